Source: an optimization exercise on an open RTL-to-GDS flow (aim: small area). Production flows keep margins and buffers that such runs may drop.
Only simulation tests tie the RTL to the original design; equivalence was not proved.
The runs stand in the order in which they began. Some may have run side by side, so a run need not build on the results above it, and the first need not be the original design.
Not every run is shown, and edits may drop behaviour that the tests do not exercise.
No activity file was given, so power comes from the tool's default toggle rates.

### flow/config.mk
export PLATFORM = sky130hd
export DESIGN_NAME = posfb_top
export DESIGN_NICKNAME = posfb_top
export VERILOG_FILES = /design/flow/design.v
export SDC_FILE = /design/flow/constraint.sdc
export NUM_CORES = 4
export LEC_CHECK = 0
export CAP_MARGIN = 20
export CORE_MARGIN = 2
export CORE_UTILIZATION = 40
export PLACE_DENSITY = 0.6
export SLEW_MARGIN = 20
### flow/constraint.sdc
create_clock -name core_clock -period 9.0 [get_ports {clk}]
set_input_delay 1.8000 -clock core_clock [delete_from_list [all_inputs] [get_ports {clk}]]
set_output_delay 1.8000 -clock core_clock [all_outputs]
set_load 0.01 [all_outputs]
### flow/design.v
module posfb_channel (
    input  wire        clk,
    input  wire        rst,
    input  wire [31:0] tick,
    input  wire [24:0] tick_lim,     
    input  wire        enc_a,
    input  wire        enc_b,
    input  wire        enc_z,
    input  wire [2:0]  cfg_filt,
    input  wire        cfg_inv,
    input  wire [1:0]  cfg_idx_mode,
    input  wire [4:0]  cfg_dir_hyst,
    input  wire [23:0] cfg_index_nom,
    input  wire [7:0]  cfg_index_tol,
    input  wire        clr_quad,
    input  wire        clr_dirchg,
    input  wire        clr_cnterr,
    input  wire        clr_errs,
    output reg  [31:0] cnt,
    output reg         dir,
    output reg         dir_chg,
    output reg         quad_err,
    output reg         cnt_err,
    output reg         still,
    output reg         idx_valid,
    output reg  [31:0] idx_cnt,
    output reg  [31:0] idx_tick,
    output reg  [31:0] idx_diff,
    output reg  [15:0] quad_errs,
    output reg  [7:0]  idx_errs,
    output wire [31:0] stamp_new,    
    output wire [31:0] stamp_old,    
    output wire        spd_zero
);
    function [32:0] add32;
        input [31:0] a;
        input [31:0] b;
        input        ci;
        reg   [31:0] p, G, P;
        integer      i, l;
        begin
            p = a ^ b;
            G = a & b;
            P = p;
            G[0] = G[0] | (p[0] & ci);
            for (l = 1; l < 32; l = l * 2)
                for (i = 2 * l - 1; i < 32; i = i + 2 * l) begin
                    G[i] = G[i] | (P[i] & G[i-l]);
                    P[i] = P[i] & P[i-l];
                end
            for (l = 8; l >= 1; l = l / 2)
                for (i = 3 * l - 1; i < 32; i = i + 2 * l) begin
                    G[i] = G[i] | (P[i] & G[i-l]);
                    P[i] = P[i] & P[i-l];
                end
            add32[0] = p[0] ^ ci;
            for (i = 1; i < 32; i = i + 1)
                add32[i] = p[i] ^ G[i-1];
            add32[32] = G[31];
        end
    endfunction
    reg [2:0] sync1, sync2;
    always @(posedge clk) begin
        if (rst) begin
            sync1 <= 3'b000;
            sync2 <= 3'b000;
        end else begin
            sync1 <= {enc_z, enc_b, enc_a};
            sync2 <= sync1;
        end
    end
    reg  [4:0] filt_m;           
    always @(*) begin
        case (cfg_filt)
            3'd0:    filt_m = 5'd1;
            3'd1:    filt_m = 5'd3;
            3'd2:    filt_m = 5'd7;
            3'd3:    filt_m = 5'd15;
            default: filt_m = 5'd31;
        endcase
    end
    reg [2:0] filt_lvl;          
    reg [4:0] filt_cnt [0:2];
    integer i;
    always @(posedge clk) begin
        if (rst) begin
            filt_lvl <= 3'b000;
            for (i = 0; i < 3; i = i + 1)
                filt_cnt[i] <= 5'd0;
        end else begin
            for (i = 0; i < 3; i = i + 1) begin
                if (sync2[i] == filt_lvl[i]) begin
                    filt_cnt[i] <= 5'd0;
                end else if ((filt_cnt[i] | ~filt_m) == 5'h1f) begin
                    filt_lvl[i] <= sync2[i];
                    filt_cnt[i] <= 5'd0;
                end else begin
                    filt_cnt[i] <= filt_cnt[i] + 5'd1;
                end
            end
        end
    end
    reg [2:0] prev_lvl;
    always @(posedge clk) begin
        if (rst)
            prev_lvl <= 3'b000;
        else
            prev_lvl <= filt_lvl;
    end
    wire fa = filt_lvl[0];
    wire fb = filt_lvl[1];
    wire fz = filt_lvl[2];
    wire pa = prev_lvl[0];
    wire pb = prev_lvl[1];
    wire pz = prev_lvl[2];
    wire chg_a   = fa ^ pa;
    wire chg_b   = fb ^ pb;
    wire illegal = chg_a & chg_b;
    wire step    = chg_a ^ chg_b;
    wire fwd     = ~(chg_a ^ fa ^ fb);
    wire up      = fwd ^ cfg_inv;
    wire step_dn = step & ~up;
    reg [31:0] cnt_next;
    reg        all1, all0;
    always @(*) begin
        all1 = 1'b1;
        all0 = 1'b1;
        for (i = 0; i < 32; i = i + 1) begin
            cnt_next[i] = cnt[i] ^ (step & (step_dn ? all0 : all1));
            all1 = all1 & cnt[i];
            all0 = all0 & ~cnt[i];
        end
    end
    always @(posedge clk) begin
        if (rst)
            cnt <= 32'd0;
        else
            cnt <= cnt_next;
    end
    reg  [4:0] lag;
    wire       back     = up ^ ~dir;             
    wire [4:0] lag_mv  = back ? lag + 5'd1 : lag - 5'd1;
    wire       follow   = ~back & (lag == 5'd0);
    wire       dir_flip = step & ~follow & (lag_mv >= cfg_dir_hyst);
    wire       dir_next = dir ^ dir_flip;
    always @(posedge clk) begin
        if (rst) begin
            dir     <= 1'b0;
            lag    <= 5'd0;
            dir_chg <= 1'b0;
        end else begin
            dir <= dir_next;
            if (step)
                lag <= (follow | dir_flip) ? 5'd0 : lag_mv;
            if (dir_flip)
                dir_chg <= 1'b1;
            else if (clr_dirchg)
                dir_chg <= 1'b0;
        end
    end
    reg [31:0] stamp [0:4];      
    reg [2:0]  nsteps;           
    always @(posedge clk) begin
        if (step) begin
            stamp[0] <= tick;
            for (i = 1; i < 5; i = i + 1)
                stamp[i] <= stamp[i-1];
        end
    end
    always @(posedge clk) begin
        if (rst)
            nsteps <= 3'd0;
        else if (step) begin
            if (dir_flip)
                nsteps <= 3'd1;
            else if (nsteps != 3'd5)
                nsteps <= nsteps + 3'd1;
        end
    end
    assign stamp_new = stamp[0];
    assign stamp_old = stamp[4];
    assign spd_zero  = still | (nsteps != 3'd5);
    always @(posedge clk) begin
        if (rst)
            still <= 1'b1;
        else if (step)
            still <= 1'b0;
        else if (stamp[0][24:0] == tick_lim)
            still <= 1'b1;
    end
    reg idx_event;
    always @(*) begin
        case (cfg_idx_mode)
            2'd1:    idx_event = fz & ~pz;
            2'd2:    idx_event = (fz & fa & fb) & ~(pz & pa & pb);
            default: idx_event = 1'b0;
        endcase
    end
    reg        chg_since_idx;    
    reg        chk_pend;         
    reg        chk_any_k;        
    reg        chk_down;         
    wire [6:0]  itk_lo = {1'b0, tick[5:0]} - {2'b00, filt_m} - 7'd3;
    reg  [31:0] itk;
    reg         itk_b;
    always @(*) begin
        itk[5:0] = itk_lo[5:0];
        itk_b    = itk_lo[6];
        for (i = 6; i < 32; i = i + 1) begin
            itk[i] = tick[i] ^ itk_b;
            itk_b  = itk_b & ~tick[i];
        end
    end
    wire [32:0] diff_new = add32(cnt_next, ~idx_cnt, 1'b1);
    wire       err_quad = illegal;
    wire       idx_fail;
    always @(posedge clk) begin
        if (rst) begin
            idx_cnt       <= 32'd0;
            idx_tick      <= 32'd0;
            idx_diff      <= 32'd0;
            idx_valid     <= 1'b0;
            chk_pend      <= 1'b0;
        end else begin
            chk_pend <= 1'b0;
            if (idx_event) begin
                idx_cnt  <= cnt_next;
                idx_tick <= itk;
                if (idx_valid && !err_quad) begin
                    idx_diff <= diff_new[31:0];
                    chk_pend <= 1'b1;
                end
            end
            if (err_quad || idx_fail)
                idx_valid <= 1'b0;
            else if (idx_event)
                idx_valid <= 1'b1;
        end
    end
    always @(posedge clk) begin
        if (idx_event) begin
            chg_since_idx <= 1'b0;
            if (idx_valid && !err_quad) begin
                chk_any_k <= chg_since_idx | dir_flip;
                chk_down  <= dir_next;
            end
        end else if (dir_flip) begin
            chg_since_idx <= 1'b1;
        end
    end
    wire        chk_neg = chk_any_k ? idx_diff[31] : chk_down;
    wire [31:0] nom_x   = {8'd0, cfg_index_nom} ^ {32{~chk_neg}};
    wire [32:0] err_s   = add32(idx_diff, nom_x, ~chk_neg);
    wire [31:0] err_k   = err_s[31:0];
    function in_tol;
        input [31:0] x;
        input [7:0]  tol;
        reg   [8:0]  s;
        begin
            s = {1'b0, x[7:0]} + {1'b0, tol};
            in_tol = (~|x[31:8] & (x[7:0] <= tol)) | (&x[31:8] & s[8]);
        end
    endfunction
    wire idx_ok = in_tol(err_k, cfg_index_tol) |
                  (chk_any_k & in_tol(idx_diff, cfg_index_tol));
    assign idx_fail = chk_pend & ~idx_ok;
    reg [15:0] qe_inc;
    reg [7:0]  ie_inc;
    reg        qe_c, ie_c;
    always @(*) begin
        qe_c = 1'b1;
        for (i = 0; i < 16; i = i + 1) begin
            qe_inc[i] = quad_errs[i] ^ qe_c;
            qe_c      = qe_c & quad_errs[i];
        end
        ie_c = 1'b1;
        for (i = 0; i < 8; i = i + 1) begin
            ie_inc[i] = idx_errs[i] ^ ie_c;
            ie_c      = ie_c & idx_errs[i];
        end
    end
    always @(posedge clk) begin
        if (rst) begin
            quad_err  <= 1'b0;
            cnt_err   <= 1'b0;
            quad_errs <= 16'd0;
            idx_errs  <= 8'd0;
        end else begin
            if (err_quad)
                quad_err <= 1'b1;
            else if (clr_quad)
                quad_err <= 1'b0;
            if (err_quad || idx_fail)
                cnt_err <= 1'b1;
            else if (clr_cnterr)
                cnt_err <= 1'b0;
            if (clr_errs)
                quad_errs <= {15'd0, err_quad};
            else if (err_quad && !(&quad_errs))
                quad_errs <= qe_inc;
            if (clr_errs)
                idx_errs <= {7'd0, idx_fail};
            else if (idx_fail && !(&idx_errs))
                idx_errs <= ie_inc;
        end
    end
endmodule
module posfb_top (
    input  wire        clk,
    input  wire        rst,
    input  wire [2:0]  enc_a,
    input  wire [2:0]  enc_b,
    input  wire [2:0]  enc_z,
    input  wire [8:0]  cfg_filt,
    input  wire [2:0]  cfg_inv,
    input  wire [5:0]  cfg_idx_mode,
    input  wire [14:0] cfg_dir_hyst,
    input  wire [71:0] cfg_index_nom,
    input  wire [23:0] cfg_index_tol,
    input  wire [23:0] still_lim,
    input  wire [2:0]  clr_quad,
    input  wire [2:0]  clr_dirchg,
    input  wire [2:0]  clr_cnterr,
    input  wire [2:0]  clr_errs,
    input  wire        spd_req,
    input  wire [1:0]  spd_ch,
    output reg         spd_busy,
    output reg         spd_done,
    output wire [31:0] spd_val,
    output wire [95:0] cnt,
    output wire [2:0]  dir,
    output wire [2:0]  dir_chg,
    output wire [2:0]  quad_err,
    output wire [2:0]  cnt_err,
    output wire [2:0]  still,
    output wire [2:0]  idx_valid,
    output wire [95:0] idx_cnt,
    output wire [95:0] idx_tick,
    output wire [95:0] idx_diff,
    output wire [47:0] quad_errs,
    output wire [23:0] idx_errs
);
    function [32:0] add32;
        input [31:0] a;
        input [31:0] b;
        input        ci;
        reg   [31:0] p, G, P;
        integer      i, l;
        begin
            p = a ^ b;
            G = a & b;
            P = p;
            G[0] = G[0] | (p[0] & ci);
            for (l = 1; l < 32; l = l * 2)
                for (i = 2 * l - 1; i < 32; i = i + 2 * l) begin
                    G[i] = G[i] | (P[i] & G[i-l]);
                    P[i] = P[i] & P[i-l];
                end
            for (l = 8; l >= 1; l = l / 2)
                for (i = 3 * l - 1; i < 32; i = i + 2 * l) begin
                    G[i] = G[i] | (P[i] & G[i-l]);
                    P[i] = P[i] & P[i-l];
                end
            add32[0] = p[0] ^ ci;
            for (i = 1; i < 32; i = i + 1)
                add32[i] = p[i] ^ G[i-1];
            add32[32] = G[31];
        end
    endfunction
    integer i;
    reg [31:0] tick;
    reg [31:0] tick_inc;
    reg        tick_c;
    always @(*) begin
        tick_c = 1'b1;
        for (i = 0; i < 32; i = i + 1) begin
            tick_inc[i] = tick[i] ^ tick_c;
            tick_c      = tick_c & tick[i];
        end
    end
    reg [24:0] tick_lim;
    reg [24:0] lim_inc;
    reg        lim_c;
    always @(*) begin
        lim_c = 1'b1;
        for (i = 0; i < 25; i = i + 1) begin
            lim_inc[i] = tick_lim[i] ^ lim_c;
            lim_c      = lim_c & tick_lim[i];
        end
    end
    always @(posedge clk) begin
        if (rst) begin
            tick     <= 32'd0;
            tick_lim <= {1'b1, ~still_lim};
        end else begin
            tick     <= tick_inc;
            tick_lim <= lim_inc;
        end
    end
    wire [95:0] st_new;
    wire [95:0] st_old;
    wire [2:0]  spd_zero;
    genvar c;
    generate
        for (c = 0; c < 3; c = c + 1) begin : ch
            posfb_channel u_ch (
                .clk           (clk),
                .rst           (rst),
                .tick          (tick),
                .tick_lim      (tick_lim),
                .enc_a         (enc_a[c]),
                .enc_b         (enc_b[c]),
                .enc_z         (enc_z[c]),
                .cfg_filt      (cfg_filt[3*c +: 3]),
                .cfg_inv       (cfg_inv[c]),
                .cfg_idx_mode  (cfg_idx_mode[2*c +: 2]),
                .cfg_dir_hyst  (cfg_dir_hyst[5*c +: 5]),
                .cfg_index_nom (cfg_index_nom[24*c +: 24]),
                .cfg_index_tol (cfg_index_tol[8*c +: 8]),
                .clr_quad      (clr_quad[c]),
                .clr_dirchg    (clr_dirchg[c]),
                .clr_cnterr    (clr_cnterr[c]),
                .clr_errs      (clr_errs[c]),
                .cnt           (cnt[32*c +: 32]),
                .dir           (dir[c]),
                .dir_chg       (dir_chg[c]),
                .quad_err      (quad_err[c]),
                .cnt_err       (cnt_err[c]),
                .still         (still[c]),
                .idx_valid     (idx_valid[c]),
                .idx_cnt       (idx_cnt[32*c +: 32]),
                .idx_tick      (idx_tick[32*c +: 32]),
                .idx_diff      (idx_diff[32*c +: 32]),
                .quad_errs     (quad_errs[16*c +: 16]),
                .idx_errs      (idx_errs[8*c +: 8]),
                .stamp_new     (st_new[32*c +: 32]),
                .stamp_old     (st_old[32*c +: 32]),
                .spd_zero      (spd_zero[c])
            );
        end
    endgenerate
    reg [31:0] sel_new, sel_old;
    reg        sel_zero, sel_dir;
    always @(*) begin
        case (spd_ch)
            2'd0: begin
                sel_new = st_new[31:0];  sel_old = st_old[31:0];
                sel_zero = spd_zero[0];  sel_dir = dir[0];
            end
            2'd1: begin
                sel_new = st_new[63:32]; sel_old = st_old[63:32];
                sel_zero = spd_zero[1];  sel_dir = dir[1];
            end
            default: begin
                sel_new = st_new[95:64]; sel_old = st_old[95:64];
                sel_zero = spd_zero[2];  sel_dir = dir[2];
            end
        endcase
    end
    localparam [31:0] NUM = 32'd1280000000;
    reg [31:0] div_r;        
    reg [31:0] div_d;        
    reg [28:0] div_q;        
    reg [4:0]  div_i;        
    reg [1:0]  div_ph;       
    reg        div_zero;
    reg        div_neg;
    wire [31:0] r_shift = {div_r[30:0], NUM[div_i]};
    reg  [31:0] op_a, op_b;
    reg         op_ci;
    always @(*) begin
        case (div_ph)
            2'd1:    begin op_a = tick;           op_b = div_r; op_ci = 1'b0; end
            2'd2:    begin op_a = div_r;          op_b = div_d; op_ci = 1'b1; end
            2'd3:    begin op_a = {3'd0, div_q};  op_b = div_d; op_ci = 1'b1; end
            default: begin op_a = r_shift;        op_b = div_d; op_ci = 1'b1; end
        endcase
    end
    wire [32:0] op_s = add32(op_a, ~op_b, op_ci);
    wire        op_ge = op_s[32];
    always @(posedge clk) begin
        if (rst) begin
            spd_busy <= 1'b0;
            spd_done <= 1'b0;
        end else begin
            spd_done <= 1'b0;
            if (!spd_busy) begin
                if (spd_req)
                    spd_busy <= 1'b1;
            end else if (div_ph == 2'd0 && div_i == 5'd0) begin
                spd_busy <= 1'b0;
                spd_done <= 1'b1;
            end
        end
    end
    always @(posedge clk) begin
        if (!spd_busy) begin
            if (spd_req) begin
                div_r    <= sel_new;
                div_d    <= sel_old;
                div_ph   <= 2'd1;
                div_zero <= sel_zero;
                div_neg  <= sel_dir;
            end
        end else begin
            case (div_ph)
                2'd1: begin
                    div_q  <= {op_s[26:0], 2'b00};
                    div_ph <= 2'd2;
                end
                2'd2: begin
                    div_d    <= op_s[31:0];
                    div_zero <= div_zero | op_s[31];
                    div_ph   <= 2'd3;
                end
                2'd3: begin
                    if (op_ge)
                        div_d <= {3'd0, div_q};
                    div_r   <= 32'd2;        
                    div_q   <= 29'd0;
                    div_i   <= 5'd28;
                    div_neg <= div_neg & ~div_zero;
                    div_ph  <= 2'd0;
                end
                default: begin
                    div_r <= op_ge ? op_s[31:0] : r_shift;
                    div_q <= {div_q[27:0], op_ge & ~div_zero};
                    div_i <= div_i - 5'd1;
                end
            endcase
        end
    end
    wire [31:0] val_x = {4'd0, div_q[28:1]} ^ {32{div_neg}};
    reg  [31:0] val;
    reg         val_c;
    always @(*) begin
        val_c = div_q[0] ^ div_neg;
        for (i = 0; i < 32; i = i + 1) begin
            val[i] = val_x[i] ^ val_c;
            val_c  = val_c & val_x[i];
        end
    end
    assign spd_val = val;
endmodule
### flow/run.sh
#!/bin/bash
# synth_recipe.tcl (not shown) runs the flow's synth.tcl, then flattens the netlist and writes it again
# the make line also repeats each setting of config.mk as NAME=value (left out here)
make -C /OpenROAD-flow-scripts/flow DESIGN_CONFIG=/design/flow/config.mk WORK_HOME=/design/flow/orfs CLKGATE_MAP_FILE= SYNTH_SCRIPT=/design/flow/synth_recipe.tcl finish
==> results.tsv, run 1 <==
metric	value	unit
Synthesis Warnings	4	
CTS Hold Buffers Added	0	
vias in the first global route	46410	
clock network power share	0.430	
status	complete, no violations	
input/output buffers	686	
gate count after technology mapping	6148	
GR peak layer	met2	
synthesized area per cell	10.51	sq um
post-layout net count	7669	
post-synthesis mux area share	0.03765	
Setup Viol. Count Final	0	
switching part of the total power	0.2592	
Lkg Pwr	0.02995	uW
# DRC	0	
register share of total power	0.452	
RSZ-0062 raised after global routing	yes	
Cell Int Power	9953	uW
Startpoint Class	register	
Mapped Area	64610	sq um
Post-DP Area	73770	sq um
Reg clk slew, reported paths	0.06	ns
Die W	405.9	microns
drt first-iter violations	3496	
Worst Max-Slew Pin Slew	1.150	ns
antenna violations before repair	17	
combinational fraction of design power	0.118	
maximum capacitance violations	0	
Syn-to-layout area delta	21.47	%
Worst Path Max Fanout	6	
DR vias	47767	
TritonRoute pass-1 iters	6	
GR Layer Usage met2	0.3703	
CTS Buf Count	137	
row cnt	147	
routed len/inst	21.78	microns
largest net degree at the start of global routing	163	
Final Hold Viols	0	
post-synthesis compound-gate area fraction	0.1067	
I/O Pins	687	
Worst path most repeated cell	ha_1	
ys async rst share	0	
Post-synth EDFFs	588	
Initial Util	0.4024	
Max Root-Sink Buffers	3	
met1 Track Usage GR	0.3098	
antenna-violating nets left	0	
DIE AREA	164800	sq um
Distinct cells, synth	88	
Simple-Gate Fraction of Synth Area	0.1231	
slowest cell on the critical path	edfxtp_1	
DR vias/cell	5.273	
fill count	14611	
share of cells above drive strength 1	0.05369	
TritonCTS clock tree	built	
clk latency of the worst-skew pair	0.80	ns
Post-Route WL	197.3	mm
clk sinks	1232	
Worst Setup End Kind	primary output	
H-tree level count	4	
first-pass GRT wire length	293.7	mm
critical setup path kind	register to primary output	
global-route usage over all layers	0.2361	
fmax	0.1144	GHz
WP data required	7.20	ns
Total Power	13440	uW
pwr dens	171.2	nW/um^2
Seq/Total Area, Yosys	0.4728	
Psw	3483	uW
fin crit share	0.9710	
Worst slew margin	0.2335	
crit path DAT	6.94	ns
CP peak stage delay	0.48	ns
syn nets	7040	
grt total ovfl	0	
Max Transition Viols Final	0	
adder-cell share of the synthesized area	0.1519	
Max Clock Skew	0.03658	ns
root buf cell	clkbuf_16	
Die Y	405.9	microns
HP Class	register to register	
Final GP Congestion	0.9201	
Core Area	160600	sq um
Top FF cell, synth	dfxtp_1	
post-DP HPWL	149.0	mm
CP bufs+invs	1	
GR Util met3	0.06869	
VDD IR-drop max	0.1955	mV
main combinational cell family by area after synthesis	adder cells	
post-route cell area	78480	sq um
Worst path top cell family by delay	adder cells	
final hold slack	0.3972	ns
XOR/XNOR Fraction of Synth Area	0.06490	
Yosys reg bits	1232	
Final min period	8.739	ns
[power groups by stage]
stage | combinational, uW | clock (uW) | sequential [uW]
detailed placement | 1570 | 0 | 6190
finish | 1590 | 5770 | 6080
CTS | 1580 | 5900 | 6070
floorplan | 1030 | 0 | 6140
global route | 1750 | 6120 | 6080
global placement | 1540 | 0 | 6190
[worst register-to-register path, delay by kind of cell (launching register included)]
family / cells / cell delay (ns)
AOI/OAI and AO/OA: 3 / 0.48
xor gates and xnor gates: 1 / 0.12
adders and majority gates: 28 / 6.09
buffers and inverters: 4 / 0.43
DFF: 1 / 0.56
[flip-flops by register name, indices dropped and copies added (netlist names), 5 cells and up]
signal / cells
ch.u_ch.sync2: 9
ch.u_ch.idx_errs: 24
ch.u_ch.cnt: 96
ch.u_ch.filt_lvl: 9
ch.u_ch.nsteps: 9
ch.u_ch.idx_tick: 96
ch.u_ch.filt_cnt: 45
ch.u_ch.sync1: 9
ch.u_ch.quad_errs: 48
div_r: 32
ch.u_ch.lag: 15
ch.u_ch.idx_diff: 96
tick: 32
div_q: 29
ch.u_ch.idx_cnt: 96
div_i: 5
div_d: 32
ch.u_ch.stamp: 480
tick_lim: 25
ch.u_ch.prev_lvl: 9
[what timing repair did]
action / CTS / global route
setup buffers: 2 / 0
pin swaps: 0 / 0
resized for setup: 4 / 3
endpoints found under the setup margin: 4 / 6
[cells in the final DEF, fill, tap and decap left out, drive strengths merged, types with 32 or more instances in the layout]
| master | Yosys | routed |
|---|---|---|
| inv | 459 | 464 |
| o21ai | 186 | 186 |
| o22ai | 37 | 37 |
| clkinv | 1 | 42 |
| edfxtp | 588 | 588 |
| ha | 594 | 594 |
| nor2 | 544 | 544 |
| dfxtp | 644 | 644 |
| a21oi | 362 | 362 |
| nor2b | 161 | 161 |
| o21a | 36 | 36 |
| buf | 40 | 66 |
| nor3 | 66 | 66 |
| clkdlybuf4s50 | 0 | 677 |
| xor2 | 236 | 236 |
| fa | 119 | 119 |
| a21o | 66 | 66 |
| nand2b | 37 | 37 |
| nor4 | 55 | 55 |
| a211oi | 186 | 186 |
| nand2 | 503 | 503 |
| a22oi | 41 | 41 |
| mux2 | 32 | 32 |
| nand3 | 87 | 87 |
| nand4 | 89 | 89 |
| clkbuf | 219 | 186 |
| xnor2 | 233 | 233 |
| mux2i | 207 | 207 |
[area by class of cell]
class,count,area (sq um),area share
timing repair buffer,749,7385,0.09410
antenna,7,17.52,0.0002232
multi-input combinational,4197,31420,0.4004
sequential,1232,30550,0.3893
tap,2160,2703,0.03444
inverter,460,1727,0.02200
clock buffer,186,3815,0.04861
clock inverter,68,857.1,0.01092
[cells by family (layout without fill, tap and decap cells)]
family	Yosys count	count (layout)
AND/OR/NAND/NOR	1679	1679
flip-flops	1232	1232
AO/OA/AOI/OAI	1094	1094
buffers and inverters	719	1463
adder cells (fa/ha/maj)	713	713
XOR/XNOR	472	472
multiplexers	239	239
other	0	7
[Yosys cell counts (9+ instances only)]
library cell	number	share of area
dfxtp_1	644	0.20
ha_1	594	0.12
edfxtp_1	588	0.27
nor2_1	544	0.032
nand2_1	503	0.029
inv_1	459	0.027
a21oi_1	362	0.028
xor2_1	235	0.032
xnor2_1	232	0.031
clkbuf_1	219	0.013
mux2i_1	207	0.032
o21ai_0	186	0.014
a211oi_1	185	0.021
nor2b_1	161	0.016
fa_1	119	0.037
nand3_1	87	0.0067
nand4_1	86	0.0083
a21o_1	66	0.0077
nor3_1	65	0.0050
nor4_1	53	0.0051
a22oi_1	41	0.0048
nand2b_1	37	0.0036
o22ai_1	37	0.0036
o21a_1	36	0.0042
mux2_2	32	0.0056
a31oi_1	31	0.0030
o21bai_1	25	0.0029
or3_1	24	0.0023
o211ai_1	23	0.0027
buf_4	20	0.0023
buf_1	19	0.0011
and3_1	15	0.0015
o31ai_1	15	0.0017
or2_2	15	0.0015
a22o_1	14	0.0019
or4_1	14	0.0016
and4_1	13	0.0018
a2111oi_0	11	0.0015
and2_1	10	0.00097
a41oi_1	9	0.0012
[per-stage QoR]
step                setup TNS, ns  instances  utilization  setup WS [ns]
global route              -0.2614       9055       0.4887       -0.09315
finish                          0       9059       0.4888         0.2607
global placement           -1.950       8796       0.4594        -0.4298
CTS                             0       9052       0.4886       0.003052
detailed placement         -2.674       8796       0.4594        -0.5530
floorplan                       0       6148            -         0.1054
[path summary, 6_finish.rpt]
check	start	to	slack, ns	cells past startpoint
hold reg to reg	ch[1].u_ch.stamp[2][20]	ch[1].u_ch.stamp[3][20]	0.40	0
setup reg to reg	tick[2]	ch[1].u_ch.idx_tick[31]	1.25	36
hold / removal	ch[1].u_ch.stamp[2][20]	ch[1].u_ch.stamp[3][20]	0.40	0
setup / recovery	div_neg	spd_val[30]	0.26	30
[metal layers]
metal	vias to the layer above	routed length, microns
li1	22874	-
met1	23179	84790
met2	1391	88860
met3	303	16310
met4	20	7209
met5	-	122
==> run 2: changes to the inputs <==
--- a/flow/config.mk
+++ b/flow/config.mk
@@ -9,4 +9,4 @@
 export CORE_MARGIN = 2
-export CORE_UTILIZATION = 40
-export PLACE_DENSITY = 0.6
+export CORE_UTILIZATION = 60
+export PLACE_DENSITY = 0.7
 export SLEW_MARGIN = 20
==> run 2 against run 1 <==
Against the previous run: clock power down 5.0%; sequential power about the same; critical path depth up 7; first-iteration DRC count down 0.31%; fmax up 1.7%; final cell count down 8.4%; design area down 1.5%; die area down 33%; non-clock buffer count up 5; register-to-register slack better by 0.09 ns; global-route usage up 9.3 points; critical endpoint is now ch[1].u_ch.idx_tick[31]; largest cell class unchanged.
==> results.tsv, run 2 <==
metric	value	unit	change
GR Layer Usage met2	0.5260		+0.1558
first-pass GRT wire length	280.6	mm	-4.5%
maximum capacitance violations	0		unchanged
Worst Max-Slew Pin Slew	1.053	ns	-0.09647 ns
RSZ-0062 raised after global routing	no		
TritonCTS clock tree	built		
gate count after technology mapping	6148		unchanged
vias in the first global route	47498		+2.3%
VDD IR-drop max	0.1398	mV	-28%
CTS Buf Count	133		-2.9%
Startpoint Class	primary input		
Worst Hold Path EP	ch[2].u_ch.stamp[2][23]		
pre-CTS WS	-0.3018	ns	+0.2511 ns
max FFs per register	480		unchanged
top cells by area, synth	edfxtp_1 (27%), dfxtp_1 (20%), ha_1 (12%)		
Yosys reg bits	1232		unchanged
Total Power	13090	uW	-2.6%
most frequent cells in the layout	clkdlybuf4s50_1 (678), dfxtp_1 (643), ha_1 (589)		
count leader, synth	dfxtp_1		
HP Class	register to register		
Distinct cells, synth	88		unchanged
antenna violations before repair	20		+3
Die W	332.1	microns	-18%
global-route usage over all layers	0.3294		+0.09328
share of cells above drive strength 1	0.05416		+0.0004746
fmax	0.1164	GHz	+1.7%
crit path DAT	9.25	ns	+2.31 ns
WP data required	9.66	ns	+2.46 ns
Max Clock Skew	0.04348	ns	+0.006903 ns
syn nets	7040		unchanged
DR vias/cell	5.762		+9.3%
RR Startpoint	tick[2]		
antenna-violating nets left	0		unchanged
Worst Setup End Kind	register		
synthesized area per cell	10.51	sq um	unchanged
routed len/inst	22.11	microns	+1.5%
Reg with most FFs	ch.u_ch.stamp		
Commonest cells post-synth	dfxtp_1 (644), ha_1 (594), edfxtp_1 (588)		
Seq/Total Area, Yosys	0.4728		unchanged
input/output buffers	686		unchanged
CP peak stage delay	0.45	ns	-0.03 ns
TritonRoute pass-1 iters	8		+2
Mapped Area	64610	sq um	unchanged
Synthesis Warnings	4		unchanged
Worst R2R End	ch[1].u_ch.idx_tick[31]		
H-tree level count	4		unchanged
Top FF cell, synth	dfxtp_1		
fill count	7901		-46%
post-synth top area share	0.2733		unchanged
Post-Route WL	183.5	mm	-7.0%
Final min period	8.592	ns	-0.1470 ns
Core Area	106900	sq um	-33%
Post-synth EDFFs	588		unchanged
commonest non-fill, non-tap cell in the layout	clkdlybuf4s50_1		
# DRC	0		unchanged
clk latency of the worst-skew pair	0.78	ns	-0.02 ns
ys async rst share	0		unchanged
post-DP HPWL	136.7	mm	-8.2%
met1 Track Usage GR	0.4206		+0.1108
grt total ovfl	0		unchanged
Worst slew margin	0.2978		+0.06431
worst reg-to-reg setup slack	1.34	ns	+0.09 ns
GR Util met3	0.08425		+0.01556
root buf cell	clkbuf_16		
row cnt	120		-18%
Final Hold Viols	0		unchanged
cts repair resizes	0		-4
pwr dens	169.2	nW/um^2	-1.2%
fin crit share	0.9547		-0.01633
DIE AREA	110300	sq um	-33%
Syn-to-layout area delta	19.70	%	
post-synth top area cell	edfxtp_1		
worst r2r path cells	36		unchanged
critical setup path kind	primary input to register		
Lkg Pwr	0.02990	uW	-0.15%
Max Transition Viols Final	0		unchanged
final hold slack	0.3928	ns	-0.004387 ns
largest net degree at the start of global routing	97		-40%
drt first-iter violations	3485		-0.31%
I/O Pins	687		unchanged
Hold Path Cell Cnt	0		unchanged
Die Y	332.1	microns	-18%
Worst path most repeated cell	ha_1		
DR vias	47828		+0.13%
Placed Instances	8046		-8.5%
Worst Path Max Fanout	3		-3
CTS Hold Buffers Added	0		unchanged
Setup Viol. Count Final	0		unchanged
clk sinks	1232		unchanged
Final GP Congestion	0.9455		+2.8%
final worst slack	0.4077	ns	+0.1470 ns
Max Root-Sink Buffers	3		unchanged
GR peak layer	met2		
# Post-CTS Setup Buffers	0		-2
post-layout net count	7670		+0.013%
status	complete, no violations		
Initial Util	0.6044		+0.2020
Reg clk slew, reported paths	0.06	ns	about the same
slowest cell on the critical path	clkdlybuf4s50_1		
final std cells w/o fill	8300		-8.4%
hold path start	ch[2].u_ch.stamp[1][23]		
[run 2: changes by cell type in the layout (fill, tap and decap cells not counted), moves of 5 or more]
cell and delta:
clkbuf_1 -10, clkbuf_16 -5, clkinv_2 +8, buf_4 +8
[run 2: worst max path at each step]
stage / start / to / slack, ns / cells past startpoint
final: cfg_filt[4] / ch[1].u_ch.idx_tick[31] / 0.41 / 37
after global routing: cfg_filt[4] / ch[1].u_ch.idx_tick[31] / 0.05 / 37
after CTS: div_neg / spd_val[29] / 0.01 / 30
after detailed placement: cfg_filt[4] / ch[1].u_ch.idx_tick[31] / -0.30 / 37
after global placement: cfg_filt[1] / ch[0].u_ch.idx_tick[31] / -0.17 / 37
after floorplan: ch[1].u_ch.filt_lvl[1] / ch[1].u_ch.idx_diff[21] / 0.11 / 22
[run 2: routing by layer]
layer / wire, microns / part of all wire / vias to the layer above
li1: - / - / 22854
met1: 75020 / 0.41 / 22958
met2: 84300 / 0.46 / 1613
met3: 15320 / 0.083 / 385
met4: 8758 / 0.048 / 18
met5: 112 / 0.00061 / -
[run 2: kinds of logic (layout without fill, tap and decap cells)]
kind of cell	after synthesis	after routing	share of synthesized area
other cells	0	10	0
simple gates	1679	1679	0.1231
fa+ha+maj	713	713	0.1519
mux	239	239	0.03765
flops	1232	1232	0.4728
xor+xnor	472	472	0.06490
compound gates	1094	1094	0.1067
buf+inv	719	1458	0.04295
[run 2: where the power goes]
part	switching, uW	internal (uW)	leakage [uW]
clock	2360	3120	0.00216
sequential	105	5960	0.0101
combinational	873	667	0.0176
total	3340	9750	0.0299
[run 2: cell type report]
class	count	area, sq um	area share
Antenna cell	10	25.02	0.0003236
Clock buffer	170	3638	0.04705
Clock inverter	74	815.8	0.01055
Inverter	460	1727	0.02233
Multi-Input combinational cell	4197	31420	0.4063
Sequential cell	1232	30550	0.3951
Tap cell	1403	1755	0.02270
Timing Repair Buffer	754	7402	0.09571
[run 2: through the flow]
step	setup TNS, ns	util	cell area [sq um]
6_report	0	0.7234	77340
5_1_grt	0	0.7234	77340
4_1_cts	0	0.7229	77280
3_5_place_dp	-1.429	0.6813	72830
3_3_place_gp	-0.5721	0.6813	72830
2_1_floorplan	0	-	64610
[run 2: worst max-delay path, delay by kind of cell]
family	cells	cell delay, ns
buffers and inverters	4	0.64
AND/OR/NAND/NOR	1	0.33
XOR/XNOR	1	0.12
AO/OA/AOI/OAI	3	0.46
adder cells (fa/ha/maj)	28	5.91
==> run 3: changes to the inputs <==
--- a/flow/config.mk
+++ b/flow/config.mk
@@ -10,2 +10,3 @@
 export CORE_UTILIZATION = 60
+export CTS_BUF_LIST = sky130_fd_sc_hd__clkbuf_4
 export PLACE_DENSITY = 0.7
==> run 3 against run 2 <==
Against the previous run: final cell count grew 3.9%; routed wire length is essentially flat; still clean; fmax shrank 0.81%; first-iteration DRC count grew 3.3%; critical path depth shrank 10; design area shrank 0.56%; critical path type is now register to primary output; largest power group unchanged; combinational power is essentially flat; highest routed layer unchanged; hold slack lost 0.037 ns; flip-flop and latch count is the same; synthesized cell count is the same; clock power shrank 13%.
==> results.tsv, run 3 <==
metric	value	unit	change
clk sinks	1232		unchanged
Worst Path Max Fanout	19		+16
fmax	0.1154	GHz	-0.81%
Top FF cell, synth	dfxtp_1		
Worst Setup End Kind	primary output		
post-layout util	0.7194		-0.004062
commonest non-fill, non-tap cell in the layout	clkdlybuf4s50_1		
DIE AREA	110300	sq um	unchanged
pwr dens	161.2	nW/um^2	-4.7%
top cells by area, synth	edfxtp_1 (27%), dfxtp_1 (20%), ha_1 (12%)		
Commonest cells post-synth	dfxtp_1 (644), ha_1 (594), edfxtp_1 (588)		
DR vias/cell	5.678		-1.5%
Final Hold Viols	0		unchanged
post-layout net count	7868		+2.6%
status	complete, no violations		
Final GP Congestion	0.9455		unchanged
routed len/inst	21.29	microns	-3.7%
Initial Util	0.6044		unchanged
VDD IR-drop max	0.1182	mV	-15%
ys async rst share	0		unchanged
post-DP HPWL	136.7	mm	unchanged
grt total ovfl	0		unchanged
# DRC	0		unchanged
Worst path most repeated cell	ha_1		
Worst slew margin	0.3068		+0.009000
TritonRoute pass-1 iters	6		-2
WP data required	7.20	ns	-2.46 ns
syn nets	7040		unchanged
HP Class	register to register		
first-pass GRT wire length	282.4	mm	+0.65%
Startpoint Class	register		
count leader, synth	dfxtp_1		
Max Root-Sink Buffers	4		+1
WL met3	15.45	mm	+0.86%
clk latency of the worst-skew pair	1.26	ns	+0.48 ns
share of cells above drive strength 1	0.09476		+0.04060
Worst Max-Slew Pin Slew	1.029	ns	-0.02475 ns
row cnt	120		unchanged
critical setup path kind	register to primary output		
Die Y	332.1	microns	unchanged
maximum capacitance violations	0		unchanged
synthesized area per cell	10.51	sq um	unchanged
top sig layer	met5		
post-synth top area cell	edfxtp_1		
Max Clock Skew	0.1561	ns	+0.1126 ns
most frequent cells in the layout	clkdlybuf4s50_1 (677), dfxtp_1 (643), edfxtp_1 (588)		
input/output buffers	686		unchanged
crit path DAT	6.86	ns	-2.39 ns
vias in the first global route	48974		+3.1%
TritonCTS clock tree	built		
Post-Route WL	183.6	mm	about the same
Post-synth EDFFs	588		unchanged
Reg clk slew, reported paths	0.06	ns	about the same
Seq/Total Area, Yosys	0.4728		unchanged
largest net degree at the start of global routing	97		unchanged
Die W	332.1	microns	unchanged
drt first-iter violations	3601		+3.3%
Core Area	106900	sq um	unchanged
Setup Viol. Count Final	0		unchanged
slowest cell on the critical path	clkdlybuf4s50_1		
post-synth top area share	0.2733		unchanged
Synthesis Warnings	4		unchanged
Syn-to-layout area delta	19.03	%	
antenna violations before repair	22		+10%
max FFs per register	480		unchanged
CP peak stage delay	0.52	ns	+0.07 ns
Distinct cells, synth	88		unchanged
met2 routed WL	84.11	mm	-0.22%
Metal-1 WL	74.88	mm	-0.19%
Yosys reg bits	1232		unchanged
# Post-CTS Setup Buffers	0		unchanged
H-tree level count	5		+1
antenna-violating nets left	0		unchanged
Lkg Pwr	0.03007	uW	+0.57%
Mapped Area	64610	sq um	unchanged
gate count after technology mapping	6148		unchanged
CTS Buf Count	331		+150%
final hold slack	0.3556	ns	-0.03724 ns
root buf cell	clkbuf_4		
global-route usage over all layers	0.3301		+0.0007301
I/O Pins	687		unchanged
fin crit share	0.9625		+0.007776
Final min period	8.662	ns	+0.06999 ns
Max Transition Viols Final	0		unchanged
Reg with most FFs	ch.u_ch.stamp		
DR vias	48951		+2.3%
## run 3: layer usage
layer | vias up | track usage
li1 | 23417 | -
met1 | 23350 | 0.4142
met2 | 1744 | 0.5227
met3 | 424 | 0.09184
met4 | 16 | 0.1689
met5 | - | 0
## run 3: area by class of cell
type	instances	area, sq um
multi-input combinational	4197	31450
sequential	1232	30550
fill	8106	30000
timing repair buffer	754	7363
clock buffer	486	3649
tap	1403	1755
inverter	460	1727
clock inverter	68	352.8
antenna	21	52.55
## run 3: report_power, final
group,internal (uW),switching [uW]
registers,5960,106
logic,665,872
clock network,2540,2250
## run 3: final timing paths
| kind | from | endpoint | slack [ns] | cells after the start |
|---|---|---|---|---|
| setup / recovery | div_neg | spd_val[25] | 0.34 | 27 |
| hold / removal | ch[1].u_ch.stamp[1][9] | ch[1].u_ch.stamp[2][9] | 0.36 | 0 |
| setup reg to reg | tick[2] | ch[2].u_ch.idx_tick[31] | 1.20 | 36 |
| hold reg to reg | ch[1].u_ch.stamp[1][9] | ch[1].u_ch.stamp[2][9] | 0.36 | 0 |
## run 3: worst max-delay path: cells and delay by family (launching register included)
family / cells / cell delay (ns)
flip-flops: 1 / 0.48
adder cells (fa/ha/maj): 24 / 4.31
XOR/XNOR: 1 / 0.15
buffers and inverters: 2 / 0.73
## run 3: kinds of logic (layout without fill, tap and decap cells)
logic type	count (synthesis)	after routing	share of synthesized area
adders and majority gates	713	713	0.1519
xor gates and xnor gates	472	472	0.06490
buffers and inverters	719	1768	0.04295
DFF	1232	1232	0.4728
AOI/OAI and AO/OA	1094	1094	0.1067
muxes	239	239	0.03765
other	0	21	0
and+or+nand+nor	1679	1679	0.1231
## run 3: metrics by stage
| stage | power, uW | instance area, sq um | TNS [ns] | cells | setup slack, ns |
|---|---|---|---|---|---|
| detailed placement | 7701 | 72830 | -1.429 | 8046 | -0.3018 |
| floorplan | 7177 | 64610 | 0 | 6148 | 0.1054 |
| global route | 12950 | 76900 | -0.2248 | 8620 | -0.06100 |
| CTS | 12480 | 76820 | 0 | 8600 | 0.01174 |
| global placement | 7673 | 72830 | -0.5721 | 8046 | -0.1680 |
| finish | 12400 | 76900 | 0 | 8621 | 0.3377 |
## run 3: repair_timing
item	CTS	global route
resized for setup	23	13
hold endpoints to repair	0	0
setup endpoints to repair	6	7
pin swaps	0	1
hold buffers	0	0
==> run 4: changes to the inputs <==
==> flow/flow/run.sh (new file) <==
#!/bin/bash
set -euo pipefail
bash standard.sh finish "BUFFER_PORTS_ARGS=-buffer_cell sky130_fd_sc_hd__buf_1" > flow_make.log 2>&1
==> flow/standard.sh (new file) <==
#!/bin/bash
# synth_recipe.tcl (not shown) runs the flow's synth.tcl, then flattens the netlist and writes it again
# the make line also repeats each setting of config.mk as NAME=value (left out here)
make -C /OpenROAD-flow-scripts/flow DESIGN_CONFIG=/design/flow/config.mk WORK_HOME=/design/flow/orfs CLKGATE_MAP_FILE= SYNTH_SCRIPT=/design/flow/synth_recipe.tcl "${@:-finish}"
removed: flow/run.sh
==> run 4 against run 3 <==
Against the previous run: still clean; design area is 5.5% lower; core utilization is 3.9 points lower; clock skew is 0.048 ns lower; clock power is 1% higher; flip-flop and latch count stayed put; die area stayed put; highest routed layer unchanged.
==> results.tsv, run 4 <==
metric	value	unit	change
antenna violations before repair	21		-4.5%
HP Class	register to register		
max FFs per register	480		unchanged
row cnt	120		unchanged
fin crit share	0.9557		-0.006735
Worst slew margin	0.2871		-0.01972
DR vias	48729		-0.45%
Placed Instances	8036		-0.12%
root buf cell	clkbuf_4		
Die Y	332.1	microns	unchanged
WP data required	7.20	ns	about the same
fmax	0.1163	GHz	+0.71%
Reg with most FFs	ch.u_ch.stamp		
TritonCTS clock tree	built		
CP peak stage delay	0.50	ns	-0.02 ns
global-route usage over all layers	0.3173		-0.01279
Lkg Pwr	0.02846	uW	-5.4%
post-route cell area	72690	sq um	-5.5%
Max Clock Skew	0.1082	ns	-0.04786 ns
Post-DP Area	68520	sq um	-5.9%
clk latency of the worst-skew pair	1.21	ns	-0.05 ns
clk sinks	1232		unchanged
area taken by multi-input logic gates	31460	sq um	about the same
Worst Max-Slew Pin Slew	1.069	ns	+0.04083 ns
Final min period	8.602	ns	-0.06061 ns
gate count after technology mapping	6148		unchanged
count leader, synth	dfxtp_1		
first-pass GRT wire length	272.4	mm	-3.6%
final worst slack	0.3983	ns	+0.06061 ns
# DRC	0		unchanged
DIE AREA	110300	sq um	unchanged
RSZ-0062 raised after global routing	no		
crit path DAT	6.80	ns	-0.06 ns
status	complete, no violations		
TritonRoute pass-1 iters	6		unchanged
critical setup path kind	register to primary output		
Setup Viol. Count Final	0		unchanged
synthesized area per cell	10.51	sq um	unchanged
vias in the first global route	47740		-2.5%
input/output buffers	686		unchanged
setup tns final	0	ns	unchanged
drt first-iter violations	3658		+1.6%
Max Transition Viols Final	0		unchanged
pre-CTS WS	-0.05644	ns	+0.2454 ns
Synthesis Warnings	4		unchanged
post-synth top area cell	edfxtp_1		
fill count	8483		+4.7%
Final Hold Viols	0		unchanged
Core Area	106900	sq um	unchanged
Sequential cell area	30550	sq um	unchanged
most frequent cells in the layout	buf_1 (680), dfxtp_1 (643), edfxtp_1 (588)		
Commonest cells post-synth	dfxtp_1 (644), ha_1 (594), edfxtp_1 (588)		
Distinct cells, synth	88		unchanged
top cells by area, synth	edfxtp_1 (27%), dfxtp_1 (20%), ha_1 (12%)		
Initial Util	0.6044		unchanged
grt total ovfl	0		unchanged
CTS Buf Count	332		+0.30%
Max Root-Sink Buffers	4		unchanged
Post-Route WL	177.5	mm	-3.3%
Syn-to-layout area delta	12.50	%	
final std cells w/o fill	8613		-0.093%
largest net degree at the start of global routing	184		+90%
routed len/inst	20.60	microns	-3.2%
Final GP Congestion	0.9355		-1.1%
antenna-violating nets left	0		unchanged
post-layout net count	7862		-0.076%
share of cells above drive strength 1	0.09407		-0.0006947
Post-synth EDFFs	588		unchanged
H-tree level count	5		unchanged
Top FF cell, synth	dfxtp_1		
maximum capacitance violations	0		unchanged
VDD IR-drop max	0.1589	mV	+34%
I/O Pins	687		unchanged
Yosys reg bits	1232		unchanged
Reg clk slew, reported paths	0.06	ns	about the same
Startpoint Class	register		
ys async rst share	0		unchanged
post-DP HPWL	131.6	mm	-3.8%
pwr dens	170.3	nW/um^2	+5.6%
DR vias/cell	5.658		-0.36%
Total Power	12380	uW	-0.18%
syn nets	7040		unchanged
Worst Path Max Fanout	7		-12
slowest cell on the critical path	edfxtp_1		
post-synth top area share	0.2733		unchanged
Mapped Area	64610	sq um	unchanged
commonest non-fill, non-tap cell in the layout	buf_1		
Seq/Total Area, Yosys	0.4728		unchanged
Worst Setup End Kind	primary output		
Worst path most repeated cell	ha_2		
Die W	332.1	microns	unchanged
[run 4: per-layer routing]
| layer | GRT usage | share of wire | up-vias |
|---|---|---|---|
| met5 | 0 | 0.00056 | - |
| met4 | 0.1506 | 0.045 | 16 |
| met3 | 0.08798 | 0.085 | 371 |
| met2 | 0.5013 | 0.46 | 1737 |
| met1 | 0.4043 | 0.41 | 23118 |
| li1 | - | - | 23487 |
[run 4: final cells by class]
| cell class | instances | share of cell area |
|---|---|---|
| Antenna cell | 13 | 0.0004476 |
| Clock buffer | 481 | 0.04968 |
| Clock inverter | 80 | 0.006249 |
| Inverter | 460 | 0.02376 |
| Multi-Input combinational cell | 4197 | 0.4328 |
| Sequential cell | 1232 | 0.4203 |
| Tap cell | 1403 | 0.02415 |
| Timing Repair Buffer | 747 | 0.04262 |
[run 4: worst max-delay path, delay by kind of cell, from the launching register on]
kind                     cells  cell delay [ns]
adder cells (fa/ha/maj)     27             4.65
XOR/XNOR                     1             0.19
flip-flops                   1             0.50
AND/OR/NAND/NOR              1             0.15
buffers and inverters        1             0.15
[run 4: cell families (layout without fill, tap and decap cells)]
kind of cell             count (synthesis)  in the layout  share of synthesized area
AO/OA/AOI/OAI                         1094           1094                     0.1067
adder cells (fa/ha/maj)                713            713                     0.1519
XOR/XNOR                               472            472                    0.06490
AND/OR/NAND/NOR                       1679           1679                     0.1231
buffers and inverters                  719           1768                    0.04295
multiplexers                           239            239                    0.03765
other                                    0             13                          0
flip-flops                            1232           1232                     0.4728
[run 4: metrics by stage]
stage / hold slack (ns) / utilization
6_report: 0.3460 / 0.6799
5_1_grt: 0.3196 / 0.6799
4_1_cts: 0.3306 / 0.6793
3_5_place_dp: 0.4045 / 0.6410
2_1_floorplan: 0.4003 / -
3_3_place_gp: 0.4002 / 0.6410
[run 4: path summary, 6_finish.rpt]
kind                                start                       to  slack [ns]  cells after the start
setup / recovery                  div_neg              spd_val[29]        0.40                     30
hold / removal    ch[0].u_ch.stamp[2][24]  ch[0].u_ch.stamp[3][24]        0.35                      0
setup reg to reg                  tick[2]  ch[0].u_ch.idx_tick[31]        1.23                     36
hold reg to reg   ch[0].u_ch.stamp[2][24]  ch[0].u_ch.stamp[3][24]        0.35                      0
[run 4: what timing repair did]
action	4_1_cts	5_1_grt
setup buffers	3	0
endpoints found under the setup margin	5	6
resized for setup	5	12
pin swaps	1	1
hold buffers	0	0
[run 4: report_power, final]
group	switching (uW)	total, uW	internal [uW]
Clock	2280	4860	2580
Combinational	870	1450	575
Sequential	108	6070	5960
Total	3260	12400	9120
==> run 5: changes to the inputs <==
==> flow/run.sh (new file) <==
#!/bin/bash
# synth_recipe.tcl (not shown) runs the flow's synth.tcl, then flattens the netlist and writes it again
# the make line also repeats each setting of config.mk as NAME=value (left out here)
make -C /OpenROAD-flow-scripts/flow DESIGN_CONFIG=/design/flow/config.mk WORK_HOME=/design/flow/orfs CLKGATE_MAP_FILE= SYNTH_SCRIPT=/design/flow/synth_recipe.tcl finish
--- a/flow/config.mk
+++ b/flow/config.mk
@@ -10,3 +10,3 @@
 export CORE_UTILIZATION = 60
-export CTS_BUF_LIST = sky130_fd_sc_hd__clkbuf_4
+export CTS_BUF_LIST = sky130_fd_sc_hd__clkbuf_2 sky130_fd_sc_hd__clkbuf_4
 export PLACE_DENSITY = 0.7
removed: flow/flow/run.sh
removed: flow/standard.sh
==> run 5 against run 4 <==
Against the previous run: clock power is 1% lower; critical path depth decreased by 3; die area stayed put; non-clock buffer count up 7; design area increased by 5.8%; routed wire length rose by 3.4%; critical path type unchanged; highest routed layer unchanged.
==> results.tsv, run 5 <==
metric	value	unit	change
worst r2r path cells	36		unchanged
CTS Hold Buffers Added	0		unchanged
clk latency of the worst-skew pair	1.26	ns	+0.05 ns
DR vias/cell	5.678		+0.36%
syn nets	7040		unchanged
Final min period	8.662	ns	+0.06061 ns
Worst path top cell family by delay	adder cells		
fill count	8106		-4.4%
gate count after technology mapping	6148		unchanged
I/O Pins	687		unchanged
Commonest cells post-synth	dfxtp_1 (644), ha_1 (594), edfxtp_1 (588)		
Lkg Pwr	0.03007	uW	+5.7%
critical setup path kind	register to primary output		
cell count along the critical path	27		-10%
grt total ovfl	0		unchanged
crit path DAT	6.86	ns	+0.06 ns
Sequential cell area	30550	sq um	unchanged
Die W	332.1	microns	unchanged
count leader, synth	dfxtp_1		
Setup Viol. Count Final	0		unchanged
Reg with most FFs	ch.u_ch.stamp		
input/output buffers	686		unchanged
fin crit share	0.9625		+0.006735
most frequent cells in the layout	clkdlybuf4s50_1 (677), dfxtp_1 (643), edfxtp_1 (588)		
final worst slack	0.3377	ns	-0.06061 ns
worst reg-to-reg setup slack	1.20	ns	-0.03 ns
antenna-violating nets left	0		unchanged
Seq/Total Area, Yosys	0.4728		unchanged
crit path launch	div_neg		
pwr dens	161.2	nW/um^2	-5.3%
Die Y	332.1	microns	unchanged
post-synth top area share	0.2733		unchanged
global-route usage over all layers	0.3301		+0.01279
Worst Max-Slew Pin Slew	1.029	ns	-0.04083 ns
CTS Buf Count	331		-0.30%
Core Area	106900	sq um	unchanged
Mapped Area	64610	sq um	unchanged
pre-CTS WS	-0.3018	ns	-0.2454 ns
max FFs per register	480		unchanged
Startpoint Class	register		
Max Transition Viols Final	0		unchanged
Distinct cells, synth	88		unchanged
VDD IR-drop max	0.1182	mV	-26%
clk sinks	1232		unchanged
# DRC	0		unchanged
antenna violations before repair	22		+4.8%
post-DP HPWL	136.7	mm	+3.9%
Worst R2R End	ch[2].u_ch.idx_tick[31]		
WP data required	7.20	ns	about the same
Synthesis Warnings	4		unchanged
DR vias	48951		+0.46%
post-synth top area cell	edfxtp_1		
status	complete, no violations		
Max Root-Sink Buffers	4		unchanged
commonest non-fill, non-tap cell in the layout	clkdlybuf4s50_1		
# Post-CTS Setup Buffers	0		-3
Reg clk slew, reported paths	0.06	ns	about the same
post-layout net count	7868		+0.076%
synthesized area per cell	10.51	sq um	unchanged
drt first-iter violations	3601		-1.6%
maximum capacitance violations	0		unchanged
ys async rst share	0		unchanged
CP bufs+invs	2		+1
Worst Path Max Fanout	19		+12
Post-synth EDFFs	588		unchanged
share of cells above drive strength 1	0.09476		+0.0006947
fmax	0.1154	GHz	-0.70%
TritonRoute pass-1 iters	6		unchanged
DIE AREA	110300	sq um	unchanged
H-tree level count	5		unchanged
TritonCTS clock tree	built		
hold path start	ch[1].u_ch.stamp[1][9]		
final hold slack	0.3556	ns	+0.009606 ns
Syn-to-layout area delta	19.03	%	
Post-Route WL	183.6	mm	+3.4%
row cnt	120		unchanged
slowest cell on the critical path	clkdlybuf4s50_1		
HP Class	register to register		
Worst Setup End Kind	primary output		
RR Startpoint	tick[2]		
CP Capture Point	spd_val[25]		
vias in the first global route	48974		+2.6%
Worst path most repeated cell	ha_1		
CP peak stage delay	0.52	ns	+0.02 ns
Final Hold Viols	0		unchanged
Top FF cell, synth	dfxtp_1		
area taken by multi-input logic gates	31450	sq um	about the same
root buf cell	clkbuf_4		
Initial Util	0.6044		unchanged
top cells by area, synth	edfxtp_1 (27%), dfxtp_1 (20%), ha_1 (12%)		
Worst slew margin	0.3068		+0.01972
Yosys reg bits	1232		unchanged
routed len/inst	21.29	microns	+3.3%
largest net degree at the start of global routing	97		-47%
first-pass GRT wire length	282.4	mm	+3.7%
Final GP Congestion	0.9455		+1.1%
Max Clock Skew	0.1561	ns	+0.04786 ns
==> run 5: power by group <==
group | leakage [uW] | internal, uW | total, uW | switching (uW)
combinational | 0.0175 | 665 | 1540 | 872
clock | 0.00241 | 2540 | 4790 | 2250
sequential | 0.0101 | 5960 | 6070 | 106
total | 0.0301 | 9170 | 12400 | 3230
==> run 5: cells by family (layout without fill, tap and decap cells) <==
logic type,after synthesis,after routing,share of synthesized area
other,0,21,0
AOI/OAI and AO/OA,1094,1094,0.1067
muxes,239,239,0.03765
adders and majority gates,713,713,0.1519
buffers and inverters,719,1768,0.04295
xor gates and xnor gates,472,472,0.06490
DFF,1232,1232,0.4728
and+or+nand+nor,1679,1679,0.1231
==> run 5: metrics by stage <==
stage	power [uW]	utilization	setup TNS [ns]	cell area (sq um)	cells
6_report	12400	0.7194	0	76900	8621
5_1_grt	12950	0.7193	-0.2248	76900	8620
4_1_cts	12480	0.7186	0	76820	8600
3_5_place_dp	7701	0.6813	-1.429	72830	8046
3_3_place_gp	7673	0.6813	-0.5721	72830	8046
2_1_floorplan	7177	-	0	64610	6148
==> run 5: area by class of cell <==
type                       count  share of cell area
multi-input combinational   4197              0.4090
tap                         1403             0.02283
antenna                       21           0.0006833
clock inverter                68            0.004588
inverter                     460             0.02245
sequential                  1232              0.3973
clock buffer                 486             0.04744
timing repair buffer         754             0.09575
==> run 5: repair_timing <==
action,4_1_cts,5_1_grt
setup endpoints to repair,6,7
pin swaps,0,1
resized for setup,23,13
==> run 5: routing by layer <==
| layer | vias up | GRT usage | part of all wire | wire length [microns] |
|---|---|---|---|---|
| met5 | - | 0 | 0.00054 | 99 |
| met4 | 16 | 0.1689 | 0.049 | 9032 |
| met3 | 424 | 0.09184 | 0.084 | 15450 |
| met2 | 1744 | 0.5227 | 0.46 | 84110 |
| met1 | 23350 | 0.4142 | 0.41 | 74880 |
| li1 | 23417 | - | - | - |
==> run 5: how the worst min path moves through the flow <==
stage,slack [ns],depth (start not counted),end
after floorplan,0.40,0,ch[0].u_ch.stamp[2][0]
after global placement,0.40,0,ch[0].u_ch.stamp[4][11]
after detailed placement,0.40,0,ch[0].u_ch.stamp[2][22]
after CTS,0.34,0,ch[2].u_ch.stamp[4][20]
after global routing,0.35,0,ch[2].u_ch.stamp[4][20]
final,0.36,0,ch[1].u_ch.stamp[2][9]
==> run 5: worst reg2reg max path: cells and delay by family (launching register included) <==
| family | cells | cell delay, ns |
|---|---|---|
| compound gates | 3 | 0.41 |
| buf+inv | 4 | 0.50 |
| fa+ha+maj | 28 | 5.99 |
| flops | 1 | 0.53 |
| xor+xnor | 1 | 0.12 |
==> run 6: changes to the inputs <==
--- a/flow/design.v
+++ b/flow/design.v
@@ -213,3 +213,8 @@
     end
-    wire [32:0] diff_new = add32(cnt_next, ~idx_cnt, 1'b1);
+    wire        chk_neg;
+    wire [31:0] nom_x;
+    wire [32:0] add_s = add32(chk_pend ? idx_diff : cnt_next,
+                              chk_pend ? nom_x : ~idx_cnt,
+                              chk_pend ? ~chk_neg : 1'b1);
+    wire [31:0] diff_new = add_s[31:0];
     wire       err_quad = illegal;
@@ -229,3 +234,3 @@
                 if (idx_valid && !err_quad) begin
-                    idx_diff <= diff_new[31:0];
+                    idx_diff <= diff_new;
                     chk_pend <= 1'b1;
@@ -250,6 +255,5 @@
     end
-    wire        chk_neg = chk_any_k ? idx_diff[31] : chk_down;
-    wire [31:0] nom_x   = {8'd0, cfg_index_nom} ^ {32{~chk_neg}};
-    wire [32:0] err_s   = add32(idx_diff, nom_x, ~chk_neg);
-    wire [31:0] err_k   = err_s[31:0];
+    assign      chk_neg = chk_any_k ? idx_diff[31] : chk_down;
+    assign      nom_x   = {8'd0, cfg_index_nom} ^ {32{~chk_neg}};
+    wire [31:0] err_k   = add_s[31:0];
     function in_tol;
==> flow/flow/run.sh (new file) <==
#!/bin/bash
set -euo pipefail
bash standard.sh finish "BUFFER_PORTS_ARGS=-buffer_cell sky130_fd_sc_hd__buf_1" > flow_make.log 2>&1
==> flow/standard.sh (new file) <==
#!/bin/bash
# synth_recipe.tcl (not shown) runs the flow's synth.tcl, then flattens the netlist and writes it again
# the make line also repeats each setting of config.mk as NAME=value (left out here)
make -C /OpenROAD-flow-scripts/flow DESIGN_CONFIG=/design/flow/config.mk WORK_HOME=/design/flow/orfs CLKGATE_MAP_FILE= SYNTH_SCRIPT=/design/flow/synth_recipe.tcl "${@:-finish}"
--- a/flow/config.mk
+++ b/flow/config.mk
@@ -10,3 +10,3 @@
 export CORE_UTILIZATION = 60
-export CTS_BUF_LIST = sky130_fd_sc_hd__clkbuf_2 sky130_fd_sc_hd__clkbuf_4
+export CTS_BUF_LIST = sky130_fd_sc_hd__clkbuf_4
 export PLACE_DENSITY = 0.7
removed: flow/run.sh
==> run 6 against run 5 <==
Against the previous run: sequential power barely moved; first-iteration DRC count rose by 19%; non-clock buffer count rose by 10; clock skew fell by 0.070 ns; register-to-register slack got worse by 0.29 ns; critical path depth rose by 3; critical endpoint is now spd_val[29]; highest routed layer unchanged.
==> results.tsv, run 6 <==
metric	value	unit	change
main combinational cell family by area after synthesis	simple AND/OR/NAND/NOR gates		
post-route cell area	71010	sq um	-7.7%
post-layout util	0.6832		-0.03620
H-tree level count	5		unchanged
combinational fraction of design power	0.118		-0.006
Post-Route WL	187.3	mm	+2.0%
Setup Viol. Count Final	0		unchanged
share of cells above drive strength 1	0.1060		+0.01125
slowest cell on the critical path	edfxtp_1		
antenna violations before repair	11		-50%
root buf cell	clkbuf_4		
Reg clk slew, reported paths	0.07	ns	about the same
CP peak stage delay	0.50	ns	-0.02 ns
status	complete, no violations		
Post-DP Area	66800	sq um	-8.3%
Seq/Total Area, Yosys	0.4845		+0.01161
ys async rst share	0		unchanged
fin crit share	0.9685		+0.005992
Synthesis Warnings	4		unchanged
Psw	3351	uW	+3.6%
global-route usage over all layers	0.3408		+0.01068
max FFs per register	480		unchanged
Max Clock Skew	0.08657	ns	-0.06952 ns
CTS Buf Count	336		+1.5%
crit path DAT	6.92	ns	+0.06 ns
DR vias/cell	5.864		+3.3%
largest net degree at the start of global routing	199		+110%
Max Transition Viols Final	0		unchanged
Worst Max-Slew Pin Slew	1.034	ns	+0.005281 ns
Reg with most FFs	ch.u_ch.stamp		
CTS Hold Buffers Added	0		unchanged
post-synthesis mux area share	0.05300		+0.01535
Worst Path Max Fanout	5		-14
VDD IR-drop max	0.1240	mV	+4.9%
count leader, synth	nor2_1		
register share of total power	0.488		about the same
Yosys reg bits	1232		unchanged
Commonest cells post-synth	nor2_1 (715), dfxtp_1 (644), edfxtp_1 (588)		
clk sinks	1232		unchanged
commonest non-fill, non-tap cell in the layout	nor2_1		
vias in the first global route	47758		-2.5%
post-layout net count	7663		-2.6%
row cnt	118		-1.7%
input/output buffers	686		unchanged
Mapped Area	63060	sq um	-2.4%
Startpoint Class	register		
clk latency of the worst-skew pair	1.21	ns	-0.05 ns
fill count	8506		+4.9%
Die Y	328.2	microns	-1.2%
Post-synth EDFFs	588		unchanged
post-synthesis compound-gate area fraction	0.1154		+0.008693
Top FF cell, synth	dfxtp_1		
Lkg Pwr	0.02734	uW	-9.1%
Die W	328.2	microns	-1.2%
TritonCTS clock tree	built		
antenna-violating nets left	0		unchanged
Worst slew margin	0.3108		+0.003977
XOR/XNOR Fraction of Synth Area	0.05018		-0.01472
switching part of the total power	0.2686		+0.007779
Syn-to-layout area delta	12.61	%	
Final GP Congestion	0.9773		+3.4%
TritonRoute pass-1 iters	9		+3
syn nets	6879		-2.3%
pwr dens	175.7	nW/um^2	+9.0%
Initial Util	0.6067		+0.002325
drt first-iter violations	4282		+19%
gate count after technology mapping	6118		-0.49%
Final min period	8.716	ns	+0.05393 ns
Final Hold Viols	0		unchanged
clock network power share	0.394		+0.007
post-DP HPWL	136.5	mm	-0.17%
top cells by area, synth	edfxtp_1 (28%), dfxtp_1 (20%), ha_1 (10%)		
Cell Int Power	9125	uW	-0.44%
most frequent cells in the layout	nor2_1 (714), buf_1 (680), dfxtp_1 (640)		
Simple-Gate Fraction of Synth Area	0.1357		+0.01265
DIE AREA	107700	sq um	-2.4%
Max Root-Sink Buffers	4		unchanged
critical setup path kind	register to primary output		
post-synth top area cell	edfxtp_1		
grt total ovfl	0		unchanged
first-pass GRT wire length	281.1	mm	-0.49%
post-synth top area share	0.2800		+0.006713
Worst path most repeated cell	ha_1		
I/O Pins	687		unchanged
Core Area	103900	sq um	-2.8%
# DRC	0		unchanged
routed len/inst	21.97	microns	+3.2%
adder-cell share of the synthesized area	0.1243		-0.02762
DR vias	49974		+2.1%
HP Class	register to register		
Worst Setup End Kind	primary output		
synthesized area per cell	10.31	sq um	-1.9%
fmax	0.1147	GHz	-0.62%
Distinct cells, synth	91		+3.4%
WP data required	7.20	ns	about the same
maximum capacitance violations	0		unchanged
-- run 6: through the flow --
stage	hold slack [ns]	setup TNS [ns]	instances	worst slack (ns)	total power [uW]
finish	0.3534	0	8522	0.2838	12480
global route	0.3615	-0.05281	8521	-0.01845	13020
CTS	0.3557	0	8510	0.01343	12530
detailed placement	0.4045	0	7941	0.04579	7641
global placement	0.4001	0	7941	0.2253	7610
floorplan	0.4003	-0.01716	6118	-0.01716	7181
-- run 6: critical path, delay by kind of cell, from the launching register on --
| family | cells | cell delay (ns) |
|---|---|---|
| adders and majority gates | 26 | 4.60 |
| DFF | 1 | 0.50 |
| xor gates and xnor gates | 1 | 0.14 |
| and+or+nand+nor | 1 | 0.13 |
| buffers and inverters | 2 | 0.34 |
-- run 6: power by group through the flow --
stage               clock network [uW]  logic [uW]  registers [uW]
floorplan                            0        1030            6150
global placement                     0        1410            6200
detailed placement                   0        1440            6200
CTS                               5000        1450            6080
global route                      5310        1620            6090
finish                            4920        1470            6080
-- run 6: metal layers --
metal  track usage  part of all wire  vias to the layer above
met4        0.1552             0.045                        6
met3       0.08394             0.087                      397
met5             0           0.00018                        -
met2        0.5399              0.46                     2224
met1        0.4427              0.41                    23778
li1              -                 -                    23569
-- run 6: worst paths after layout --
| path | cells after the start | endpoint | start | slack, ns |
|---|---|---|---|---|
| worst max-delay path | 30 | spd_val[29] | div_neg | 0.28 |
| worst min-delay path | 0 | ch[1].u_ch.stamp[3][14] | ch[1].u_ch.stamp[2][14] | 0.35 |
| worst max register to register | 24 | ch[0].u_ch.idx_errs[7] | ch[0].u_ch.idx_diff[31] | 0.91 |
| worst min register to register | 0 | ch[1].u_ch.stamp[3][14] | ch[1].u_ch.stamp[2][14] | 0.35 |
-- run 6: cell type report --
| cell class | count | area, sq um | share of cell area |
|---|---|---|---|
| Multi-Input combinational cell | 4287 | 30340 | 0.4273 |
| Sequential cell | 1232 | 30560 | 0.4303 |
| Clock inverter | 88 | 491.7 | 0.006925 |
| Antenna cell | 11 | 27.53 | 0.0003877 |
| Tap cell | 1380 | 1727 | 0.02432 |
| Timing Repair Buffer | 764 | 3213 | 0.04525 |
| Clock buffer | 479 | 3596 | 0.05064 |
| Inverter | 281 | 1055 | 0.01485 |
-- run 6: what timing repair did --
item                                    4_1_cts  5_1_grt
pin swaps                                     1        2
endpoints found under the setup margin        8        5
gates resized for setup                      17        6
setup buffers                                 2        1
-- run 6: cell families after synthesis --
kind of cell / count (synthesis)
and+or+nand+nor: 1858
xor gates and xnor gates: 353
buffers and inverters: 599
DFF: 1232
muxes: 320
adders and majority gates: 582
AOI/OAI and AO/OA: 1174
==> run 7: changes to the inputs <==
==> flow/flow/run.sh (replaced) <==
#!/bin/bash
set -euo pipefail
bash standard.sh finish "BUFFER_PORTS_ARGS=-buffer_cell sky130_fd_sc_hd__buf_1" \
  "CTS_ARGS=-sink_clustering_enable -repair_clock_nets -buf_list sky130_fd_sc_hd__clkbuf_4 -dont_use_dummy_load" \
  > flow_make.log 2>&1
==> run 7 against run 6 <==
Against the previous run: routed wire length decreased by 0.72%; die area unchanged; fmax increased by 0.55%; hold slack got worse by 0.027 ns; synthesized cell count unchanged; design area decreased by 2.2%; first-iteration DRC count decreased by 2.7%; register-to-register slack about the same; synthesized area unchanged; core utilization decreased by 1.5 points; clock power decreased by 24%.
==> results.tsv, run 7 <==
metric	value	unit	change
status	complete, no violations		
DR vias/cell	5.938		+1.3%
antenna-violating nets left	0		unchanged
Psw	3045	uW	-9.1%
Worst Path Max Fanout	5		unchanged
Final Hold Viols	0		unchanged
CTS Buf Count	336		unchanged
fmax	0.1154	GHz	+0.55%
post-synth top area cell	edfxtp_1		
gate count after technology mapping	6118		unchanged
Post-synth EDFFs	588		unchanged
Final min period	8.668	ns	-0.04797 ns
syn nets	6879		unchanged
clk sinks	1232		unchanged
Max Clock Skew	0.1207	ns	+0.03410 ns
Top FF cell, synth	dfxtp_1		
VDD IR-drop max	0.1111	mV	-10%
Worst path most repeated cell	ha_1		
Max Root-Sink Buffers	4		unchanged
Startpoint Class	register		
I/O Pins	687		unchanged
DIE AREA	107700	sq um	unchanged
routed len/inst	22.43	microns	+2.1%
Yosys reg bits	1232		unchanged
Initial Util	0.6067		unchanged
Synthesis Warnings	4		unchanged
HP Class	register to register		
combinational fraction of design power	0.130		+0.012
post-route cell area	69440	sq um	-2.2%
root buf cell	clkbuf_4		
largest net degree at the start of global routing	199		unchanged
post-synth top area share	0.2800		unchanged
Distinct cells, synth	91		unchanged
# DRC	0		unchanged
Post-DP Area	66800	sq um	unchanged
TritonRoute pass-1 iters	6		-3
fin crit share	0.9631		-0.005330
clock network power share	0.331		-0.063
Max Transition Viols Final	0		unchanged
vias in the first global route	47350		-0.85%
CP bufs+invs	2		unchanged
grt total ovfl	0		unchanged
Commonest cells post-synth	nor2_1 (715), dfxtp_1 (644), edfxtp_1 (588)		
Worst Max-Slew Pin Slew	1.093	ns	+0.05965 ns
CP peak stage delay	0.49	ns	about the same
Setup Viol. Count Final	0		unchanged
count leader, synth	nor2_1		
slowest cell on the critical path	edfxtp_1		
register share of total power	0.539		+0.051
Worst Setup End Kind	primary output		
pre-CTS WS	0.04579	ns	unchanged
maximum capacitance violations	0		unchanged
pwr dens	162.5	nW/um^2	-7.5%
Cell Int Power	8242	uW	-9.7%
Die Y	328.2	microns	unchanged
TritonCTS clock tree	built		
most frequent cells in the layout	nor2_1 (714), buf_1 (680), dfxtp_1 (640)		
antenna violations before repair	11		unchanged
final worst slack	0.3318	ns	+0.04797 ns
Core Area	103900	sq um	unchanged
max FFs per register	480		unchanged
Hold Path Cell Cnt	0		unchanged
Worst slew margin	0.2710		-0.03977
input/output buffers	686		unchanged
crit path DAT	6.87	ns	-0.05 ns
worst reg-to-reg setup slack	0.92	ns	about the same
Worst path top cell family by delay	adder cells		
worst r2r path cells	25		+4.2%
switching part of the total power	0.2698		+0.001190
Seq/Total Area, Yosys	0.4845		unchanged
ys async rst share	0		unchanged
share of cells above drive strength 1	0.08536		-0.02065
RR Startpoint	ch[1].u_ch.chk_any_k		
Total Power	11290	uW	-9.5%
Post-Route WL	185.9	mm	-0.72%
H-tree level count	5		unchanged
commonest non-fill, non-tap cell in the layout	nor2_1		
first-pass GRT wire length	278.9	mm	-0.77%
Worst R2R End	ch[1].u_ch.cnt_err		
drt first-iter violations	4165		-2.7%
global-route usage over all layers	0.3387		-0.002056
WP data required	7.20	ns	about the same
Reg clk slew, reported paths	0.06	ns	about the same
Final GP Congestion	0.9773		unchanged
synthesized area per cell	10.31	sq um	unchanged
critical setup path kind	register to primary output		
Mapped Area	63060	sq um	unchanged
clk latency of the worst-skew pair	1.18	ns	-0.03 ns
post-DP HPWL	136.5	mm	unchanged
Worst Hold Path EP	ch[1].u_ch.stamp[3][14]		
post-layout net count	7663		unchanged
row cnt	118		unchanged
hold path start	ch[1].u_ch.stamp[2][14]		
Die W	328.2	microns	unchanged
top cells by area, synth	edfxtp_1 (28%), dfxtp_1 (20%), ha_1 (10%)		
Syn-to-layout area delta	10.12	%	
Lkg Pwr	0.02644	uW	-3.3%
DR vias	49218		-1.5%
fill count	8617		+1.3%
Reg with most FFs	ch.u_ch.stamp		
RSZ-0062 raised after global routing	no		
-- run 7: cell counts after synthesis --
No cell type changed its count.
-- run 7: how the worst max path moves through the flow --
stage	start	endpoint	slack, ns	depth (start not counted)
2_1_floorplan	ch[2].u_ch.filt_lvl[1]	ch[2].u_ch.idx_errs[7]	-0.02	31
3_3_place_gp	cfg_filt[7]	ch[2].u_ch.idx_tick[31]	0.23	40
3_5_place_dp	cfg_filt[1]	ch[0].u_ch.idx_tick[31]	0.05	40
4_1_cts	div_neg	spd_val[29]	0.02	30
5_1_grt	div_neg	spd_val[29]	0.002	30
6_report	div_neg	spd_val[29]	0.33	30
-- run 7: kinds of logic after synthesis --
kind of cell    synth area share
mux                      0.05300
simple gates              0.1357
xor+xnor                 0.05018
buf+inv                  0.03698
fa+ha+maj                 0.1243
flops                     0.4845
compound gates            0.1154
-- run 7: area by class of cell --
| class | instances | area, sq um | area share |
|---|---|---|---|
| Inverter | 281 | 1055 | 0.01519 |
| Timing Repair Buffer | 764 | 3213 | 0.04627 |
| Multi-Input combinational cell | 4287 | 30340 | 0.4370 |
| Sequential cell | 1232 | 30560 | 0.4401 |
| Clock buffer | 336 | 2522 | 0.03633 |
| Tap cell | 1380 | 1727 | 0.02487 |
| Antenna cell | 9 | 22.52 | 0.0003243 |
-- run 7: power by group through the flow --
stage | sequential, uW | combinational, uW | clock (uW)
CTS | 6080 | 1450 | 3810
detailed placement | 6200 | 1440 | 0
floorplan | 6150 | 1030 | 0
global route | 6090 | 1620 | 4080
finish | 6090 | 1470 | 3730
global placement | 6200 | 1410 | 0
-- run 7: repair_timing --
item,in CTS,in global routing
setup buffers,2,1
hold buffers,0,0
pin swaps,1,2
endpoints found under the setup margin,8,5
cloned,0,0
resized for setup,17,6
endpoints found under the hold margin,0,0
-- run 7: layer usage --
metal,up-vias,part of all wire,GRT usage
met5,-,0.00016,0
met4,4,0.044,0.1528
met3,350,0.083,0.08110
met2,2022,0.46,0.5377
met1,23509,0.41,0.4413
li1,23333,-,-
-- run 7: stage by stage --
stage                     utilization  hold slack, ns  cells  TNS [ns]
final                          0.6681          0.3264   8289         0
after global placement         0.6426          0.4001   7941         0
after detailed placement       0.6426          0.4045   7941         0
after global routing           0.6680          0.3574   8287         0
after floorplan                     -          0.4003   6118  -0.01716
after CTS                      0.6676          0.3305   8279         0
-- run 7: worst register-to-register path: cells and delay by family, from the launching register on --
kind            cells  cell delay (ns)
compound gates     12             3.38
fa+ha+maj           3             1.61
buf+inv             1             0.36
flops               1             0.42
mux                 2             0.69
simple gates        7             1.45
==> run 8: changes to the inputs <==
--- a/flow/design.v
+++ b/flow/design.v
@@ -465,2 +465,3 @@
     reg [31:0] div_r;        
+    reg        div_lsb;      
     reg [31:0] div_d;        
@@ -471,15 +472,7 @@
     reg        div_neg;
-    wire [31:0] r_shift = {div_r[30:0], NUM[div_i]};
-    reg  [31:0] op_a, op_b;
-    reg         op_ci;
-    always @(*) begin
-        case (div_ph)
-            2'd1:    begin op_a = tick;           op_b = div_r; op_ci = 1'b0; end
-            2'd2:    begin op_a = div_r;          op_b = div_d; op_ci = 1'b1; end
-            2'd3:    begin op_a = {3'd0, div_q};  op_b = div_d; op_ci = 1'b1; end
-            default: begin op_a = r_shift;        op_b = div_d; op_ci = 1'b1; end
-        endcase
-    end
-    wire [32:0] op_s = add32(op_a, ~op_b, op_ci);
-    wire        op_ge = op_s[32];
+    wire [31:0] r_shift = {div_r[30:0], (div_ph == 2'd0) ? NUM[div_i] : div_lsb};
+    wire [31:0] op_b    = (div_ph == 2'd1) ? tick : div_d;
+    wire [32:0] op_s    = add32(r_shift, ~op_b, 1'b1);
+    wire        op_ge   = op_s[32];
+    wire        use_4t  = (op_s[31:29] == 3'd0) && ({3'd0, div_q} >= op_s[28:0]) ? 1'b1 : 1'b0;
     always @(posedge clk) begin
@@ -502,3 +495,4 @@
             if (spd_req) begin
-                div_r    <= sel_new;
+                div_r    <= {1'b0, sel_new[31:1]};
+                div_lsb  <= sel_new[0];
                 div_d    <= sel_old;
@@ -511,3 +505,3 @@
                 2'd1: begin
-                    div_q  <= {op_s[26:0], 2'b00};
+                    div_q  <= {~op_s[26:0], 2'b00};
                     div_ph <= 2'd2;
@@ -515,14 +509,9 @@
                 2'd2: begin
-                    div_d    <= op_s[31:0];
+                    div_d    <= use_4t ? {3'd0, div_q} : op_s[31:0];
+                    div_r    <= 32'd2;       
+                    div_q    <= 29'd0;
+                    div_i    <= 5'd28;
                     div_zero <= div_zero | op_s[31];
-                    div_ph   <= 2'd3;
-                end
-                2'd3: begin
-                    if (op_ge)
-                        div_d <= {3'd0, div_q};
-                    div_r   <= 32'd2;        
-                    div_q   <= 29'd0;
-                    div_i   <= 5'd28;
-                    div_neg <= div_neg & ~div_zero;
-                    div_ph  <= 2'd0;
+                    div_neg  <= div_neg & ~(div_zero | op_s[31]);
+                    div_ph   <= 2'd0;
                 end
==> flow/flow/run.sh (replaced) <==
#!/bin/bash
set -euo pipefail
bash standard.sh finish "BUFFER_PORTS_ARGS=-buffer_cell sky130_fd_sc_hd__buf_1" \
  "CTS_ARGS=-sink_clustering_enable -repair_clock_nets -buf_list sky130_fd_sc_hd__clkbuf_4 -sink_clustering_size 8 -sink_clustering_max_diameter 50 -dont_use_dummy_load" \
  > flow_make.log 2>&1
--- a/flow/config.mk
+++ b/flow/config.mk
@@ -10,3 +10,2 @@
 export CORE_UTILIZATION = 60
-export CTS_BUF_LIST = sky130_fd_sc_hd__clkbuf_4
 export PLACE_DENSITY = 0.7
==> run 8 against run 7 <==
Against the previous run: still clean; sequential power fell by 0.7%; core utilization fell by 0.89 points; via count fell by 2.2%; final cell count shrank 2.2%; clock-buffer cell count down 155; critical endpoint unchanged; largest cell class unchanged; highest routed layer unchanged.
==> results.tsv, run 8 <==
metric	value	unit	change
RR Startpoint	ch[2].u_ch.filt_lvl[1]		
HP Class	register to register		
Worst Setup End Kind	primary output		
Setup Viol. Count Final	0		unchanged
Max Root-Sink Buffers	3		-1
maximum capacitance violations	0		unchanged
Worst R2R End	ch[2].u_ch.idx_errs[1]		
final worst slack	0.3028	ns	-0.02897 ns
antenna-violating nets left	0		unchanged
Startpoint Class	register		
post-route cell area	68320	sq um	-1.6%
worst r2r path cells	28		+12%
Die W	327.6	microns	-0.17%
vias in the first global route	45243		-4.4%
clk sinks	1232		unchanged
fmax	0.1150	GHz	-0.33%
drt first-iter violations	4240		+1.8%
Distinct cells, synth	90		-1.1%
Initial Util	0.6064		about the same
Post-Route WL	184.0	mm	-1.0%
share of cells above drive strength 1	0.06671		-0.01866
pre-CTS WS	-0.08754	ns	-0.1333 ns
Die Y	327.6	microns	-0.17%
Lkg Pwr	0.02613	uW	-1.2%
Max Clock Skew	0.1248	ns	+0.004091 ns
clk latency of the worst-skew pair	1.13	ns	-0.05 ns
count leader, synth	nor2_1		
Core Area	103600	sq um	-0.28%
CP bufs+invs	1		-1
row cnt	118		unchanged
critical setup path kind	register to primary output		
Hold Path Cell Cnt	0		unchanged
routed len/inst	22.70	microns	+1.2%
post-layout net count	7503		-2.1%
Reg with most FFs	ch.u_ch.stamp		
area taken by multi-input logic gates	30150	sq um	-0.65%
Commonest cells post-synth	nor2_1 (696), dfxtp_1 (644), edfxtp_1 (588)		
gate count after technology mapping	6036		-1.3%
Seq/Total Area, Yosys	0.4861		+0.001630
Worst Path Max Fanout	5		unchanged
# DRC	0		unchanged
I/O Pins	687		unchanged
root buf cell	clkbuf_4		
Final Hold Viols	0		unchanged
WP data required	7.20	ns	about the same
Worst path top cell family by delay	adder cells		
syn nets	6821		-0.84%
setup tns final	0	ns	unchanged
input/output buffers	686		unchanged
antenna violations before repair	24		+13
commonest non-fill, non-tap cell in the layout	nor2_1		
Post-DP Area	66890	sq um	+0.14%
fill count	8672		+0.64%
Top FF cell, synth	dfxtp_1		
DR vias/cell	5.940		about the same
TritonCTS clock tree	built		
most frequent cells in the layout	nor2_1 (695), buf_1 (680), dfxtp_1 (640)		
Yosys reg bits	1232		unchanged
ys async rst share	0		unchanged
Syn-to-layout area delta	8.710	%	
post-synth top area cell	edfxtp_1		
global-route usage over all layers	0.3348		-0.003938
Reg clk slew, reported paths	0.09	ns	+0.03 ns
Final GP Congestion	0.9822		+0.50%
crit path DAT	6.90	ns	+0.03 ns
first-pass GRT wire length	273.9	mm	-1.8%
post-synth top area share	0.2809		+0.0009421
status	complete, no violations		
Synthesis Warnings	4		unchanged
CP peak stage delay	0.47	ns	-0.02 ns
Max Transition Viols Final	0		unchanged
CTS Buf Count	181		-46%
largest net degree at the start of global routing	169		-15%
fin crit share	0.9664		+0.003219
grt total ovfl	0		unchanged
Sequential cell area	30560	sq um	unchanged
top cells by area, synth	edfxtp_1 (28%), dfxtp_1 (21%), ha_1 (11%)		
max FFs per register	480		unchanged
Post-synth EDFFs	588		unchanged
VDD IR-drop max	0.1074	mV	-3.3%
slowest cell on the critical path	edfxtp_1		
Worst slew margin	0.2724		+0.001359
hold path start	ch[1].u_ch.stamp[2][3]		
DR vias	48147		-2.2%
Worst path most repeated cell	ha_1		
worst reg-to-reg setup slack	0.54	ns	-0.38 ns
Worst Hold Path EP	ch[1].u_ch.stamp[3][3]		
TritonRoute pass-1 iters	6		unchanged
DIE AREA	107400	sq um	-0.33%
Mapped Area	62850	sq um	-0.34%
Worst Max-Slew Pin Slew	1.091	ns	-0.002038 ns
Final min period	8.697	ns	+0.02897 ns
post-DP HPWL	137.6	mm	+0.82%
synthesized area per cell	10.41	sq um	+1.0%
pwr dens	153.9	nW/um^2	-5.3%
H-tree level count	4		-1
-- run 8: cell count changes after synthesis, moves of 15 or more --
| cell | change |
|---|---|
| a222oi_1 | -15 |
| o22ai_1 | +28 |
| and2_0 | -15 |
| a22o_1 | -15 |
| clkbuf_1 | -21 |
| mux2i_1 | +27 |
| ha_1 | +25 |
| o21ai_0 | -16 |
| mux2_2 | -20 |
| nor2_1 | -19 |
| a22oi_1 | -16 |
| nand2_1 | -28 |
| nor2b_1 | +17 |
| a211oi_1 | +21 |
-- run 8: final cells by class --
cell class / instances / area share
Inverter: 272 / 0.01496
Timing Repair Buffer: 800 / 0.05104
Tap cell: 1380 / 0.02527
Multi-Input combinational cell: 4231 / 0.4412
Sequential cell: 1232 / 0.4472
Antenna cell: 10 / 0.0003663
Clock buffer: 181 / 0.01989
-- run 8: timing repair --
| action | CTS | global route |
|---|---|---|
| setup endpoints to repair | 0 | 4 |
| setup buffers | 0 | 4 |
| gates resized for setup | 0 | 8 |
| hold buffers | 0 | 0 |
-- run 8: cells by family after synthesis --
logic type               after synthesis  synth area share
buffers and inverters                573           0.03570
AO/OA/AOI/OAI                       1146            0.1117
multiplexers                         323           0.05300
adder cells (fa/ha/maj)              606            0.1294
AND/OR/NAND/NOR                     1806            0.1343
XOR/XNOR                             350           0.04993
flip-flops                          1232            0.4861
-- run 8: where the power goes --
group	switching [uW]	total (uW)	internal, uW
Sequential	98.1	6050	5950
Combinational	1010	1700	688
Clock	1850	2760	919
-- run 8: worst max-delay path by stage --
| stage | from | end | slack [ns] | cells past startpoint |
|---|---|---|---|---|
| 2_1_floorplan | ch[2].u_ch.filt_lvl[1] | ch[2].u_ch.cnt_err | 0.27 | 29 |
| 3_3_place_gp | cfg_inv[2] | ch[2].u_ch.idx_errs[4] | 0.04 | 27 |
| 3_5_place_dp | cfg_inv[2] | ch[2].u_ch.idx_errs[3] | -0.09 | 28 |
| 4_1_cts | div_q[2] | spd_val[29] | 0.02 | 30 |
| 5_1_grt | div_q[0] | spd_val[30] | -0.02 | 32 |
| 6_report | div_neg | spd_val[29] | 0.30 | 31 |
-- run 8: worst register-to-register path, delay by kind of cell (launching register included) --
family,cells,cell delay [ns]
buf+inv,2,0.58
fa+ha+maj,3,1.35
simple gates,11,3.24
flops,1,0.50
compound gates,10,2.41
xor+xnor,2,0.36
-- run 8: per-stage QoR --
step	hold WS [ns]	utilization	total power (uW)	std cells
after floorplan	0.4003	-	7322	6036
after global placement	0.4001	0.6454	7804	7910
after detailed placement	0.4045	0.6454	7846	7910
after CTS	0.3684	0.6585	10550	8091
after global routing	0.3754	0.6592	10960	8105
final	0.3665	0.6592	10520	8106
-- run 8: layer usage --
| layer | vias up | wire length [microns] | global-route usage |
|---|---|---|---|
| li1 | 22825 | - | - |
| met1 | 22946 | 76160 | 0.4521 |
| met2 | 1960 | 82690 | 0.5159 |
| met3 | 388 | 17550 | 0.08490 |
| met4 | 28 | 7407 | 0.1380 |
| met5 | - | 173 | 0 |
==> run 9: changes to the inputs <==
==> flow/flow/run.sh (replaced) <==
#!/bin/bash
set -euo pipefail
bash standard.sh finish "BUFFER_PORTS_ARGS=-buffer_cell sky130_fd_sc_hd__buf_1" \
  "CTS_ARGS=-sink_clustering_enable -repair_clock_nets -buf_list sky130_fd_sc_hd__clkbuf_4 -sink_clustering_size 10 -sink_clustering_max_diameter 45 -dont_use_dummy_load" \
  > flow_make.log 2>&1
==> run 9 against run 8 <==
Against the previous run: sequential share of layout area is 0.078 points higher; design area fell by 0.17%; register-to-register slack better by 0.08 ns; critical path depth unchanged; clock skew fell by 0.0089 ns; worst setup slack gained 0.0013 ns; clock power down 5%; combinational power about the same; critical path type unchanged; critical endpoint unchanged.
==> results.tsv, run 9 <==
metric	value	unit	change
slowest cell on the critical path	edfxtp_1		
gate count after technology mapping	6036		unchanged
syn nets	6821		unchanged
Final Hold Viols	0		unchanged
root buf cell	clkbuf_4		
DR vias/cell	5.925		-0.24%
post-DP HPWL	137.6	mm	unchanged
fmax	0.1150	GHz	about the same
VDD IR-drop max	0.1065	mV	-0.86%
Seq/Total Area, Yosys	0.4861		unchanged
first-pass GRT wire length	272.8	mm	-0.42%
post-layout net count	7485		-0.24%
Max Clock Skew	0.1159	ns	-0.008895 ns
Initial Util	0.6064		unchanged
RR Startpoint	ch[2].u_ch.filt_lvl[1]		
commonest non-fill, non-tap cell in the layout	nor2_1		
global-route usage over all layers	0.3333		-0.001531
Startpoint Class	register		
DIE AREA	107400	sq um	unchanged
critical setup path kind	register to primary output		
fin crit share	0.9662		about the same
Worst slew margin	0.2669		-0.005537
Max Root-Sink Buffers	3		unchanged
Yosys reg bits	1232		unchanged
Top FF cell, synth	dfxtp_1		
crit path DAT	6.90	ns	about the same
count leader, synth	nor2_1		
Worst path most repeated cell	ha_1		
largest net degree at the start of global routing	169		unchanged
post-synth top area share	0.2809		unchanged
Total Power	10360	uW	-1.5%
max FFs per register	480		unchanged
post-synth top area cell	edfxtp_1		
Lkg Pwr	0.02605	uW	-0.31%
Syn-to-layout area delta	8.521	%	
Distinct cells, synth	90		unchanged
grt total ovfl	0		unchanged
Final GP Congestion	0.9822		unchanged
Mapped Area	62850	sq um	unchanged
Reg with most FFs	ch.u_ch.stamp		
synthesized area per cell	10.41	sq um	unchanged
clk latency of the worst-skew pair	1.12	ns	about the same
input/output buffers	686		unchanged
final hold slack	0.3791	ns	+0.01264 ns
pwr dens	151.9	nW/um^2	-1.3%
Reg clk slew, reported paths	0.10	ns	about the same
vias in the first global route	45079		-0.36%
status	complete, no violations		
CTS Buf Count	162		-10%
Final min period	8.696	ns	-0.001256 ns
Worst Max-Slew Pin Slew	1.100	ns	+0.008306 ns
clk sinks	1232		unchanged
hold path start	ch[1].u_ch.stamp[2][3]		
Worst Setup End Kind	primary output		
DR vias	47960		-0.39%
Commonest cells post-synth	nor2_1 (696), dfxtp_1 (644), edfxtp_1 (588)		
crit path launch	div_neg		
routed len/inst	22.60	microns	-0.43%
TritonCTS clock tree	built		
met2 routed WL	81.68	mm	-1.2%
antenna-violating nets left	0		unchanged
HP Class	register to register		
I/O Pins	687		unchanged
ys async rst share	0		unchanged
# DRC	0		unchanged
Core Area	103600	sq um	unchanged
share of cells above drive strength 1	0.06420		-0.002508
TritonRoute pass-1 iters	6		unchanged
CP peak stage delay	0.47	ns	about the same
antenna violations before repair	21		-13%
Max Transition Viols Final	0		unchanged
Post-Route WL	182.9	mm	-0.58%
drt first-iter violations	4185		-1.3%
WL met3	17.61	mm	+0.36%
Worst Path Max Fanout	5		unchanged
WP data required	7.20	ns	about the same
top sig layer	met5		
maximum capacitance violations	0		unchanged
H-tree level count	4		unchanged
top cells by area, synth	edfxtp_1 (28%), dfxtp_1 (21%), ha_1 (11%)		
Post-synth EDFFs	588		unchanged
CTS Hold Buffers Added	0		unchanged
Metal-1 WL	75.94	mm	-0.28%
Die W	327.6	microns	unchanged
row cnt	118		unchanged
Die Y	327.6	microns	unchanged
Synthesis Warnings	4		unchanged
most frequent cells in the layout	nor2_1 (695), buf_1 (680), dfxtp_1 (640)		
Setup Viol. Count Final	0		unchanged
## run 9: cells by family after synthesis
kind of cell / Yosys count / share of synthesized area
AND/OR/NAND/NOR: 1806 / 0.1343
flip-flops: 1232 / 0.4861
AO/OA/AOI/OAI: 1146 / 0.1117
adder cells (fa/ha/maj): 606 / 0.1294
buffers and inverters: 573 / 0.03570
XOR/XNOR: 350 / 0.04993
multiplexers: 323 / 0.05300
## run 9: final timing paths
check	end	slack (ns)	depth (start not counted)
worst max register to register	ch[2].u_ch.idx_errs[1]	0.62	28
worst min register to register	ch[1].u_ch.stamp[3][3]	0.38	0
worst max-delay path	spd_val[29]	0.30	31
worst min-delay path	ch[1].u_ch.stamp[3][3]	0.38	0
## run 9: timing repair
item	CTS	global route
setup endpoints to repair	0	6
hold endpoints to repair	0	0
setup buffers	0	5
gates resized for setup	0	6
## run 9: per-layer routing
metal / global-route usage / vias up
met1: 0.4507 / 22844
met2: 0.5118 / 1920
li1: - / 22788
met4: 0.1340 / 22
met5: 0 / -
met3: 0.08780 / 386
## run 9: power breakdown
part	switching (uW)	internal, uW
Combinational	1010	688
Clock	1780	826
Sequential	98.4	5960
## run 9: worst max-delay path: cells and delay by family, from the launching register on
| kind | cells | cell delay [ns] |
|---|---|---|
| AOI/OAI and AO/OA | 1 | 0.09 |
| adders and majority gates | 27 | 4.93 |
| DFF | 1 | 0.47 |
| buffers and inverters | 1 | 0.14 |
| and+or+nand+nor | 2 | 0.26 |
## run 9: metrics by stage
step / instance area (sq um) / cells / setup TNS, ns / util / setup slack [ns]
2_1_floorplan: 62870 / 6036 / 0 / - / 0.2701
3_3_place_gp: 66890 / 7910 / 0 / 0.6454 / 0.03541
3_5_place_dp: 66890 / 7910 / -0.6005 / 0.6454 / -0.08754
4_1_cts: 68100 / 8072 / 0 / 0.6571 / 0.06087
5_1_grt: 68200 / 8091 / -0.1001 / 0.6580 / -0.03436
6_report: 68200 / 8094 / 0 / 0.6580 / 0.3040
## run 9: final cells by class
type                       count  area, sq um
multi-input combinational   4231        30140
timing repair buffer         801         3495
sequential                  1232        30560
tap                         1380         1727
inverter                     272         1026
fill                        8699        35440
antenna                       16        40.04
clock buffer                 162         1216
==> run 10: changes to the inputs <==
==> flow/flow/run.sh (replaced) <==
#!/bin/bash
set -euo pipefail
bash standard.sh finish "BUFFER_PORTS_ARGS=-buffer_cell sky130_fd_sc_hd__buf_1" \
  "CTS_ARGS=-sink_clustering_enable -repair_clock_nets -buf_list sky130_fd_sc_hd__clkbuf_4 -sink_clustering_size 8 -sink_clustering_max_diameter 50 -dont_use_dummy_load" \
  > flow_make.log 2>&1
--- a/flow/config.mk
+++ b/flow/config.mk
@@ -7,2 +7,3 @@
 export LEC_CHECK = 0
+export ABC_AREA = 1
 export CAP_MARGIN = 20
==> run 10 against run 9 <==
Against the previous run: non-clock buffer count shrank 47; global-route usage grew 3.3 points; sequential power hardly changed; combinational power rose by 4%; critical path type unchanged; critical endpoint is now spd_val[27].
==> results.tsv, run 10 <==
metric	value	unit	change
status	complete, no violations		
Worst Setup End Kind	primary output		
syn nets	7388		+8.3%
ys async rst share	0		unchanged
CP peak stage delay	0.44	ns	-0.03 ns
post-synth top area cell	edfxtp_1		
Worst Path Max Fanout	3		-2
count leader, synth	nand2_1		
Post-Route WL	197.8	mm	+8.1%
GR Layer Usage met2	0.5603		+0.04847
CTS Buf Count	179		+10%
Worst path most repeated cell	ha_1		
post-DP HPWL	148.6	mm	+8.0%
top cells by area, synth	edfxtp_1 (28%), dfxtp_1 (21%), ha_1 (11%)		
Final min period	8.674	ns	-0.02158 ns
synthesized area per cell	9.433	sq um	-9.4%
gate count after technology mapping	6603		+9.4%
Lkg Pwr	0.02819	uW	+8.2%
CTS Hold Buffers Added	0		unchanged
GR Util met3	0.1066		+0.01882
worst reg-to-reg setup slack	1.19	ns	+0.57 ns
met1 Track Usage GR	0.4753		+0.02462
pwr dens	156.3	nW/um^2	+2.9%
Distinct cells, synth	65		-28%
Seq/Total Area, Yosys	0.4905		+0.004404
crit path DAT	6.87	ns	-0.03 ns
worst r2r path cells	32		+14%
DIE AREA	106400	sq um	-0.89%
crit path launch	div_neg		
routed len/inst	22.84	microns	+1.0%
clk sinks	1232		unchanged
DR vias/cell	5.824		-1.7%
Yosys reg bits	1232		unchanged
Placed Instances	8467		+7.0%
Final GP Congestion	0.9905		+0.85%
antenna-violating nets left	0		unchanged
Worst R2R End	ch[0].u_ch.cnt_err		
grt total ovfl	0		unchanged
I/O Pins	687		unchanged
drt first-iter violations	5624		+34%
critical setup path kind	register to primary output		
Die Y	326.2	microns	-0.44%
row cnt	118		unchanged
fmax	0.1153	GHz	+0.25%
maximum capacitance violations	0		unchanged
clk latency of the worst-skew pair	1.14	ns	+0.02 ns
Initial Util	0.6035		-0.002865
HP Class	register to register		
Max Clock Skew	0.1198	ns	+0.003904 ns
VDD IR-drop max	0.1113	mV	+4.5%
post-layout net count	8058		+7.7%
Reg with most FFs	ch.u_ch.stamp		
Die W	326.2	microns	-0.44%
Reg clk slew, reported paths	0.10	ns	about the same
antenna violations before repair	10		-52%
Max Root-Sink Buffers	3		unchanged
global-route usage over all layers	0.3658		+0.03251
largest net degree at the start of global routing	216		+28%
Startpoint Class	register		
Synthesis Warnings	4		unchanged
input/output buffers	686		unchanged
final std cells w/o fill	8660		+7.0%
H-tree level count	4		unchanged
vias in the first global route	47113		+4.5%
Post-synth EDFFs	588		unchanged
Worst Max-Slew Pin Slew	1.100	ns	+0.0001239 ns
# DRC	0		unchanged
WP data required	7.20	ns	about the same
post-layout util	0.6551		-0.002959
DR vias	50435		+5.2%
CP Capture Point	spd_val[27]		
first-pass GRT wire length	292.6	mm	+7.3%
Core Area	103200	sq um	-0.43%
root buf cell	clkbuf_4		
post-synth top area share	0.2835		+0.002545
Syn-to-layout area delta	8.546	%	about the same
GR peak layer	met2		
Top FF cell, synth	dfxtp_1		
Worst slew margin	0.2650		-0.001859
Commonest cells post-synth	nand2_1 (846), inv_1 (784), o21ai_0 (688)		
share of cells above drive strength 1	0.05268		-0.01152
most frequent cells in the layout	nand2_1 (846), inv_1 (778), o21ai_0 (686)		
max FFs per register	480		unchanged
commonest non-fill, non-tap cell in the layout	nand2_1		
TritonCTS clock tree	built		
RR Startpoint	ch[0].u_ch.idx_diff[31]		
Max Transition Viols Final	0		unchanged
Setup Viol. Count Final	0		unchanged
TritonRoute pass-1 iters	7		+1
Mapped Area	62280	sq um	-0.90%
fin crit share	0.9638		-0.002397
slowest cell on the critical path	edfxtp_1		
Final Hold Viols	0		unchanged
==> run 10: changes by cell type in the layout (fill, tap and decap cells not counted), sizes merged, moves of 102 or more <==
cell,delta
a211oi,-151
a21oi,+125
inv,+534
mux2i,-195
nand2,+396
nand3,+102
nor2,-142
nor2b,-102
o21ai,+408
xnor2,-106
==> run 10: area by class of cell <==
| class | instances | area [sq um] |
|---|---|---|
| fill | 8627 | 35600 |
| sequential | 1232 | 30550 |
| multi-input combinational | 4296 | 27740 |
| timing repair buffer | 754 | 3166 |
| inverter | 810 | 3057 |
| tap | 1380 | 1727 |
| clock buffer | 179 | 1344 |
| antenna | 9 | 22.52 |
==> run 10: where the power goes <==
part / internal (uW) / total (uW) / switching [uW]
clock network: 910 / 2750 / 1840
registers: 5960 / 6060 / 96.3
logic: 629 / 1760 / 1130
==> run 10: cells by family (layout without fill, tap and decap cells) <==
kind of cell | Yosys count | after routing | share of synthesized area
other | 0 | 9 | 0
xor gates and xnor gates | 336 | 336 | 0.04725
muxes | 50 | 50 | 0.008036
and+or+nand+nor | 1883 | 1883 | 0.1332
buffers and inverters | 1075 | 1743 | 0.06627
DFF | 1232 | 1232 | 0.4905
adders and majority gates | 606 | 606 | 0.1305
AOI/OAI and AO/OA | 1421 | 1421 | 0.1242
==> run 10: how the worst min path moves through the flow <==
stage	startpoint	endpoint	cells after the start
global route	ch[1].u_ch.stamp[3][0]	ch[1].u_ch.stamp[4][0]	0
detailed placement	ch[0].u_ch.sync1[0]	ch[0].u_ch.sync2[0]	2
floorplan	ch[0].u_ch.sync1[0]	ch[0].u_ch.sync2[0]	2
CTS	ch[1].u_ch.stamp[3][0]	ch[1].u_ch.stamp[4][0]	0
finish	ch[1].u_ch.stamp[3][0]	ch[1].u_ch.stamp[4][0]	0
global placement	ch[0].u_ch.sync1[1]	ch[0].u_ch.sync2[1]	2
==> run 10: worst max-delay path, delay by kind of cell (launching register included) <==
family,cells,cell delay (ns)
adders and majority gates,27,4.91
DFF,1,0.44
buffers and inverters,3,0.35
AOI/OAI and AO/OA,1,0.12
and+or+nand+nor,1,0.05
==> run 10: metrics by stage <==
step	instance area [sq um]	total power (uW)	TNS [ns]	hold slack (ns)	setup slack (ns)
after global placement	66120	7855	0	0.3998	0.3890
after detailed placement	66120	7901	0	0.3969	0.1823
final	67610	10560	0	0.3167	0.3256
after CTS	67540	10590	0	0.3226	0.008733
after global routing	67610	11050	-0.04552	0.3315	-0.02084
after floorplan	62290	7345	0	0.3883	0.5706
==> run 10: routing by layer <==
| layer | up-vias | share of wire |
|---|---|---|
| li1 | 23751 | - |
| met1 | 23843 | 0.39 |
| met2 | 2410 | 0.45 |
| met3 | 427 | 0.11 |
| met4 | 4 | 0.054 |
| met5 | - | 0.00014 |
==> run 10: timing repair <==
item / 4_1_cts / 5_1_grt
endpoints found under the hold margin: 0 / 0
pin swaps: 0 / 1
setup endpoints to repair: 6 / 6
resized for setup: 13 / 13
setup buffers: 5 / 0
==> run 11: changes to the inputs <==
==> flow/flow/run.sh (replaced) <==
#!/bin/bash
set -euo pipefail
bash standard.sh finish "BUFFER_PORTS_ARGS=-buffer_cell sky130_fd_sc_hd__buf_1" \
  "CTS_ARGS=-sink_clustering_enable -repair_clock_nets -buf_list sky130_fd_sc_hd__clkbuf_8 -sink_clustering_size 18 -sink_clustering_max_diameter 50 -dont_use_dummy_load" \
  > flow_make.log 2>&1
--- a/flow/config.mk
+++ b/flow/config.mk
@@ -7,3 +7,2 @@
 export LEC_CHECK = 0
-export ABC_AREA = 1
 export CAP_MARGIN = 20
==> run 11 against run 10 <==
Against the previous run: still clean on timing, DRC and antenna; design area grew 1.7%; register-to-register slack lost 0.69 ns; synthesized cell count shrank 8.6%; clock skew shrank 0.013 ns; global-route usage shrank 3.2 points; clock-buffer cell count shrank 46; hold slack gained 0.060 ns; power grew 3.2%; critical endpoint is now spd_val[29].
==> results.tsv, run 11 <==
metric	value	unit	change
VDD IR-drop max	0.1239	mV	+11%
post-synthesis mux area share	0.05300		+0.04496
post-layout util	0.6633		+0.008259
most frequent cells in the layout	nor2_1 (695), buf_1 (683), dfxtp_1 (640)		
drt first-iter violations	4226		-25%
ys async rst share	0		unchanged
Worst Max-Slew Pin Slew	1.130	ns	+0.02977 ns
DR vias	47766		-5.3%
fmax	0.1169	GHz	+1.4%
status	complete, no violations		
Worst slew margin	0.2469		-0.01807
Max Clock Skew	0.1065	ns	-0.01325 ns
Initial Util	0.6064		+0.002865
post-layout net count	7451		-7.5%
syn nets	6821		-7.7%
Distinct cells, synth	90		+38%
WP data required	7.20	ns	about the same
slowest cell on the critical path	edfxtp_1		
H-tree level count	4		unchanged
largest net degree at the start of global routing	169		-22%
worst reg-to-reg setup slack	0.50	ns	-0.69 ns
Max Transition Viols Final	0		unchanged
Post-DP Area	66890	sq um	+1.2%
clk latency of the worst-skew pair	0.84	ns	-0.30 ns
Setup Viol. Count Final	0		unchanged
I/O Pins	687		unchanged
pwr dens	158.6	nW/um^2	+1.5%
# Post-CTS Setup Buffers	0		-5
max FFs per register	480		unchanged
antenna-violating nets left	0		unchanged
maximum capacitance violations	0		unchanged
Startpoint Class	register		
Placed Instances	7910		-6.6%
post-synthesis compound-gate area fraction	0.1117		-0.01252
Worst path most repeated cell	ha_1		
Final GP Congestion	0.9822		-0.84%
input/output buffers	686		unchanged
CP Capture Point	spd_val[29]		
fill count	8578		-0.57%
post-DP HPWL	137.6	mm	-7.4%
post-synth top area share	0.2809		-0.002545
row cnt	118		unchanged
Post-synth EDFFs	588		unchanged
Die Y	327.6	microns	+0.45%
Final min period	8.557	ns	-0.1173 ns
worst r2r path cells	28		-13%
share of cells above drive strength 1	0.05852		+0.005848
crit path launch	div_q[2]		
Post-Route WL	183.0	mm	-7.5%
top cells by area, synth	edfxtp_1 (28%), dfxtp_1 (21%), ha_1 (11%)		
Synthesis Warnings	4		unchanged
gate count after technology mapping	6036		-8.6%
Reg with most FFs	ch.u_ch.stamp		
post-synth top area cell	edfxtp_1		
post-route cell area	68750	sq um	+1.7%
DR vias/cell	5.931		+1.8%
Yosys reg bits	1232		unchanged
CTS Hold Buffers Added	0		unchanged
routed len/inst	22.72	microns	-0.49%
Reg clk slew, reported paths	0.10	ns	about the same
Worst Path Max Fanout	4		+1
Max Root-Sink Buffers	3		unchanged
Final Hold Viols	0		unchanged
Syn-to-layout area delta	9.395	%	
Die W	327.6	microns	+0.45%
Simple-Gate Fraction of Synth Area	0.1343		+0.001034
main combinational cell family by area after synthesis	simple AND/OR/NAND/NOR gates		
RR Startpoint	ch[2].u_ch.filt_lvl[1]		
final std cells w/o fill	8053		-7.0%
global-route usage over all layers	0.3335		-0.03230
DIE AREA	107400	sq um	+0.89%
synthesized area per cell	10.41	sq um	+10%
fin crit share	0.9508		-0.01304
antenna violations before repair	23		+13
Commonest cells post-synth	nor2_1 (696), dfxtp_1 (644), edfxtp_1 (588)		
TritonCTS clock tree	built		
adder-cell share of the synthesized area	0.1294		-0.001172
vias in the first global route	44922		-4.7%
XOR/XNOR Fraction of Synth Area	0.04993		+0.002681
clk sinks	1232		unchanged
first-pass GRT wire length	272.8	mm	-6.8%
commonest non-fill, non-tap cell in the layout	nor2_1		
Worst Setup End Kind	primary output		
critical setup path kind	register to primary output		
grt total ovfl	0		unchanged
HP Class	register to register		
cts repair resizes	0		-13
Lkg Pwr	0.02623	uW	-6.9%
# DRC	0		unchanged
count leader, synth	nor2_1		
Top FF cell, synth	dfxtp_1		
TritonRoute pass-1 iters	6		-1
Seq/Total Area, Yosys	0.4861		-0.004404
CTS Buf Count	133		-26%
CP peak stage delay	0.50	ns	+0.06 ns
root buf cell	clkbuf_8		
Mapped Area	62850	sq um	+0.91%
Total Power	10910	uW	+3.2%
Hold Path Cell Cnt	0		unchanged
Core Area	103600	sq um	+0.43%
Worst R2R End	ch[2].u_ch.idx_errs[1]		
RSZ-0062 raised after global routing	no		
crit path DAT	6.76	ns	-0.11 ns
==> run 11: cell count changes after synthesis, sizes merged, moves of 106 or more <==
cell,before,now
a211oi,6,157
a21oi,491,366
inv,804,269
nand2,863,467
mux2i,50,245
o21ai,695,287
nor2,554,696
xnor2,66,172
==> run 11: final cells by class <==
type	instances	area, sq um	share of cell area
Multi-Input combinational cell	4231	30140	0.4384
Tap cell	1380	1727	0.02511
Timing Repair Buffer	796	3453	0.05023
Antenna cell	9	22.52	0.0003276
Inverter	272	1022	0.01487
Clock buffer	133	1831	0.02662
Sequential cell	1232	30560	0.4444
==> run 11: logic make-up (layout without fill, tap and decap cells) <==
| group | count (synthesis) | after routing |
|---|---|---|
| XOR/XNOR | 350 | 350 |
| flip-flops | 1232 | 1232 |
| other | 0 | 9 |
| buffers and inverters | 573 | 1201 |
| AND/OR/NAND/NOR | 1806 | 1806 |
| AO/OA/AOI/OAI | 1146 | 1146 |
| adder cells (fa/ha/maj) | 606 | 606 |
| multiplexers | 323 | 323 |
==> run 11: critical path, delay by kind of cell, from the launching register on <==
kind | cells | cell delay, ns
adder cells (fa/ha/maj) | 27 | 4.94
AND/OR/NAND/NOR | 1 | 0.16
flip-flops | 1 | 0.50
XOR/XNOR | 1 | 0.21
buffers and inverters | 1 | 0.17
==> run 11: stage by stage <==
stage / setup TNS, ns / hold slack (ns) / worst slack, ns
3_5_place_dp: -0.6005 / 0.4045 / -0.08754
3_3_place_gp: 0 / 0.4001 / 0.03541
5_1_grt: 0 / 0.3840 / 0.002677
2_1_floorplan: 0 / 0.4003 / 0.2701
6_report: 0 / 0.3767 / 0.4429
4_1_cts: 0 / 0.3689 / 0.3122
==> run 11: worst min path at each step <==
stage                            start                 endpoint
6_report        ch[2].u_ch.stamp[1][0]   ch[2].u_ch.stamp[2][0]
5_1_grt         ch[2].u_ch.stamp[1][0]   ch[2].u_ch.stamp[2][0]
4_1_cts         ch[2].u_ch.stamp[1][0]   ch[2].u_ch.stamp[2][0]
3_5_place_dp   ch[0].u_ch.stamp[1][11]  ch[0].u_ch.stamp[2][11]
3_3_place_gp   ch[1].u_ch.stamp[1][25]  ch[1].u_ch.stamp[2][25]
2_1_floorplan   ch[0].u_ch.stamp[1][0]   ch[0].u_ch.stamp[2][0]
==> run 11: power by group <==
group / total, uW / internal [uW] / switching (uW)
registers: 6060 / 5960 / 98.4
clock network: 3160 / 1310 / 1850
logic: 1690 / 686 / 1010
total: 10900 / 7960 / 2950
==> run 11: per-layer routing <==
layer,part of all wire,global-route usage,vias to the layer above,routed length (microns)
met5,0.00085,0,-,156
met4,0.041,0.1330,24,7449
met3,0.096,0.08804,367,17600
met2,0.45,0.5149,1891,82100
met1,0.41,0.4488,22837,75680
li1,-,-,22647,-
==> run 12: changes to the inputs <==
==> flow/flow/run.sh (replaced) <==
#!/bin/bash
set -euo pipefail
bash standard.sh finish "BUFFER_PORTS_ARGS=-buffer_cell sky130_fd_sc_hd__buf_1" \
  "CTS_ARGS=-sink_clustering_enable -repair_clock_nets -buf_list sky130_fd_sc_hd__clkbuf_4 -sink_clustering_size 8 -sink_clustering_max_diameter 50 -dont_use_dummy_load" \
  > flow_make.log 2>&1
--- a/flow/config.mk
+++ b/flow/config.mk
@@ -7,6 +7,7 @@
 export LEC_CHECK = 0
+export ABC_AREA = 1
 export CAP_MARGIN = 20
 export CORE_MARGIN = 2
-export CORE_UTILIZATION = 60
-export PLACE_DENSITY = 0.7
+export CORE_UTILIZATION = 70
+export PLACE_DENSITY = 0.8
 export SLEW_MARGIN = 20
==> run 12 against run 11 <==
Against the previous run: final cell count grew 4.8%; clock power shrank 11%; design area shrank 2.1%; non-clock buffer count shrank 45; hold slack lost 0.019 ns; die area shrank 15%; largest cell class unchanged.
==> results.tsv, run 12 <==
metric	value	unit	change
gate count after technology mapping	6603		+9.4%
drt first-iter violations	6564		+55%
final hold slack	0.3573	ns	-0.01936 ns
CP bufs+invs	3		+2
commonest non-fill, non-tap cell in the layout	nand2_1		
fin crit share	0.9753		+0.02451
synthesized area per cell	9.433	sq um	-9.4%
Post-synth EDFFs	588		unchanged
main combinational cell family by area after synthesis	simple AND/OR/NAND/NOR gates		
I/O Pins	687		unchanged
Reg clk slew, reported paths	0.09	ns	about the same
grt total ovfl	0		unchanged
Core Area	88240	sq um	-15%
input/output buffers	686		unchanged
DR vias/cell	6.164		+3.9%
post-synthesis mux area share	0.008036		-0.04496
Psw	3159	uW	+7.1%
Post-DP Area	65790	sq um	-1.6%
combinational fraction of design power	0.171		+0.016
Cell Int Power	7522	uW	-5.4%
first-pass GRT wire length	289.8	mm	+6.2%
pwr dens	158.7	nW/um^2	about the same
Worst Max-Slew Pin Slew	1.154	ns	+0.02465 ns
CP peak stage delay	0.38	ns	-0.12 ns
Post-Route WL	199.1	mm	+8.8%
post-route cell area	67320	sq um	-2.1%
setup tns final	0	ns	unchanged
Worst Path Max Fanout	3		-1
Final min period	8.778	ns	+0.2206 ns
Final Hold Viols	0		unchanged
# DRC	0		unchanged
DIE AREA	91380	sq um	-15%
CTS Hold Buffers Added	0		unchanged
row cnt	109		-7.6%
DR vias	52039		+8.9%
Startpoint Class	register		
max FFs per register	480		unchanged
ys async rst share	0		unchanged
Lkg Pwr	0.02819	uW	+7.5%
Max Clock Skew	0.1177	ns	+0.01118 ns
post-layout util	0.7629		+0.09955
CTS Buf Count	182		+37%
Simple-Gate Fraction of Synth Area	0.1332		-0.001034
Distinct cells, synth	65		-28%
Worst Setup End Kind	primary output		
antenna-violating nets left	0		unchanged
clk latency of the worst-skew pair	1.17	ns	+0.33 ns
Mapped Area	62280	sq um	-0.90%
HP Class	register to register		
TritonCTS clock tree	built		
maximum capacitance violations	0		unchanged
Synthesis Warnings	4		unchanged
Die W	302.3	microns	-7.7%
post-synth top area cell	edfxtp_1		
Commonest cells post-synth	nand2_1 (846), inv_1 (784), o21ai_0 (688)		
syn nets	7388		+8.3%
post-DP HPWL	150.1	mm	+9.0%
Worst slew margin	0.2305		-0.01643
TritonRoute pass-1 iters	10		+4
Syn-to-layout area delta	8.082	%	
most frequent cells in the layout	nand2_1 (846), inv_1 (779), o21ai_0 (686)		
register share of total power	0.567		+0.012
Max Transition Viols Final	0		unchanged
post-synth top area share	0.2835		+0.002545
Max Root-Sink Buffers	3		unchanged
critical setup path kind	register to primary output		
root buf cell	clkbuf_4		
VDD IR-drop max	0.1517	mV	+22%
Top FF cell, synth	dfxtp_1		
post-layout net count	8058		+8.1%
global-route usage over all layers	0.4264		+0.09292
Reg with most FFs	ch.u_ch.stamp		
switching part of the total power	0.2958		+0.02520
count leader, synth	nand2_1		
Initial Util	0.7059		+0.09948
XOR/XNOR Fraction of Synth Area	0.04725		-0.002681
post-synthesis compound-gate area fraction	0.1242		+0.01252
routed len/inst	23.58	microns	+3.8%
antenna violations before repair	11		-52%
Die Y	302.3	microns	-7.7%
crit path DAT	6.98	ns	+0.22 ns
Setup Viol. Count Final	0		unchanged
WP data required	7.20	ns	about the same
fmax	0.1139	GHz	-2.5%
largest net degree at the start of global routing	164		-3.0%
slowest cell on the critical path	edfxtp_1		
top cells by area, synth	edfxtp_1 (28%), dfxtp_1 (21%), ha_1 (11%)		
Worst path most repeated cell	ha_1		
adder-cell share of the synthesized area	0.1305		+0.001172
share of cells above drive strength 1	0.05171		-0.006811
H-tree level count	4		unchanged
Worst path top cell family by delay	adder cells		
Seq/Total Area, Yosys	0.4905		+0.004404
clock network power share	0.262		-0.028
Final GP Congestion	1.046		+6.5%
status	complete, no violations		
clk sinks	1232		unchanged
Yosys reg bits	1232		unchanged
vias in the first global route	48309		+7.5%
-- run 12: cell types whose count changed after synthesis, sizes merged, moves of 125 or more --
cell / delta
a211oi: -151
a21oi: +125
inv: +535
mux2i: -195
nand2: +396
nor2: -142
o21ai: +408
-- run 12: stage by stage --
stage               cells  power, uW  setup WS [ns]
floorplan            6603       7345         0.5706
global placement     8245       7829         0.3320
detailed placement   8246       7914         0.1726
CTS                  8433      10590        0.02960
global route         8441      11060       -0.07929
finish               8443      10680         0.2223
-- run 12: path summary, 6_finish.rpt --
kind / to / slack [ns] / cells after the start / start
worst min-delay path: ch[2].u_ch.stamp[2][24] / 0.36 / 0 / ch[2].u_ch.stamp[1][24]
worst min register to register: ch[2].u_ch.stamp[2][24] / 0.36 / 0 / ch[2].u_ch.stamp[1][24]
worst max register to register: ch[0].u_ch.idx_errs[5] / 0.84 / 33 / ch[0].u_ch.filt_lvl[1]
worst max-delay path: spd_val[30] / 0.22 / 33 / div_neg
-- run 12: what timing repair did --
action / CTS / global route
pin swaps: 0 / 1
setup buffers: 5 / 3
setup endpoints to repair: 6 / 6
gates cloned: 0 / 0
resized for setup: 5 / 18
-- run 12: layout make-up --
| cell class | instances | area [sq um] |
|---|---|---|
| timing repair buffer | 751 | 3134 |
| fill | 6233 | 20920 |
| clock buffer | 182 | 1366 |
| antenna | 7 | 17.52 |
| tap | 1165 | 1458 |
| inverter | 810 | 3053 |
| sequential | 1232 | 30550 |
| multi-input combinational | 4296 | 27740 |
-- run 12: per-layer routing --
| layer | global-route usage | vias up | wire (microns) |
|---|---|---|---|
| met2 | 0.6431 | 3187 | 87350 |
| li1 | - | 23775 | - |
| met1 | 0.5296 | 24410 | 71510 |
| met4 | 0.2633 | 8 | 13920 |
| met3 | 0.1455 | 659 | 26240 |
| met5 | 0 | - | 47 |
-- run 12: kinds of logic after synthesis --
group | after synthesis
AOI/OAI and AO/OA | 1421
xor gates and xnor gates | 336
adders and majority gates | 606
buffers and inverters | 1075
DFF | 1232
muxes | 50
and+or+nand+nor | 1883
-- run 12: power groups by stage --
stage | clock (uW) | sequential, uW | combinational [uW]
5_1_grt | 3000 | 6070 | 1990
4_1_cts | 2780 | 6050 | 1760
2_1_floorplan | 0 | 6150 | 1190
3_3_place_gp | 0 | 6180 | 1650
3_5_place_dp | 0 | 6180 | 1730
6_report | 2800 | 6060 | 1820
==> run 13: changes to the inputs <==
--- a/flow/config.mk
+++ b/flow/config.mk
@@ -10,4 +10,4 @@
 export CORE_MARGIN = 2
-export CORE_UTILIZATION = 70
-export PLACE_DENSITY = 0.8
+export CORE_UTILIZATION = 50
+export PLACE_DENSITY = 0.6
 export SLEW_MARGIN = 20
==> run 13 against run 12 <==
Against the previous run: non-clock buffer count rose by 20; synthesized area did not move; routed wire length rose by 4.7%; worst setup slack improved by 0.075 ns; final cell count rose by 5.9%; register-to-register slack improved by 0.17 ns; clock skew fell by 0.0025 ns; power barely moved; clock power rose by 1%; core utilization fell by 21 points; flip-flop and latch count did not move; global-route usage fell by 10 points.
==> results.tsv, run 13 <==
metric	value	unit	change
Worst Max-Slew Pin Slew	1.194	ns	+0.03967 ns
post-synth top area cell	edfxtp_1		
input/output buffers	686		unchanged
# DRC	0		unchanged
Die Y	356.9	microns	+18%
worst r2r path cells	36		+9.1%
max FFs per register	480		unchanged
Max Transition Viols Final	0		unchanged
Commonest cells post-synth	nand2_1 (846), inv_1 (784), o21ai_0 (688)		
global-route usage over all layers	0.3214		-0.1050
syn nets	7388		unchanged
final std cells w/o fill	8939		+5.9%
critical setup path kind	register to primary output		
Worst Setup End Kind	primary output		
Hold Path Cell Cnt	0		unchanged
WP data required	7.20	ns	about the same
worst reg-to-reg setup slack	1.01	ns	+0.17 ns
Final Hold Viols	0		unchanged
synthesized area per cell	9.433	sq um	unchanged
routed len/inst	23.31	microns	-1.1%
drt first-iter violations	4455		-32%
Top FF cell, synth	dfxtp_1		
maximum capacitance violations	0		unchanged
vias in the first global route	47065		-2.6%
Initial Util	0.5038		-0.2021
Distinct cells, synth	65		unchanged
Worst path most repeated cell	ha_2		
XOR/XNOR Fraction of Synth Area	0.04725		unchanged
pwr dens	156.6	nW/um^2	-1.3%
Worst Path Max Fanout	3		unchanged
grt total ovfl	0		unchanged
share of cells above drive strength 1	0.05663		+0.004917
CP peak stage delay	0.44	ns	+0.06 ns
Mapped Area	62280	sq um	unchanged
fin crit share	0.9670		-0.008317
Simple-Gate Fraction of Synth Area	0.1332		unchanged
Synthesis Warnings	4		unchanged
DR vias	50096		-3.7%
CTS Buf Count	184		+1.1%
Die W	356.9	microns	+18%
Reg clk slew, reported paths	0.09	ns	about the same
H-tree level count	4		unchanged
DIE AREA	127400	sq um	+39%
hold path start	ch[2].u_ch.stamp[3][31]		
Final min period	8.703	ns	-0.07486 ns
row cnt	129		+18%
fmax	0.1149	GHz	+0.86%
largest net degree at the start of global routing	185		+13%
gate count after technology mapping	6603		unchanged
status	complete, no violations		
post-DP HPWL	156.8	mm	+4.5%
most frequent cells in the layout	nand2_1 (846), inv_1 (779), o21ai_0 (686)		
post-synth top area share	0.2835		unchanged
count leader, synth	nand2_1		
post-layout util	0.5519		-0.2110
Reg with most FFs	ch.u_ch.stamp		
Worst slew margin	0.2040		-0.02645
TritonCTS clock tree	built		
Post-synth EDFFs	588		unchanged
top cells by area, synth	edfxtp_1 (28%), dfxtp_1 (21%), ha_1 (11%)		
root buf cell	clkbuf_4		
Post-Route WL	208.4	mm	+4.7%
TritonRoute pass-1 iters	6		-4
Seq/Total Area, Yosys	0.4905		unchanged
antenna violations before repair	19		+8
I/O Pins	687		unchanged
Startpoint Class	register		
VDD IR-drop max	0.1425	mV	-6.0%
ys async rst share	0		unchanged
slowest cell on the critical path	edfxtp_1		
post-synthesis compound-gate area fraction	0.1242		unchanged
Worst R2R End	ch[1].u_ch.cnt_err		
clk latency of the worst-skew pair	1.20	ns	+0.03 ns
antenna-violating nets left	0		unchanged
clk sinks	1232		unchanged
post-layout net count	8080		+0.27%
commonest non-fill, non-tap cell in the layout	nand2_1		
Placed Instances	8738		+6.0%
Max Clock Skew	0.1152	ns	-0.002514 ns
main combinational cell family by area after synthesis	simple AND/OR/NAND/NOR gates		
first-pass GRT wire length	303.7	mm	+4.8%
Lkg Pwr	0.02829	uW	+0.36%
Final GP Congestion	0.9785		-6.4%
RR Startpoint	ch[1].u_ch.filt_lvl[1]		
HP Class	register to register		
post-synthesis mux area share	0.008036		unchanged
Yosys reg bits	1232		unchanged
DR vias/cell	5.604		-9.1%
crit path DAT	6.90	ns	-0.08 ns
Syn-to-layout area delta	9.556	%	
Worst Hold Path EP	ch[2].u_ch.stamp[4][31]		
Max Root-Sink Buffers	3		unchanged
Setup Viol. Count Final	0		unchanged
Core Area	123600	sq um	+40%
adder-cell share of the synthesized area	0.1305		unchanged
[run 13: cell counts after synthesis]
No cell type changed its count.
[run 13: cells by family after synthesis]
| family | Yosys count |
|---|---|
| XOR/XNOR | 336 |
| AND/OR/NAND/NOR | 1883 |
| adder cells (fa/ha/maj) | 606 |
| AO/OA/AOI/OAI | 1421 |
| flip-flops | 1232 |
| multiplexers | 50 |
| buffers and inverters | 1075 |
[run 13: worst max-delay path by stage]
stage,from,endpoint,slack (ns),cells past startpoint
after floorplan,ch[1].u_ch.filt_lvl[1],ch[1].u_ch.cnt_err,0.57,39
after global placement,cfg_filt[4],ch[1].u_ch.idx_tick[31],0.30,38
after global routing,div_neg,spd_val[29],-0.04,33
after CTS,div_neg,spd_val[30],0.005,33
final,div_neg,spd_val[31],0.30,33
after detailed placement,cfg_filt[5],ch[1].u_ch.idx_tick[31],0.20,38
[run 13: timing repair]
item	CTS	global route
resized for setup	29	16
setup buffers	4	2
gates cloned	1	0
pin swaps	2	2
hold buffers	0	0
endpoints found under the setup margin	7	6
[run 13: layer usage]
layer	wire, microns	track usage	vias to the layer above
li1	-	-	23806
met2	93260	0.4992	2006
met4	10010	0.1433	6
met3	18860	0.08531	414
met5	41	0	-
met1	86210	0.4219	23864
[run 13: stage by stage]
step                      hold slack [ns]  total power (uW)  setup WS [ns]  instance area (sq um)  setup TNS, ns
after floorplan                    0.3883              7345         0.5706                  62290              0
after global placement             0.3917              7905         0.3001                  66550              0
after detailed placement           0.3948              7925         0.2028                  66550              0
after CTS                          0.3623             10740       0.005179                  68100              0
after global routing               0.3846             11220       -0.04085                  68230        -0.1183
final                              0.3624             10680         0.2972                  68240              0
[run 13: cell type report]
cell class	instances	area, sq um
antenna	9	22.52
timing repair buffer	771	3337
clock buffer	184	1381
inverter	810	3058
sequential	1232	30550
multi-input combinational	4296	27840
fill	11470	55400
tap	1637	2048
[run 13: power breakdown]
part | total (uW) | switching (uW) | internal (uW)
sequential | 6070 | 105 | 5960
combinational | 1780 | 1140 | 640
clock | 2840 | 1910 | 934
total | 10700 | 3150 | 7540
[run 13: critical path, delay by kind of cell (launching register included)]
family / cells / cell delay, ns
flops: 1 / 0.44
compound gates: 1 / 0.15
fa+ha+maj: 27 / 4.59
buf+inv: 3 / 0.35
simple gates: 2 / 0.19
==> run 14: changes to the inputs <==
--- a/flow/config.mk
+++ b/flow/config.mk
@@ -8,6 +8,6 @@
 export ABC_AREA = 1
-export CAP_MARGIN = 20
+export CAP_MARGIN = 5
 export CORE_MARGIN = 2
-export CORE_UTILIZATION = 50
-export PLACE_DENSITY = 0.6
-export SLEW_MARGIN = 20
+export CORE_UTILIZATION = 60
+export PLACE_DENSITY = 0.7
+export SLEW_MARGIN = 5
==> run 14 against run 13 <==
Against the previous run: combinational power hardly changed; critical path depth is 1 lower; non-clock buffer count decreased by 17; fmax increased by 0.35%; still clean on timing, DRC and antenna; synthesized area unchanged; first-iteration DRC count up 28%; worst setup slack gained 0.031 ns; sequential share of layout area is 0.42 points higher; power is 1.1% lower; final cell count down 3.1%; via count up 0.53%; sequential power barely moved.
==> results.tsv, run 14 <==
metric	value	unit	change
status	complete, no violations		
commonest non-fill, non-tap cell in the layout	nand2_1		
CP peak stage delay	0.44	ns	about the same
worst reg-to-reg setup slack	1.15	ns	+0.14 ns
Reg with most FFs	ch.u_ch.stamp		
Reg clk slew, reported paths	0.10	ns	about the same
Final Hold Viols	0		unchanged
crit path DAT	6.87	ns	-0.03 ns
fill count	8627		-25%
crit path launch	div_neg		
switching part of the total power	0.2901		-0.004480
RR Startpoint	ch[0].u_ch.idx_diff[31]		
post-layout net count	8058		-0.27%
fmax	0.1153	GHz	+0.35%
slowest cell on the critical path	edfxtp_1		
routed len/inst	22.82	microns	-2.1%
Yosys reg bits	1232		unchanged
top cells by area, synth	edfxtp_1 (28%), dfxtp_1 (21%), ha_1 (11%)		
Worst path most repeated cell	ha_1		
root buf cell	clkbuf_4		
Worst slew margin	0.1955		-0.008579
Psw	3066	uW	-2.6%
Die W	326.2	microns	-8.6%
Synthesis Warnings	4		unchanged
clock network power share	0.260		-0.006
Syn-to-layout area delta	8.540	%	
gate count after technology mapping	6603		unchanged
Worst R2R End	ch[0].u_ch.cnt_err		
combinational fraction of design power	0.166		about the same
Initial Util	0.6035		+0.09975
share of cells above drive strength 1	0.05254		-0.004092
first-pass GRT wire length	292.6	mm	-3.6%
fin crit share	0.9636		-0.003406
Core Area	103200	sq um	-17%
ys async rst share	0		unchanged
Setup Viol. Count Final	0		unchanged
grt total ovfl	0		unchanged
worst r2r path cells	32		-11%
row cnt	118		-8.5%
clk sinks	1232		unchanged
Post-Route WL	197.6	mm	-5.2%
Cell Int Power	7504	uW	-0.44%
Die Y	326.2	microns	-8.6%
Total Power	10570	uW	-1.1%
CP bufs+invs	3		unchanged
Startpoint Class	register		
post-layout util	0.6551		+0.1031
antenna-violating nets left	0		unchanged
Seq/Total Area, Yosys	0.4905		unchanged
Max Root-Sink Buffers	3		unchanged
Post-synth EDFFs	588		unchanged
# DRC	0		unchanged
Top FF cell, synth	dfxtp_1		
WP data required	7.20	ns	about the same
syn nets	7388		unchanged
I/O Pins	687		unchanged
final std cells w/o fill	8660		-3.1%
Worst Path Max Fanout	3		unchanged
input/output buffers	686		unchanged
DIE AREA	106400	sq um	-16%
Worst Setup End Kind	primary output		
final hold slack	0.3208	ns	-0.04159 ns
Worst path top cell family by delay	adder cells		
Max Transition Viols Final	0		unchanged
largest net degree at the start of global routing	216		+17%
Placed Instances	8467		-3.1%
VDD IR-drop max	0.1102	mV	-23%
Final GP Congestion	0.9905		+1.2%
Worst Max-Slew Pin Slew	1.205	ns	+0.01154 ns
Distinct cells, synth	65		unchanged
Max Clock Skew	0.1134	ns	-0.001824 ns
post-DP HPWL	148.6	mm	-5.2%
drt first-iter violations	5681		+28%
register share of total power	0.573		+0.005
HP Class	register to register		
Mapped Area	62280	sq um	unchanged
most frequent cells in the layout	nand2_1 (846), inv_1 (779), o21ai_0 (686)		
TritonRoute pass-1 iters	6		unchanged
critical setup path kind	register to primary output		
pwr dens	156.4	nW/um^2	-0.14%
vias in the first global route	47113		+0.10%
CP Capture Point	spd_val[27]		
post-synth top area cell	edfxtp_1		
CTS Hold Buffers Added	0		unchanged
synthesized area per cell	9.433	sq um	unchanged
post-synth top area share	0.2835		unchanged
clk latency of the worst-skew pair	1.13	ns	-0.07 ns
Lkg Pwr	0.02819	uW	-0.37%
antenna violations before repair	10		-9
max FFs per register	480		unchanged
CTS Buf Count	179		-2.7%
Commonest cells post-synth	nand2_1 (846), inv_1 (784), o21ai_0 (688)		
H-tree level count	4		unchanged
cell count along the critical path	32		-3.0%
global-route usage over all layers	0.3658		+0.04433
TritonCTS clock tree	built		
DR vias/cell	5.815		+3.8%
Final min period	8.672	ns	-0.03066 ns
count leader, synth	nand2_1		
maximum capacitance violations	0		unchanged
DR vias	50360		+0.53%
run 14: cells by family (layout without fill, tap and decap cells):
kind of cell,Yosys count,after routing,synth area share
adders and majority gates,606,606,0.1305
other,0,9,0
xor gates and xnor gates,336,336,0.04725
DFF,1232,1232,0.4905
muxes,50,50,0.008036
AOI/OAI and AO/OA,1421,1421,0.1242
and+or+nand+nor,1883,1883,0.1332
buffers and inverters,1075,1743,0.06627
run 14: repair_timing:
item | CTS | global route
endpoints found under the setup margin | 6 | 6
setup buffers | 5 | 0
resized for setup | 13 | 13
pin swaps | 0 | 1
run 14: cell type report:
cell class / count / area [sq um] / share of cell area
timing repair buffer: 754 / 3162 / 0.04677
multi-input combinational: 4296 / 27740 / 0.4103
inverter: 810 / 3057 / 0.04522
antenna: 9 / 22.52 / 0.0003331
sequential: 1232 / 30550 / 0.4519
clock buffer: 179 / 1344 / 0.01988
tap: 1380 / 1727 / 0.02554
run 14: power by group through the flow:
stage	logic, uW	registers (uW)	clock network, uW
floorplan	1190	6150	0
global placement	1670	6180	0
detailed placement	1720	6180	0
CTS	1730	6060	2800
global route	1960	6070	3020
finish	1760	6060	2750
run 14: layer usage:
layer	up-vias	track usage	routed length, microns
li1	23749	-	-
met1	23770	0.4753	77650
met2	2414	0.5603	88080
met3	423	0.1066	21280
met4	4	0.1801	10600
met5	-	0	27
run 14: metrics by stage:
stage	TNS (ns)	worst slack, ns	cell area [sq um]
floorplan	0	0.5706	62290
global placement	0	0.3890	66120
detailed placement	0	0.1823	66120
CTS	0	0.008733	67540
global route	-0.04552	-0.02084	67600
finish	0	0.3278	67600
run 14: how the worst min path moves through the flow:
stage | startpoint | end | slack, ns | cells after the start
4_1_cts | ch[1].u_ch.stamp[3][0] | ch[1].u_ch.stamp[4][0] | 0.32 | 0
2_1_floorplan | ch[0].u_ch.sync1[0] | ch[0].u_ch.sync2[0] | 0.39 | 2
3_3_place_gp | ch[0].u_ch.sync1[1] | ch[0].u_ch.sync2[1] | 0.40 | 2
3_5_place_dp | ch[0].u_ch.sync1[0] | ch[0].u_ch.sync2[0] | 0.40 | 2
5_1_grt | ch[1].u_ch.stamp[3][0] | ch[1].u_ch.stamp[4][0] | 0.33 | 0
6_report | ch[1].u_ch.stamp[3][0] | ch[1].u_ch.stamp[4][0] | 0.32 | 0
run 14: worst reg2reg max path, delay by kind of cell (launching register included):
family / cells / cell delay (ns)
AO/OA/AOI/OAI: 12 / 3.09
adder cells (fa/ha/maj): 2 / 0.72
buffers and inverters: 5 / 1.27
flip-flops: 1 / 0.41
AND/OR/NAND/NOR: 13 / 2.17

what the ideal ports hide:
The flow's constraints put no driver on any port. The routed layouts listed below were extracted and timed again, unchanged, in two steps.
Step 1, drivers: a clkbuf_16 drives clk and a buf_2 each remaining input, both assumed.
Step 2 times the ports against the registers' clock, not the clock port: input delays grow and output delays shrink by t, the midpoint of the rising clock arrivals with the driver on.
Three values: ideal, step 1, step 2; two values: the first two.
run	shift t [ns]	setup WS [ns]	worst setup path at the end	worst slew at a driven data input, ns	cell pins on the clock port's net
run 1	0.862	0.261 / 0.180 / -0.595	input to register	0.17	1
run 2	0.832	0.408 / 0.391 / -0.440	input to register	0.16	1
run 3	1.252	0.338 / 0.261 / -0.426	input to register	0.17	1
run 4	1.209	0.398 / 0.325 / -0.122	input to register	0.18	1
run 5	1.252	0.338 / 0.261 / -0.426	input to register	0.17	1
run 6	1.242	0.284 / 0.208 / -0.146	input to register	0.18	1
run 7	1.194	0.332 / 0.256 / -0.086	input to register	0.18	1
run 8	1.137	0.303 / 0.227 / -0.216	input to register	0.18	1
run 9	1.133	0.304 / 0.229 / -0.241	input to register	0.19	1
run 10	1.155	0.326 / 0.243 / 0.105	input to register	0.19	1
run 11	0.869	0.443 / 0.368 / -0.270	input to register	0.18	1
run 12	1.177	0.222 / 0.151 / 0.116	input to register	0.18	1
run 13	1.237	0.297 / 0.212 / 0.173	input to register	0.17	1
run 14	1.147	0.328 / 0.246 / 0.111	input to register	0.19	1
Met with ideal ports but missed after step 2: setup timing in 10 of these runs. For run 1, which loses most, drivers alone change the setup slack by -0.081 ns; drivers and shift together by -0.856 ns.
